This is an optimization exercise on Yosys and OpenROAD, whose aim is small area, a short achievable clock period and few clock cycles, not a production implementation.
At most, simulation tests tie the RTL to the original design; equivalence was not proved.
The runs stand in the order in which they began. Some may have run side by side, so a run need not build on the results above it, and the first need not be the original design.
The series may have gaps, and a smaller design here may also do less where the tests do not look.
Only the layout flow was run in runs 2 to 4; the RTL was not checked for function there.
Power figures rest on the tool's default switching activity, not on a simulated workload.

[design/flow/run.sh]
#!/bin/bash
# synth_recipe.tcl (not shown) runs the flow's synth.tcl, then flattens the netlist and writes it again
# the make line also repeats each setting of config.mk as NAME=value (left out here)
make -C /OpenROAD-flow-scripts/flow DESIGN_CONFIG=/design/flow/config.mk WORK_HOME=/design/flow/orfs CLKGATE_MAP_FILE= SYNTH_SCRIPT=/design/flow/synth_recipe.tcl finish
[design/flow/config.mk]
export PLATFORM = sky130hd
export DESIGN_NAME = sha3_512_core
export DESIGN_NICKNAME = sha3_512_core
export VERILOG_FILES = /design/flow/design.v
export SDC_FILE = /design/flow/constraint.sdc
export NUM_CORES = 4
export LEC_CHECK = 0
export CAP_MARGIN = 40
export CORE_MARGIN = 2
export CORE_UTILIZATION = 30
export SLEW_MARGIN = 20
[design/flow/constraint.sdc]
create_clock -name core_clock -period 5.0 [get_ports {clk}]
set_input_delay 1.0000 -clock core_clock [delete_from_list [all_inputs] [get_ports {clk}]]
set_output_delay 1.0000 -clock core_clock [all_outputs]
set_load 0.01 [all_outputs]
[design/flow/design.v]
module keccak_round (
    input  wire [1599:0] state_in,
    input  wire [4:0]    round,
    output wire [1599:0] state_out
);
    localparam [149:0] ROT = {
        6'd14, 6'd56, 6'd61, 6'd2,  6'd18,    
        6'd8,  6'd21, 6'd15, 6'd45, 6'd41,    
        6'd39, 6'd25, 6'd43, 6'd10, 6'd3,     
        6'd20, 6'd55, 6'd6,  6'd44, 6'd36,    
        6'd27, 6'd28, 6'd62, 6'd1,  6'd0      
    };
    wire [63:0] a [0:24];    
    wire [63:0] c [0:4];     
    wire [63:0] d [0:4];     
    wire [63:0] e [0:24];    
    wire [63:0] b [0:24];    
    wire [63:0] f [0:24];    
    reg  [63:0] rc;          
    genvar x, y;
    generate
        for (x = 0; x < 5; x = x + 1) begin : g_col
            for (y = 0; y < 5; y = y + 1) begin : g_in
                assign a[x+5*y] = state_in[64*(x+5*y) +: 64];
            end
            assign c[x] = a[x] ^ a[x+5] ^ a[x+10] ^ a[x+15] ^ a[x+20];
        end
        for (x = 0; x < 5; x = x + 1) begin : g_d
            assign d[x] = c[(x+4)%5] ^ {c[(x+1)%5][62:0], c[(x+1)%5][63]};
        end
        for (x = 0; x < 5; x = x + 1) begin : g_x
            for (y = 0; y < 5; y = y + 1) begin : g_y
                localparam integer R = ROT[6*(x+5*y) +: 6];
                assign e[x+5*y] = a[x+5*y] ^ d[x];
                if (R == 0) begin : g_r0
                    assign b[y+5*((2*x+3*y)%5)] = e[x+5*y];
                end else begin : g_r
                    assign b[y+5*((2*x+3*y)%5)] = {e[x+5*y][63-R:0], e[x+5*y][63:64-R]};
                end
            end
        end
        for (x = 0; x < 5; x = x + 1) begin : g_chi_x
            for (y = 0; y < 5; y = y + 1) begin : g_chi_y
                assign f[x+5*y] = b[x+5*y] ^ (~b[(x+1)%5+5*y] & b[(x+2)%5+5*y]);
                if (x + 5*y == 0) begin : g_iota
                    assign state_out[63:0] = f[0] ^ rc;
                end else begin : g_out
                    assign state_out[64*(x+5*y) +: 64] = f[x+5*y];
                end
            end
        end
    endgenerate
    always @(*) begin
        case (round)
            5'd0:  rc = 64'h0000000000000001;
            5'd1:  rc = 64'h0000000000008082;
            5'd2:  rc = 64'h800000000000808A;
            5'd3:  rc = 64'h8000000080008000;
            5'd4:  rc = 64'h000000000000808B;
            5'd5:  rc = 64'h0000000080000001;
            5'd6:  rc = 64'h8000000080008081;
            5'd7:  rc = 64'h8000000000008009;
            5'd8:  rc = 64'h000000000000008A;
            5'd9:  rc = 64'h0000000000000088;
            5'd10: rc = 64'h0000000080008009;
            5'd11: rc = 64'h000000008000000A;
            5'd12: rc = 64'h000000008000808B;
            5'd13: rc = 64'h800000000000008B;
            5'd14: rc = 64'h8000000000008089;
            5'd15: rc = 64'h8000000000008003;
            5'd16: rc = 64'h8000000000008002;
            5'd17: rc = 64'h8000000000000080;
            5'd18: rc = 64'h000000000000800A;
            5'd19: rc = 64'h800000008000000A;
            5'd20: rc = 64'h8000000080008081;
            5'd21: rc = 64'h8000000000008080;
            5'd22: rc = 64'h0000000080000001;
            5'd23: rc = 64'h8000000080008008;
            default: rc = 64'h0000000000000000;
        endcase
    end
endmodule
module sha3_512_core (
    input  wire         clk,
    input  wire         rst,           
    input  wire         in_valid,
    output wire         in_ready,
    input  wire [63:0]  in_data,
    input  wire         in_last,
    input  wire [3:0]   in_nbytes,
    output wire         out_valid,
    input  wire         out_ready,
    output wire [511:0] out_digest
);
    localparam [1:0] S_ABSORB = 2'd0,    
                     S_PERM   = 2'd1,    
                     S_PAD    = 2'd2,    
                     S_DONE   = 2'd3;    
    reg  [1:0]    state;
    reg  [3:0]    word_idx;      
    reg  [4:0]    round;
    reg           final_perm;    
    reg           pad_next;      
    reg  [1599:0] s;             
    wire [1599:0] s_round;
    keccak_round u_round (
        .state_in  (s),
        .round     (round),
        .state_out (s_round)
    );
    assign in_ready   = (state == S_ABSORB);
    assign out_valid  = (state == S_DONE);
    assign out_digest = s[511:0];
    wire accept = in_valid && in_ready;
    wire [3:0] nbytes = in_last ? in_nbytes : 4'd8;
    reg [63:0] word_masked;
    integer j;
    always @(*) begin
        for (j = 0; j < 8; j = j + 1)
            word_masked[8*j +: 8] = (j < nbytes) ? in_data[8*j +: 8] : 8'h00;
    end
    wire [6:0] pad_pos  = {word_idx, 3'b000} + {3'b000, nbytes};
    wire       pad_here = in_last && (pad_pos < 7'd72);
    wire [575:0] word_block = {512'd0, word_masked} << {word_idx, 6'd0};
    wire [575:0] pad_first  = pad_here ? ({568'd0, 8'h06} << {pad_pos, 3'b000}) : 576'd0;
    wire [575:0] pad_end    = pad_here ? {8'h80, 568'd0} : 576'd0;
    wire [575:0] absorb     = word_block ^ pad_first ^ pad_end;
    always @(posedge clk) begin
        if (rst) begin
            state      <= S_ABSORB;
            word_idx   <= 4'd0;
            round      <= 5'd0;
            final_perm <= 1'b0;
            pad_next   <= 1'b0;
            s          <= 1600'd0;
        end else begin
            case (state)
                S_ABSORB: begin
                    if (accept) begin
                        s[575:0] <= s[575:0] ^ absorb;
                        if (in_last || word_idx == 4'd8) begin
                            state      <= S_PERM;
                            round      <= 5'd0;
                            word_idx   <= 4'd0;
                            final_perm <= pad_here;
                            pad_next   <= in_last && !pad_here;
                        end else begin
                            word_idx <= word_idx + 4'd1;
                        end
                    end
                end
                S_PERM: begin
                    s     <= s_round;
                    round <= round + 5'd1;
                    if (round == 5'd23) begin
                        if (final_perm)
                            state <= S_DONE;
                        else if (pad_next)
                            state <= S_PAD;
                        else
                            state <= S_ABSORB;
                    end
                end
                S_PAD: begin
                    s[63:0]    <= s[63:0] ^ 64'h0000000000000006;
                    s[575:512] <= s[575:512] ^ 64'h8000000000000000;
                    state      <= S_PERM;
                    round      <= 5'd0;
                    final_perm <= 1'b1;
                    pad_next   <= 1'b0;
                end
                S_DONE: begin
                    if (out_ready) begin
                        s     <= 1600'd0;
                        state <= S_ABSORB;
                    end
                end
            endcase
        end
    end
endmodule
==> flow_metrics.tcl, run 1 <==
set metrics [dict create \
    vias 127654 \
    firstDrtPassIters 6 \
    ys_seq_area_frac 0.243 \
    synth-edff-count 0 \
    cp.required_ns 5.98 \
    cp_slowest_cell "dfxtp_1" \
    whs_path_depth 2 \
    synth_area_sq_um 134000 \
    cts.path.max_buffers 4 \
    drtIter0Drc 22211 \
    grt_usage 0.522 \
    post_cts_buffers 0 \
    antenna_found_initial 204 \
    instances_no_fill 21244 \
    worstSetupPathType "flip-flop to flip-flop" \
    clock_skew_ns 0.107 \
    worst_pin_slew_ns 1.23 \
    grt_pass1_vias 111203 \
    core-area_sq_um 444000 \
    synth.area.top_cells "dfxtp_1 (24%), xnor2_1 (18%), xnor3_1 (14%), a22o_1 (6.7%), xor2_1 (6.5%)" \
    timing.rr.start "s[370]" \
    post_drt_wl_per_cell_um 57.3 \
    top_level_ports 587 \
    cp.arrival_ns 5.08 \
    startpoint_type "flip-flop" \
    max_freq_mhz 244 \
    syn_avg_cell_area_sq_um 9.81 \
    drv_slew 0 \
    rr_endpoint "s[1230]" \
    cts_tree "done" \
    syn_inst 13624 \
    drive_gt1_frac 0.199 \
    gp_congestion 1.17 \
    cp_cell_sequence "xnor3_1, xnor2_2, xor2_1, xnor2_2, buf_4, nand2b_1, xnor2_1, a22o_1" \
    finalSetupViolations 0 \
    synth_top_area_share 0.243 \
    rsz0062_at_grt "false" \
    synth.distinct_cells 77 \
    outcome "no timing/DRC/antenna violations" \
    final.min_clock_period_ns 4.10 \
    yosys_warnings 2 \
    overflow 0 \
    syn_nets 13715 \
    ys_async_sr_fraction 0 \
    yosys_register_bits 1620 \
    clkLatencyLatePin_ns 1.10 \
    holdPathEnd "state[0]" \
    fp.dieW_um 671 \
    dp_hpwl_um 1040000 \
    root_buffer "clkbuf_16" \
    cpPeakStageDelay_ns 0.86 \
    final_net_count 15027 \
    grt_pass1_wl_um 1470000 \
    clkTransAtPathRegs_ns 0.06 \
    placed_cells 20599 \
    viasPerCell 6.01 \
    ys.flop_type "dfxtp_1" \
    cp_common_cell "xnor2_2" \
    finalHoldViolCount 0 \
    fin_crit_sh 0.821 \
    fp.dieH_um 671 \
    drc 0 \
    rows 245 \
    postCtsHoldBufs 0 \
    hp-start "rst" \
    grt_max_degree 124 \
    finalSetupTns_ns 0 \
    ant_nets 0 \
    worst_hold_path_type "input pin to flip-flop" \
    initial_utilization 0.301 \
    path_max_fanout 6 \
    end_kind "flip-flop" \
    portBuffers 586 \
    cts_buffers 231 \
    cts_resized 0 \
    yosys.area.top_type "dfxtp_1" \
    routed_wl_um 1220000 \
    maxCapViolCount 0 \
    die-area_sq_um 451000 \
    relSlewSlack 0.180 \
    reg2reg_slack_ns 0.90 \
    r2r_cells 8 \
    cts-htree-levels 4 \
    area_delta_synth_final_pct 27.2 \
    clock_sinks 1620 \
]
==> per-layer routing <==
layer | part of all wire | GRT usage
met5 | 0.00061 | 0.000106
met4 | 0.11 | 0.484
met3 | 0.14 | 0.241
met2 | 0.37 | 0.679
met1 | 0.38 | 0.626
==> cells by family after synthesis <==
family,synth area share
XOR/XNOR,0.456
buffers and inverters,0.0497
multiplexers,0.00302
AO/OA/AOI/OAI,0.139
flip-flops,0.243
AND/OR/NAND/NOR,0.108
adder cells (fa/ha/maj),0.00169
==> synthesized netlist by cell type, types with 4 or more instances <==
library cell / count
a31oi_1: 135
nor3b_1: 4
o21ai_1: 14
a21boi_1: 10
o211ai_1: 4
nand3_1: 69
nor2_1: 872
o211a_1: 21
buf_4: 512
xnor2_2: 204
nor2b_1: 388
buf_1: 27
mux2i_1: 37
a32o_1: 4
xor2_1: 991
ha_1: 18
xor2_2: 125
o32ai_1: 5
clkbuf_1: 661
a21oi_1: 302
o221ai_1: 26
nand4_1: 26
a211oi_1: 10
a221oi_1: 345
a22o_1: 1024
and2_1: 74
o31a_1: 6
buf_2: 8
nand2_1: 1034
a211o_1: 22
xnor2_4: 118
xor3_1: 31
a21o_1: 4
inv_1: 44
nor3_1: 20
xnor2_1: 2775
or3_1: 54
dfxtp_1: 1620
o21ai_0: 592
xnor3_1: 818
o22ai_1: 8
nand2b_1: 462
and3_1: 41
xor2_4: 7
==> stage by stage <==
step	area (sq um)	hold slack, ns	util	worst slack (ns)
3_3_place_gp	155000	0.472	0.349	0.593
2_1_floorplan	134000	0.444	-	1.50
4_1_cts	169000	0.313	0.380	0.921
3_5_place_dp	161000	0.478	0.362	0.555
5_1_grt	170000	0.324	0.382	0.890
6_report	170000	0.321	0.382	0.896
==> registers in the layout, summed over array words and instances, names as in the netlist <==
name and flops:
u_round.rc 7, round 5, word_idx 4, s 1600, state 2, pad_next 1
final_perm 1
==> cells in the final DEF (no fill, tap or decap), types with 231 or more instances in the layout <==
| cell | instances |
|---|---|
| xnor2_1 | 2513 |
| dfxtp_1 | 1619 |
| buf_4 | 1256 |
| nand2_1 | 1032 |
| a22o_1 | 1024 |
| nor2_1 | 863 |
| xor2_1 | 833 |
| xnor3_1 | 813 |
| o21ai_0 | 591 |
| clkdlybuf4s50_1 | 585 |
| xnor2_2 | 462 |
| nand2b_1 | 461 |
| nor2b_1 | 385 |
| a221oi_1 | 345 |
| a21oi_1 | 301 |
| xor2_2 | 253 |
| clkbuf_16 | 231 |
==> worst max-delay path: cells and delay by family, from the launching register on <==
family	cells	cell delay, ns
xor gates and xnor gates	5	2.36
DFF	1	0.86
buffers and inverters	1	0.37
AOI/OAI and AO/OA	1	0.21
and+or+nand+nor	1	0.15
==> how the worst max path moves through the flow <==
stage / cells past startpoint / slack [ns] / endpoint / from
finish: 8 / 0.90 / s[1230] / s[370]
global route: 15 / 0.89 / u_round.rc[3] / word_idx[0]
CTS: 8 / 0.92 / s[1230] / s[370]
detailed placement: 12 / 0.56 / s[433] / in_nbytes[3]
global placement: 12 / 0.59 / s[433] / in_nbytes[3]
floorplan: 12 / 1.50 / s[450] / in_last
==> cell type report <==
class                   count  area [sq um]
well taps                5928          7420
diodes                    184           460
inverters                  46           185
clock buffers             339          6820
multi-input cells       10750         98300
clock inverters            90          1250
flip-flops and latches   1620         32400
fillers                 44289        275000
repair buffers           2287         23100
Testbench counts, summed over its fixed seeds: cycles 79,912.
Power of run 1 is left out: the tool's default activity adds up to more than one toggle a clock period on the data nets, which glitch-free logic cannot reach.
==> inputs of run 2 (changes only) <==
--- a/design/flow/design.v
+++ b/design/flow/design.v
@@ -92,90 +92,109 @@
     input  wire         out_ready,
     output wire [511:0] out_digest
 );
-    localparam [1:0] S_ABSORB = 2'd0,    
-                     S_PERM   = 2'd1,    
-                     S_PAD    = 2'd2,    
-                     S_DONE   = 2'd3;    
-    reg  [1:0]    state;
-    reg  [3:0]    word_idx;      
-    reg  [4:0]    round;
-    reg           final_perm;    
-    reg           pad_next;      
+    reg  [575:0]  bf;            
+    reg  [3:0]    widx;          
+    reg           full;          
+    reg           bf_final;      
+    reg           zfill;         
+    reg           pend06;        
     reg  [1599:0] s;             
+    reg           busy;          
+    reg  [4:0]    rnd;           
+    reg           cur_final;     
+    reg           done;          
+    wire go0  = !busy && full && !done;         
+    wire run  = busy || go0;
+    wire take = done && out_ready;
+    assign out_valid  = done;
+    assign out_digest = s[511:0];
+    wire room   = !full || go0;
+    assign in_ready = room && !zfill;
+    wire accept = in_valid && in_ready;
+    wire wr     = accept || (zfill && room);
+    wire [3:0] nb = in_last ? in_nbytes : 4'd8;
+    reg  [63:0] wdata;
+    integer j;
+    always @(*) begin
+        if (zfill) begin
+            wdata = {56'd0, pend06 ? 8'h06 : 8'h00};
+        end else begin
+            for (j = 0; j < 8; j = j + 1)
+                wdata[8*j +: 8] = (j < nb)  ? in_data[8*j +: 8] :
+                                  (j == nb) ? 8'h06 : 8'h00;
+        end
+        if (widx == 4'd8 && (zfill || (in_last && nb != 4'd8)))
+            wdata[63] = 1'b1;
+    end
+    wire blk_end   = wr && (widx == 4'd8);
+    wire wr_final  = zfill || (in_last && nb != 4'd8);
+    always @(posedge clk) begin
+        if (wr)
+            bf <= {wdata, bf[575:64]};
+    end
+    always @(posedge clk) begin
+        if (rst) begin
+            widx     <= 4'd0;
+            full     <= 1'b0;
+            bf_final <= 1'b0;
+            zfill    <= 1'b0;
+            pend06   <= 1'b0;
+        end else begin
+            if (go0)
+                full <= 1'b0;
+            if (wr) begin
+                if (blk_end) begin
+                    widx     <= 4'd0;
+                    full     <= 1'b1;
+                    bf_final <= wr_final;
+                end else begin
+                    widx <= widx + 4'd1;
+                end
+                if (zfill) begin
+                    pend06 <= 1'b0;
+                    if (blk_end)
+                        zfill <= 1'b0;
+                end else if (in_last) begin
+                    zfill  <= !(blk_end && nb != 4'd8);
+                    pend06 <= (nb == 4'd8);
+                end
+            end
+        end
+    end
+    wire [1599:0] s_in = {s[1599:576], s[575:0] ^ (bf & {576{go0}})};
     wire [1599:0] s_round;
     keccak_round u_round (
-        .state_in  (s),
-        .round     (round),
+        .state_in  (s_in),
+        .round     (busy ? rnd : 5'd0),
         .state_out (s_round)
     );
-    assign in_ready   = (state == S_ABSORB);
-    assign out_valid  = (state == S_DONE);
-    assign out_digest = s[511:0];
-    wire accept = in_valid && in_ready;
-    wire [3:0] nbytes = in_last ? in_nbytes : 4'd8;
-    reg [63:0] word_masked;
-    integer j;
-    always @(*) begin
-        for (j = 0; j < 8; j = j + 1)
-            word_masked[8*j +: 8] = (j < nbytes) ? in_data[8*j +: 8] : 8'h00;
-    end
-    wire [6:0] pad_pos  = {word_idx, 3'b000} + {3'b000, nbytes};
-    wire       pad_here = in_last && (pad_pos < 7'd72);
-    wire [575:0] word_block = {512'd0, word_masked} << {word_idx, 6'd0};
-    wire [575:0] pad_first  = pad_here ? ({568'd0, 8'h06} << {pad_pos, 3'b000}) : 576'd0;
-    wire [575:0] pad_end    = pad_here ? {8'h80, 568'd0} : 576'd0;
-    wire [575:0] absorb     = word_block ^ pad_first ^ pad_end;
+    always @(posedge clk) begin
+        if (rst || take)
+            s <= 1600'd0;
+        else if (run)
+            s <= s_round;
+    end
     always @(posedge clk) begin
         if (rst) begin
-            state      <= S_ABSORB;
-            word_idx   <= 4'd0;
-            round      <= 5'd0;
-            final_perm <= 1'b0;
-            pad_next   <= 1'b0;
-            s          <= 1600'd0;
+            busy      <= 1'b0;
+            rnd       <= 5'd0;
+            cur_final <= 1'b0;
+            done      <= 1'b0;
         end else begin
-            case (state)
-                S_ABSORB: begin
-                    if (accept) begin
-                        s[575:0] <= s[575:0] ^ absorb;
-                        if (in_last || word_idx == 4'd8) begin
-                            state      <= S_PERM;
-                            round      <= 5'd0;
-                            word_idx   <= 4'd0;
-                            final_perm <= pad_here;
-                            pad_next   <= in_last && !pad_here;
-                        end else begin
-                            word_idx <= word_idx + 4'd1;
-                        end
-                    end
-                end
-                S_PERM: begin
-                    s     <= s_round;
-                    round <= round + 5'd1;
-                    if (round == 5'd23) begin
-                        if (final_perm)
-                            state <= S_DONE;
-                        else if (pad_next)
-                            state <= S_PAD;
-                        else
-                            state <= S_ABSORB;
-                    end
-                end
-                S_PAD: begin
-                    s[63:0]    <= s[63:0] ^ 64'h0000000000000006;
-                    s[575:512] <= s[575:512] ^ 64'h8000000000000000;
-                    state      <= S_PERM;
-                    round      <= 5'd0;
-                    final_perm <= 1'b1;
-                    pad_next   <= 1'b0;
-                end
-                S_DONE: begin
-                    if (out_ready) begin
-                        s     <= 1600'd0;
-                        state <= S_ABSORB;
-                    end
-                end
-            endcase
+            if (take)
+                done <= 1'b0;
+            if (go0) begin
+                busy      <= 1'b1;
+                rnd       <= 5'd1;
+                cur_final <= bf_final;
+            end else if (busy) begin
+                rnd <= rnd + 5'd1;
+                if (rnd == 5'd23) begin
+                    busy <= 1'b0;
+                    if (cur_final)
+                        done <= 1'b1;
+                end
+            end
         end
     end
 endmodule
==> run 2 against run 1 <==
Now fails the layout checks on setup timing. Routed wire length grew 11%. Register-to-register slack lost 0.99 ns. Clock-buffer cell count grew 97. Sequential cell count grew 572. Setup slack lost 0.99 ns. Via count grew 13%. Critical path depth grew 6. Fmax shrank 19%. Core utilization grew 2.6 points. Synthesized area grew 9.5%. Critical path type unchanged.
==> flow_metrics.tcl, run 2 <==
set metrics [dict create \
    outcome "complete, but fails checks" \
    violatedChecks "setup timing" \
    overflow 0 \
    final_core_util 0.408 \
    cts_tree "done" \
    final.min_clock_period_ns 5.09 \
    holdWs_ns 0.391 \
    synth_commonest_cells "xnor2_1 (2586), dfxtp_1 (1616), nand2_1 (1303)" \
    firstDrtPassIters 8 \
    cts-htree-levels 5 \
    area_delta_synth_final_pct 35.6 \
    synth.area.top_cells "dfxtp_1 (22%), xnor2_1 (15%), edfxtp_1 (12%), xor2_1 (7.6%), nand2_1 (3.3%)" \
    final_net_count 17676 \
    vias 144075 \
    cp.arrival_ns 6.00 \
    cts_buffers 307 \
    ys_seq_area_frac 0.339 \
    ys.flop_type "dfxtp_1" \
    synth-compound-area-share 0.0967 \
    cp_cell_sequence "buf_12, buf_12, nor4bb_1, buf_4, xnor2_1, xnor3_1, xnor2_2, buf_12, xnor2_2, buf_12, nand2_1, xnor2_1, buf_4, a21oi_1" \
    cp_common_cell "buf_12" \
    clock_skew_ns 0.0666 \
    cpPeakStageDelay_ns 0.91 \
    gp_congestion 1.16 \
    regMostFlops "s" \
    grt_pass1_vias 123154 \
    most-common-layout-cells "buf_4 (2324), xnor2_1 (2270), dfxtp_1 (1613)" \
    p_leak_nw 77.3 \
    maxCapViolCount 0 \
    final_common_cell "buf_4" \
    post_drt_wl_per_cell_um 55.2 \
    grt_usage 0.529 \
    place_ws_ns -0.0758 \
    drtIter0Drc 25733 \
    ant_nets 0 \
    yosys_register_bits 2192 \
    yosys_warnings 2 \
    finalSetupViolations 2 \
    ys_async_sr_fraction 0 \
    synth.most_common_cell "xnor2_1" \
    antenna_found_initial 190 \
    whs_path_depth 0 \
    dp_hpwl_um 1170000 \
    fin_crit_sh 1.02 \
    n_fill_cell 47810 \
    synthSimpleGateAreaFrac 0.166 \
    fp.dieH_um 702 \
    synth.distinct_cells 65 \
    root_buffer "clkbuf_16" \
    yosys.area.top_type "dfxtp_1" \
    synth_comb_area_leader "XOR/XNOR gates" \
    drive_gt1_frac 0.282 \
    synth-edff-count 576 \
    drc 0 \
    grt_max_degree 148 \
    relSlewSlack 0.205 \
    post_cts_buffers 0 \
    cts.path.max_buffers 4 \
    path_max_fanout 74 \
    portBuffers 586 \
    clkLatencyLatePin_ns 1.06 \
    top_level_ports 587 \
    die-area_sq_um 493000 \
    core-area_sq_um 486000 \
    rows 256 \
    synth_xor_xnor_area_share 0.344 \
    instances_no_fill 24450 \
    muxShareOfSynthArea 0.00535 \
    syn_nets 15019 \
    cp.required_ns 5.91 \
    cp_num_buf_inv 6 \
    worstSetupPathType "flip-flop to flip-flop" \
    synth_adder_area_share 0.000770 \
    largest_reg_flops 1600 \
    r2r_cells 14 \
    grt_pass1_wl_um 1620000 \
    startpoint_type "flip-flop" \
    placed_cells 23717 \
    max_freq_mhz 197 \
    timing.final.ws_setup_ns -0.0889 \
    fp.dieW_um 702 \
    routed_wl_um 1350000 \
    end_kind "flip-flop" \
    initial_utilization 0.301 \
    rsz0062_at_grt "false" \
    synth_area_sq_um 146000 \
    finalHoldViolCount 0 \
    syn_inst 14937 \
    viasPerCell 5.89 \
    synth_top_area_share 0.221 \
    worst_pin_slew_ns 1.19 \
    drv_slew 0 \
    worst_hold_path_type "flip-flop to flip-flop" \
    path_delay_family "XOR/XNOR gates" \
    power_density_nw_per_um2 225 \
    cp_slowest_cell "nor4bb_1" \
    clkTransAtPathRegs_ns 0.06 \
    syn_avg_cell_area_sq_um 9.79 \
    clock_sinks 2192 \
    crit_cells 14 \
    peakVddDrop_v 0.000288 \
]
run 2: changes by cell type in the layout (fill, tap and decap cells not counted), sizes merged, moves of 449 or more:
cell and delta:
edfxtp +576, buf +1306, and4bb +449, xnor3 -583, a22o -1024, a21oi +648
run 2: stage by stage:
stage	power, mW	setup TNS (ns)	cell area, sq um
after CTS	44.4	0	198000
after detailed placement	20.9	-0.0758	187000
final	44.6	-0.128	198000
after floorplan	19.9	-3078.43	146000
after global placement	20.9	-6.58	186000
after global routing	45.1	0	198000
run 2: cell families (layout without fill, tap and decap cells):
kind of cell | count (synthesis) | after routing
flip-flops | 2192 | 2192
XOR/XNOR | 4637 | 4637
buffers and inverters | 1272 | 4185
AND/OR/NAND/NOR | 4308 | 4308
other | 0 | 150
adder cells (fa/ha/maj) | 9 | 9
multiplexers | 78 | 78
AO/OA/AOI/OAI | 2441 | 2441
run 2: layout make-up:
| cell class | count | area (sq um) | share of cell area |
|---|---|---|---|
| antenna | 150 | 375 | 0.00189 |
| clock buffer | 436 | 8740 | 0.0440 |
| clock inverter | 129 | 1510 | 0.00759 |
| inverter | 32 | 124 | 0.000624 |
| multi-input combinational | 11473 | 93400 | 0.470 |
| sequential | 2192 | 49700 | 0.250 |
| tap | 6450 | 8070 | 0.0407 |
| timing repair buffer | 3588 | 36600 | 0.184 |
run 2: path summary, 6_finish.rpt:
kind | startpoint | to | slack [ns]
worst max-delay path | full | s[1361] | -0.09
worst min-delay path | bf[437] | bf[373] | 0.39
worst max register to register | full | s[1361] | -0.09
worst min register to register | bf[437] | bf[373] | 0.39
run 2: repair_timing:
item | CTS | global route
hold buffers | 0 | 0
setup endpoints to repair | 1 | 0
resized for setup | 1 | 0
run 2: report_power, final:
| part | internal (mW) | switching (mW) |
|---|---|---|
| Clock | 13.6 | 10.3 |
| Sequential | 18.8 | 0.428 |
| Combinational | 0.414 | 1.09 |
| Total | 32.8 | 11.8 |
run 2: layer usage:
metal  routed length [um]  vias up  GRT usage
li1                     -    56031          -
met1               511000    73417      0.644
met2               491000    11951      0.669
met3               205000     2606      0.278
met4               142000       70      0.451
met5                 1120        -     0.0169
==> inputs of run 3 (changes only) <==
--- a/design/flow/design.v
+++ b/design/flow/design.v
@@ -99,12 +99,13 @@
     reg           zfill;         
     reg           pend06;        
     reg  [1599:0] s;             
+    reg           r0;            
     reg           busy;          
     reg  [4:0]    rnd;           
     reg           cur_final;     
     reg           done;          
-    wire go0  = !busy && full && !done;         
-    wire run  = busy || go0;
+    wire go0  = r0;
+    wire run  = busy || r0;
     wire take = done && out_ready;
     assign out_valid  = done;
     assign out_digest = s[511:0];
@@ -140,7 +141,7 @@
             zfill    <= 1'b0;
             pend06   <= 1'b0;
         end else begin
-            if (go0)
+            if (r0)
                 full <= 1'b0;
             if (wr) begin
                 if (blk_end) begin
@@ -174,16 +175,21 @@
         else if (run)
             s <= s_round;
     end
+    wire full_next = (full && !r0) || blk_end;
+    wire last_rnd  = busy && (rnd == 5'd23);
     always @(posedge clk) begin
         if (rst) begin
+            r0        <= 1'b0;
             busy      <= 1'b0;
             rnd       <= 5'd0;
             cur_final <= 1'b0;
             done      <= 1'b0;
         end else begin
+            r0 <= full_next && ((last_rnd && !cur_final) ||
+                                (!busy && !r0 && (!done || take)));
             if (take)
                 done <= 1'b0;
-            if (go0) begin
+            if (r0) begin
                 busy      <= 1'b1;
                 rnd       <= 5'd1;
                 cur_final <= bf_final;
--- a/design/flow/config.mk
+++ b/design/flow/config.mk
@@ -8,4 +8,5 @@
 export CAP_MARGIN = 40
 export CORE_MARGIN = 2
 export CORE_UTILIZATION = 30
+export SETUP_SLACK_MARGIN = 1.0
 export SLEW_MARGIN = 20
==> run 3 against run 2 <==
The run now finishes clean. Final area down 11%. Total power up 0.24%. Sequential power about the same. Largest cell class unchanged. Final cell count down 7.2%. Via count down 15%. Synthesized cell count down 0.39%. Clock-buffer cell count down 29. Critical path type unchanged. Combinational power up 37%. Die area down 3.5%. Fmax up 24%.
==> flow_metrics.tcl, run 3 <==
set metrics [dict create \
    outcome "no timing/DRC/antenna violations" \
    path_max_fanout 22 \
    use_met2 0.590 \
    final_net_count 16241 \
    p_leak_nw 64.3 \
    cts_buffers 298 \
    gr-usage-met3 0.173 \
    clkLatencyLatePin_ns 1.04 \
    fp.dieH_um 690 \
    antenna_found_initial 113 \
    ys.flop_type "dfxtp_1" \
    synth-edff-count 576 \
    clock_skew_ns 0.0699 \
    grt_usage 0.434 \
    synth.area.top_cells "dfxtp_1 (23%), xnor2_1 (20%), edfxtp_1 (12%), xor2_1 (11%), a211oi_1 (5.3%)" \
    clock_sinks 2193 \
    core-area_sq_um 468000 \
    synth.most_common_cell "xnor2_1" \
    use_met1 0.526 \
    busiest_layer "met2" \
    yosys.area.top_type "dfxtp_1" \
    drv_slew 0 \
    p_total_mw 44.7 \
    peakVddDrop_v 0.000258 \
    die-area_sq_um 476000 \
    worst_hold_path_type "flip-flop to flip-flop" \
    dp_hpwl_um 916000 \
    relSlewSlack 0.260 \
    gp_congestion 1.17 \
    largest_reg_flops 1600 \
    regMostFlops "s" \
    postCtsHoldBufs 0 \
    finalSetupViolations 0 \
    cts.path.max_buffers 4 \
    synth_xor_xnor_area_share 0.398 \
    max_freq_mhz 244 \
    drtIter0Drc 18551 \
    most-common-layout-cells "xnor2_1 (2590), xor2_1 (1809), dfxtp_1 (1616)" \
    fp.dieW_um 690 \
    portBuffers 586 \
    top_level_ports 587 \
    ys_seq_area_frac 0.352 \
    cp.arrival_ns 5.03 \
    drive_gt1_frac 0.183 \
    power_density_nw_per_um2 252 \
    synth_commonest_cells "xnor2_1 (3161), xor2_1 (1842), dfxtp_1 (1617), nor2_1 (1617), nand2_1 (1460)" \
    grt_pass1_vias 109731 \
    area_delta_synth_final_pct 25.6 \
    synth-compound-area-share 0.0791 \
    firstDrtPassIters 8 \
    drc 0 \
    syn_avg_cell_area_sq_um 9.49 \
    grt_max_degree 172 \
    overflow 0 \
    viasPerCell 5.43 \
    yosys_register_bits 2193 \
    ant_nets 0 \
    maxCapViolCount 0 \
    routed_wl_um 1060000 \
    finalHoldViolCount 0 \
    synth_comb_area_leader "XOR/XNOR gates" \
    final.min_clock_period_ns 4.09 \
    vias 123157 \
    ys_async_sr_fraction 0 \
    synth_top_area_share 0.229 \
    initial_utilization 0.302 \
    clkTransAtPathRegs_ns 0.07 \
    synth_area_sq_um 141000 \
    post_drt_wl_per_cell_um 46.8 \
    cp.required_ns 5.94 \
    muxShareOfSynthArea 0.000496 \
    synth_adder_area_share 0.000798 \
    worstSetupPathType "flip-flop to flip-flop" \
    worst_pin_slew_ns 1.11 \
    rows 251 \
    cts-htree-levels 5 \
    finalSetupTns_ns 0 \
    syn_inst 14879 \
    fin_crit_sh 0.819 \
    rsz0062_at_grt "false" \
    syn_nets 14961 \
    synth.distinct_cells 57 \
    startpoint_type "flip-flop" \
    yosys_warnings 2 \
    final_common_cell "xnor2_1" \
    root_buffer "clkbuf_16" \
    end_kind "flip-flop" \
    synthSimpleGateAreaFrac 0.124 \
    cts_tree "done" \
    grt_pass1_wl_um 1300000 \
]
-- run 3: cell count changes after synthesis, moves of 133 or more --
cell      before   now
a211oi_1      15   989
a21oi_1      950    70
a221o_1      186     0
and2_1       221    49
and4bb_2     390     0
nand2_1     1303  1460
nand3_1      458   591
nor2_1       796  1617
nor3_1       171     8
o211ai_1     270     6
o21ai_0      927   602
xnor2_1     2586  3161
xnor2_4      168    18
xor2_1      1272  1842
-- run 3: cells by family (layout without fill, tap and decap cells) --
group	after synthesis	count (layout)
AO/OA/AOI/OAI	1714	1714
XOR/XNOR	5644	5644
adder cells (fa/ha/maj)	9	9
buffers and inverters	1159	2682
flip-flops	2193	2193
multiplexers	7	7
other	0	82
AND/OR/NAND/NOR	4153	4153
-- run 3: what timing repair did --
| action | 4_1_cts | 5_1_grt |
|---|---|---|
| setup endpoints to repair | 92 | 6 |
| setup buffers | 8 | 0 |
| resized for setup | 2 | 5 |
-- run 3: layout make-up --
cell class	count	area [sq um]
Fill cell	47100	291000
Clock buffer	407	8350
Clock inverter	136	1740
Timing Repair Buffer	2131	19600
Inverter	8	56.3
Multi-Input combinational cell	11527	89900
Tap cell	6198	7750
Sequential cell	2193	49700
Antenna cell	82	205
-- run 3: worst paths after layout --
path	from	to	slack, ns	cells past startpoint
worst max-delay path	r0	s[1267]	0.91	12
worst max register to register	r0	s[1267]	0.91	12
worst min-delay path	bf[290]	bf[226]	0.44	0
worst min register to register	bf[290]	bf[226]	0.44	0
-- run 3: routing by layer --
layer / vias to the layer above / wire length, um
met5: - / 362
met4: 46 / 113000
met3: 1816 / 134000
met2: 7865 / 413000
met1: 62463 / 401000
li1: 50967 / -
-- run 3: through the flow --
step                      hold WS, ns  instances  utilization  cell area, sq um  setup slack [ns]
after floorplan                 0.427      14879            -            141000              1.28
after global placement          0.428      21780        0.349            163000             0.128
after detailed placement        0.432      22024        0.356            167000             0.547
after CTS                       0.440      22575        0.378            177000             0.989
after global routing            0.462      22601        0.379            177000              1.00
final                           0.439      22682        0.379            177000             0.907
-- run 3: critical path, cell delays in order, from the launching register on --
cell and delay (ns):
dfxtp_4 0.38, buf_4 0.21, buf_12 0.20, buf_4 0.21, nand2_1 0.07, xor2_1 0.72
xnor2_2 0.28, xnor2_4 0.61, buf_12 0.23, xor2_1 0.47, nor2_1 0.17, xnor2_1 0.17
a211oi_1 0.22
-- run 3: report_power, final --
group / internal, mW / switching (mW) / total, mW
clock: 13.2 / 10.0 / 23.3
combinational: 0.614 / 1.44 / 2.06
sequential: 18.9 / 0.553 / 19.4
total: 32.7 / 12.0 / 44.7
==> inputs of run 4 (changes only) <==
==> design/flow/design.v (replaced) <==
module keccak_round (
    input  wire [1599:0] state_in,
    input  wire [4:0]    round,
    output wire [1599:0] state_out
);
    localparam [149:0] ROT = {
        6'd14, 6'd56, 6'd61, 6'd2,  6'd18,    
        6'd8,  6'd21, 6'd15, 6'd45, 6'd41,    
        6'd39, 6'd25, 6'd43, 6'd10, 6'd3,     
        6'd20, 6'd55, 6'd6,  6'd44, 6'd36,    
        6'd27, 6'd28, 6'd62, 6'd1,  6'd0      
    };
    wire [63:0] a [0:24];    
    wire [63:0] p [0:4];     
    wire [63:0] q [0:4];     
    wire [63:0] r [0:4];     
    wire [63:0] c [0:4];     
    wire [63:0] d [0:4];     
    wire [63:0] e [0:24];    
    wire [63:0] b [0:24];    
    wire [63:0] f [0:24];    
    reg  [63:0] rc;          
    genvar x, y;
    generate
        for (x = 0; x < 5; x = x + 1) begin : g_col
            for (y = 0; y < 5; y = y + 1) begin : g_in
                assign a[x+5*y] = state_in[64*(x+5*y) +: 64];
            end
            keccak_xor u_p (.a(a[x]),    .b(a[x+5]),  .y(p[x]));
            keccak_xor u_q (.a(a[x+10]), .b(a[x+15]), .y(q[x]));
            keccak_xor u_r (.a(p[x]),    .b(q[x]),    .y(r[x]));
            keccak_xor u_c (.a(r[x]),    .b(a[x+20]), .y(c[x]));
        end
        for (x = 0; x < 5; x = x + 1) begin : g_d
            keccak_xor u_d (.a(c[(x+4)%5]),
                            .b({c[(x+1)%5][62:0], c[(x+1)%5][63]}),
                            .y(d[x]));
        end
        for (x = 0; x < 5; x = x + 1) begin : g_x
            for (y = 0; y < 5; y = y + 1) begin : g_y
                localparam integer R = ROT[6*(x+5*y) +: 6];
                keccak_xor u_e (.a(a[x+5*y]), .b(d[x]), .y(e[x+5*y]));
                if (R == 0) begin : g_r0
                    assign b[y+5*((2*x+3*y)%5)] = e[x+5*y];
                end else begin : g_r
                    assign b[y+5*((2*x+3*y)%5)] = {e[x+5*y][63-R:0], e[x+5*y][63:64-R]};
                end
            end
        end
        for (x = 0; x < 5; x = x + 1) begin : g_chi_x
            for (y = 0; y < 5; y = y + 1) begin : g_chi_y
                keccak_chi u_chi (.a(b[x+5*y]), .b(b[(x+1)%5+5*y]),
                                  .c(b[(x+2)%5+5*y]), .y(f[x+5*y]));
                if (x + 5*y == 0) begin : g_iota
                    wire [6:0] fi, fo;
                    assign fi = {f[0][63], f[0][31], f[0][15], f[0][7],
                                 f[0][3], f[0][1], f[0][0]};
                    keccak_iota u_iota (.a(fi),
                                        .rc({rc[63], rc[31], rc[15], rc[7],
                                             rc[3], rc[1], rc[0]}),
                                        .y(fo));
                    assign state_out[63:0] = {fo[6], f[0][62:32], fo[5],
                                              f[0][30:16], fo[4], f[0][14:8],
                                              fo[3], f[0][6:4], fo[2], f[0][2],
                                              fo[1], fo[0]};
                end else begin : g_out
                    assign state_out[64*(x+5*y) +: 64] = f[x+5*y];
                end
            end
        end
    endgenerate
    always @(*) begin
        case (round)
            5'd0:  rc = 64'h0000000000000001;
            5'd1:  rc = 64'h0000000000008082;
            5'd2:  rc = 64'h800000000000808A;
            5'd3:  rc = 64'h8000000080008000;
            5'd4:  rc = 64'h000000000000808B;
            5'd5:  rc = 64'h0000000080000001;
            5'd6:  rc = 64'h8000000080008081;
            5'd7:  rc = 64'h8000000000008009;
            5'd8:  rc = 64'h000000000000008A;
            5'd9:  rc = 64'h0000000000000088;
            5'd10: rc = 64'h0000000080008009;
            5'd11: rc = 64'h000000008000000A;
            5'd12: rc = 64'h000000008000808B;
            5'd13: rc = 64'h800000000000008B;
            5'd14: rc = 64'h8000000000008089;
            5'd15: rc = 64'h8000000000008003;
            5'd16: rc = 64'h8000000000008002;
            5'd17: rc = 64'h8000000000000080;
            5'd18: rc = 64'h000000000000800A;
            5'd19: rc = 64'h800000008000000A;
            5'd20: rc = 64'h8000000080008081;
            5'd21: rc = 64'h8000000000008080;
            5'd22: rc = 64'h0000000080000001;
            5'd23: rc = 64'h8000000080008008;
            default: rc = 64'h0000000000000000;
        endcase
    end
endmodule
module keccak_iota (
    input  wire [6:0] a,
    input  wire [6:0] rc,
    output wire [6:0] y
);
    assign y = a ^ rc;
endmodule
module keccak_xor (
    input  wire [63:0] a,
    input  wire [63:0] b,
    output wire [63:0] y
);
    assign y = a ^ b;
endmodule
module keccak_chi (
    input  wire [63:0] a,
    input  wire [63:0] b,
    input  wire [63:0] c,
    output wire [63:0] y
);
    wire [63:0] t;
    keccak_orn  u_t (.a(b), .b(c), .y(t));
    keccak_xnor u_y (.a(a), .b(t), .y(y));
endmodule
module keccak_orn (
    input  wire [63:0] a,
    input  wire [63:0] b,
    output wire [63:0] y
);
    assign y = a | ~b;
endmodule
module keccak_xnor (
    input  wire [63:0] a,
    input  wire [63:0] b,
    output wire [63:0] y
);
    assign y = ~(a ^ b);
endmodule
module sha3_512_core (
    input  wire         clk,
    input  wire         rst,           
    input  wire         in_valid,
    output wire         in_ready,
    input  wire [63:0]  in_data,
    input  wire         in_last,
    input  wire [3:0]   in_nbytes,
    output wire         out_valid,
    input  wire         out_ready,
    output wire [511:0] out_digest
);
    reg  [575:0]  bf;            
    reg  [3:0]    widx;          
    reg           full;          
    reg           bf_final;      
    reg           zfill;         
    reg           pend06;        
    reg           rdy;           
    reg  [1599:0] s;             
    reg           ab;            
    reg           busy;          
    reg  [4:0]    rnd;           
    reg           cur_final;     
    reg           done;          
    wire take = done && out_ready;
    wire load = take && full;                
    wire consume = ab || load;
    assign out_valid  = done;
    assign out_digest = s[511:0];
    assign in_ready   = rdy;
    wire accept = in_valid && rdy;
    wire wr     = accept || (zfill && (!full || consume));
    wire [3:0] nb = in_last ? in_nbytes : 4'd8;
    reg  [63:0] wdata;
    integer j;
    always @(*) begin
        if (zfill) begin
            wdata = {56'd0, pend06 ? 8'h06 : 8'h00};
        end else begin
            for (j = 0; j < 8; j = j + 1)
                wdata[8*j +: 8] = (j < nb)  ? in_data[8*j +: 8] :
                                  (j == nb) ? 8'h06 : 8'h00;
        end
        if (widx == 4'd8 && (zfill || (in_last && nb != 4'd8)))
            wdata[63] = 1'b1;
    end
    wire blk_end  = wr && (widx == 4'd8);
    wire wr_final = zfill || (in_last && nb != 4'd8);
    always @(posedge clk) begin
        if (wr)
            bf <= {wdata, bf[575:64]};
    end
    wire full_n  = blk_end || (full && !consume);
    wire zfill_n = zfill ? !blk_end : (accept && in_last && !(blk_end && nb != 4'd8));
    wire last_rnd = busy && (rnd == 5'd23);
    wire busy_n   = ab || load || (busy && !last_rnd);
    wire done_n   = (last_rnd && cur_final) || (done && !out_ready);
    wire ab_n     = full_n && ((last_rnd && !cur_final) ||
                               (!busy && !ab && !done && !load));
    always @(posedge clk) begin
        if (rst) begin
            widx      <= 4'd0;
            full      <= 1'b0;
            bf_final  <= 1'b0;
            zfill     <= 1'b0;
            pend06    <= 1'b0;
            rdy       <= 1'b1;
            ab        <= 1'b0;
            busy      <= 1'b0;
            rnd       <= 5'd0;
            cur_final <= 1'b0;
            done      <= 1'b0;
        end else begin
            full  <= full_n;
            zfill <= zfill_n;
            rdy   <= !zfill_n && (!full_n || ab_n);
            if (wr) begin
                if (blk_end) begin
                    widx     <= 4'd0;
                    bf_final <= wr_final;
                end else begin
                    widx <= widx + 4'd1;
                end
                if (zfill)
                    pend06 <= 1'b0;
                else if (in_last)
                    pend06 <= (nb == 4'd8);
            end
            ab   <= ab_n;
            busy <= busy_n;
            done <= done_n;
            if (consume)
                cur_final <= bf_final;
            if (ab || load)
                rnd <= 5'd0;
            else if (busy)
                rnd <= rnd + 5'd1;
        end
    end
    wire [1599:0] s_round;
    keccak_round u_round (
        .state_in  (s),
        .round     (rnd),
        .state_out (s_round)
    );
    wire sel_round = busy && !rst;
    wire sel_keep  = !busy && !rst && !take;
    wire sel_blk   = (ab || load) && !rst;
    wire [1599:0] s_next;
    wire [575:0]  s_abs;
    genvar i;
    generate
        for (i = 0; i < 25; i = i + 1) begin : g_lane
            if (i < 9) begin : g_rate
                keccak_absorb u_abs (.s(s[64*i +: 64]), .keep(sel_keep),
                                     .blk(bf[64*i +: 64]), .add(sel_blk),
                                     .y(s_abs[64*i +: 64]));
                keccak_pick u_pick (.r(s_round[64*i +: 64]), .run(sel_round),
                                    .other(s_abs[64*i +: 64]),
                                    .y(s_next[64*i +: 64]));
            end else begin : g_cap
                keccak_hold u_hold (.r(s_round[64*i +: 64]), .run(sel_round),
                                    .s(s[64*i +: 64]), .keep(sel_keep),
                                    .y(s_next[64*i +: 64]));
            end
        end
    endgenerate
    always @(posedge clk)
        s <= s_next;
endmodule
module keccak_absorb (
    input  wire [63:0] s,
    input  wire        keep,
    input  wire [63:0] blk,
    input  wire        add,
    output wire [63:0] y
);
    assign y = (s & {64{keep}}) ^ (blk & {64{add}});
endmodule
module keccak_pick (
    input  wire [63:0] r,
    input  wire        run,
    input  wire [63:0] other,
    output wire [63:0] y
);
    assign y = (r & {64{run}}) | other;
endmodule
module keccak_hold (
    input  wire [63:0] r,
    input  wire        run,
    input  wire [63:0] s,
    input  wire        keep,
    output wire [63:0] y
);
    assign y = (r & {64{run}}) | (s & {64{keep}});
endmodule
--- a/design/flow/config.mk
+++ b/design/flow/config.mk
@@ -8,5 +8,6 @@
 export CAP_MARGIN = 40
 export CORE_MARGIN = 2
 export CORE_UTILIZATION = 30
-export SETUP_SLACK_MARGIN = 1.0
+export SETUP_SLACK_MARGIN = 1.8
 export SLEW_MARGIN = 20
+export SYNTH_HIERARCHICAL = 1
==> run 4 against run 3 <==
Hold slack improved by 0.00082 ns. Largest power group unchanged. Sequential power about the same. Final area decreased by 0.48%. Critical path depth decreased by 2. Setup slack improved by 0.74 ns. Critical endpoint is now s[344]. Sequential share of layout area increased by 0.34 points.
==> flow_metrics.tcl, run 4 <==
set metrics [dict create \
    synthSimpleGateAreaFrac 0.112 \
    core-area_sq_um 449000 \
    portBuffers 586 \
    firstDrtPassIters 6 \
    syn_avg_cell_area_sq_um 10.3 \
    synth_adder_area_share 0.000924 \
    maxCapViolCount 0 \
    power_density_nw_per_um2 244 \
    synth-compound-area-share 0.103 \
    viasPerCell 5.26 \
    drv_slew 0 \
    r2r_cells 10 \
    multi_input_area_sq_um 86300 \
    p_leak_nw 83.7 \
    wl_met2_um 404000 \
    final.min_clock_period_ns 3.35 \
    cp_common_cell "xor2_1" \
    rr_endpoint "s[344]" \
    max_freq_mhz 298 \
    final_common_cell "xor2_1" \
    cts.path.max_buffers 4 \
    seqCellArea_sq_um 50000 \
    vias 112218 \
    grt_pass1_wl_um 1250000 \
    clkTransAtPathRegs_ns 0.06 \
    grt_pass1_vias 104451 \
    ys.flop_type "dfxtp_1" \
    startpoint_type "flip-flop" \
    fp.dieW_um 676 \
    path_delay_family "XOR/XNOR gates" \
    fin_area_sq_um 177000 \
    fp.dieH_um 676 \
    holdWs_ns 0.440 \
    dp_hpwl_um 894000 \
    synth.distinct_cells 54 \
    drc 0 \
    initial_utilization 0.301 \
    reg2reg_slack_ns 1.65 \
    whs_path_depth 0 \
    drtIter0Drc 15556 \
    placed_cells 20562 \
    finalSetupViolations 0 \
    cts_tree "done" \
    ys_seq_area_frac 0.367 \
    grt_max_degree 136 \
    path_max_fanout 5 \
    timing.rr.start "s[963]" \
    regMostFlops "s" \
    instances_no_fill 21334 \
    cts-htree-levels 5 \
    overflow 0 \
    synth_commonest_cells "xor2_1 (3786), dfxtp_1 (1618), nand2b_1 (1604)" \
    worst_hold_path_type "flip-flop to flip-flop" \
    rsz0062_at_grt "true" \
    area_delta_synth_final_pct 30.4 \
    n_fill_cell 44498 \
    syn_inst 13093 \
    maxUsedRoutingLayer "met5" \
    die-area_sq_um 457000 \
    gp_congestion 1.14 \
    final_core_util 0.393 \
    wl_met1_um 413000 \
    dpl_cell_area_sq_um 160000 \
    wl_met3_um 106000 \
    worst_pin_slew_ns 1.01 \
    synth_area_sq_um 135000 \
    cp.arrival_ns 4.29 \
    syn_nets 13176 \
    clock_sinks 2194 \
    cts_buffers 295 \
    end_kind "flip-flop" \
    relSlewSlack 0.327 \
    synth_xor_xnor_area_share 0.349 \
    worstSetupPathType "flip-flop to flip-flop" \
    drive_gt1_frac 0.261 \
    rows 246 \
    top_level_ports 587 \
    synth-edff-count 576 \
    most-common-layout-cells "xor2_1 (2698), buf_4 (1777), nand2b_1 (1604)" \
    yosys_register_bits 2194 \
    cpPeakStageDelay_ns 0.66 \
    cp_cell_sequence "xor2_2, xor2_1, xor2_1, xor2_1, buf_4, xor2_2, buf_4, nand2b_1, xnor2_1, a21o_1" \
    largest_reg_flops 1600 \
    clkLatencyLatePin_ns 1.01 \
    hp-start "bf[134]" \
    synth_top_area_share 0.245 \
    synth.area.top_cells "xor2_1 (24%), dfxtp_1 (24%), edfxtp_1 (13%), xnor2_1 (10%), nand2b_1 (7.4%)" \
    grt_usage 0.436 \
    cp_slowest_cell "dfxtp_1" \
    antenna_found_initial 147 \
    post_drt_wl_per_cell_um 48.2 \
    peakVddDrop_v 0.000301 \
    crit_cells 10 \
    ys_async_sr_fraction 0 \
    muxShareOfSynthArea 0.000647 \
    yosys.area.top_type "xor2_1" \
    root_buffer "clkbuf_16" \
    clock_skew_ns 0.0690 \
    outcome "no timing/DRC/antenna violations" \
    ant_nets 0 \
    routed_wl_um 1030000 \
    synth_comb_area_leader "XOR/XNOR gates" \
    holdPathEnd "bf[70]" \
    cp.required_ns 5.94 \
    yosys_warnings 8 \
    fin_crit_sh 0.670 \
    finalSetupTns_ns 0 \
    cp_num_buf_inv 2 \
    finalHoldViolCount 0 \
    final_net_count 15110 \
    synth.most_common_cell "xor2_1" \
]
-- run 4: cell types whose count changed in the layout (fill, tap and decap cells not counted), moves of 587 or more --
cell,previous run,this run
o21ai_0,600,13
xnor2_2,736,37
nor2_1,1613,19
a22o_1,0,960
xor2_2,195,981
xor2_1,1809,2698
nand2b_1,132,1604
xnor2_1,2590,1562
a211oi_1,989,2
-- run 4: worst register-to-register path, delay by kind of cell, from the launching register on --
family / cells / cell delay, ns
flops: 1 / 0.66
compound gates: 1 / 0.19
buf+inv: 2 / 0.47
simple gates: 1 / 0.20
xor+xnor: 6 / 1.76
-- run 4: cells by family after synthesis --
logic type / count (synthesis)
XOR/XNOR: 5387
AND/OR/NAND/NOR: 2870
flip-flops: 2194
AO/OA/AOI/OAI: 1674
buffers and inverters: 950
adder cells (fa/ha/maj): 10
multiplexers: 8
-- run 4: worst max path at each step --
stage,to,start
after CTS,s[230],s[23]
after detailed placement,bf[560],in_last
after global routing,s[1262],s[713]
after floorplan,bf[0],out_ready
after global placement,s[724],s[844]
final,s[344],s[963]
-- run 4: cell type report --
| cell class | instances | area share |
|---|---|---|
| well taps | 5952 | 0.0422 |
| inverters | 12 | 0.000255 |
| diodes | 117 | 0.00166 |
| clock inverters | 122 | 0.00939 |
| flip-flops and latches | 2194 | 0.283 |
| clock buffers | 413 | 0.0465 |
| multi-input cells | 9949 | 0.489 |
| repair buffers | 2575 | 0.128 |
-- run 4: Yosys stat by module, one instance, submodules excluded, excerpt --
module | times used | area (sq um)
keccak_round | 1 | 414
keccak_xor | 50 | 561
sha3_512_core | 1 | 54600
keccak_orn | 25 | 400
keccak_xnor | 25 | 561
keccak_pick | 9 | 617
keccak_hold | 16 | 723
keccak_absorb | 9 | 1230
keccak_iota | 1 | 61.3
-- run 4: metal layers --
metal	vias to the layer above	GRT usage
met4	50	0.367
met2	6807	0.597
met3	1682	0.143
met5	-	0
li1	45363	-
met1	58316	0.551
-- run 4: what timing repair did --
action / 4_1_cts / 5_1_grt
resized for setup: 715 / 240
pin swaps: 49 / 38
setup endpoints to repair: 1184 / 371
setup buffers: 79 / 38
hold buffers: 0 / 0
gates cloned: 0 / 0
-- run 4: metrics by stage --
stage | power, mW | worst slack, ns
final | 43.0 | 1.65
after global routing | 43.7 | 1.72
after CTS | 43.0 | 1.66
after detailed placement | 20.7 | 1.17
after global placement | 20.6 | 0.734
after floorplan | 20.1 | 1.04
-- run 4: power by group --
group / total, mW / internal (mW) / switching (mW)
clock: 22.7 / 12.9 / 9.82
sequential: 19.3 / 19.0 / 0.364
combinational: 0.955 / 0.233 / 0.723
total: 43.0 / 32.1 / 10.9
==> inputs of run 5 (changes only) <==
--- a/design/flow/design.v
+++ b/design/flow/design.v
@@ -1,6 +1,8 @@
 module keccak_round (
     input  wire [1599:0] state_in,
     input  wire [4:0]    round,
+    input  wire [575:0]  blk,         
+    input  wire          absorb,      
     output wire [1599:0] state_out
 );
     localparam [149:0] ROT = {
@@ -18,6 +20,7 @@
     wire [63:0] d [0:4];     
     wire [63:0] e [0:24];    
     wire [63:0] b [0:24];    
+    wire [63:0] g [0:24];    
     wire [63:0] f [0:24];    
     reg  [63:0] rc;          
     genvar x, y;
@@ -39,7 +42,11 @@
         for (x = 0; x < 5; x = x + 1) begin : g_x
             for (y = 0; y < 5; y = y + 1) begin : g_y
                 localparam integer R = ROT[6*(x+5*y) +: 6];
-                keccak_xor u_e (.a(a[x+5*y]), .b(d[x]), .y(e[x+5*y]));
+                if (y == 1 || y == 3) begin : g_en
+                    keccak_xnor u_e (.a(a[x+5*y]), .b(d[x]), .y(e[x+5*y]));
+                end else begin : g_ep
+                    keccak_xor u_e (.a(a[x+5*y]), .b(d[x]), .y(e[x+5*y]));
+                end
                 if (R == 0) begin : g_r0
                     assign b[y+5*((2*x+3*y)%5)] = e[x+5*y];
                 end else begin : g_r
@@ -47,10 +54,29 @@
                 end
             end
         end
+        for (x = 0; x < 25; x = x + 1) begin : g_blk
+            if (x < 9) begin : g_rate
+                keccak_inject u_inj (.a(b[x]), .m(blk[64*x +: 64]), .en(absorb),
+                                     .y(g[x]));
+            end else begin : g_cap
+                assign g[x] = b[x];
+            end
+        end
         for (x = 0; x < 5; x = x + 1) begin : g_chi_x
             for (y = 0; y < 5; y = y + 1) begin : g_chi_y
-                keccak_chi u_chi (.a(b[x+5*y]), .b(b[(x+1)%5+5*y]),
-                                  .c(b[(x+2)%5+5*y]), .y(f[x+5*y]));
+                if (x == 0 || x == 2) begin : g_and
+                    keccak_chi_and u_chi (.a(g[x+5*y]), .b(b[(x+1)%5+5*y]),
+                                          .c(b[(x+2)%5+5*y]), .y(f[x+5*y]));
+                end else if (x == 1) begin : g_norn
+                    keccak_chi_norn u_chi (.a(g[x+5*y]), .b(b[(x+1)%5+5*y]),
+                                           .c(b[(x+2)%5+5*y]), .y(f[x+5*y]));
+                end else if (x == 3) begin : g_orn
+                    keccak_chi_orn u_chi (.a(g[x+5*y]), .b(b[(x+1)%5+5*y]),
+                                          .c(b[(x+2)%5+5*y]), .y(f[x+5*y]));
+                end else begin : g_nor
+                    keccak_chi_nor u_chi (.a(g[x+5*y]), .b(b[(x+1)%5+5*y]),
+                                          .c(b[(x+2)%5+5*y]), .y(f[x+5*y]));
+                end
                 if (x + 5*y == 0) begin : g_iota
                     wire [6:0] fi, fo;
                     assign fi = {f[0][63], f[0][31], f[0][15], f[0][7],
@@ -99,6 +125,14 @@
         endcase
     end
 endmodule
+module keccak_inject (
+    input  wire [63:0] a,
+    input  wire [63:0] m,
+    input  wire        en,
+    output wire [63:0] y
+);
+    assign y = a ^ (m & {64{en}});
+endmodule
 module keccak_iota (
     input  wire [6:0] a,
     input  wire [6:0] rc,
@@ -113,16 +147,60 @@
 );
     assign y = a ^ b;
 endmodule
-module keccak_chi (
+module keccak_chi_and (
     input  wire [63:0] a,
     input  wire [63:0] b,
     input  wire [63:0] c,
     output wire [63:0] y
 );
     wire [63:0] t;
-    keccak_orn  u_t (.a(b), .b(c), .y(t));
+    keccak_nand u_t (.a(b), .b(c), .y(t));
+    keccak_xnor u_y (.a(a), .b(t), .y(y));
+endmodule
+module keccak_chi_norn (
+    input  wire [63:0] a,
+    input  wire [63:0] b,
+    input  wire [63:0] c,
+    output wire [63:0] y
+);
+    wire [63:0] t;
+    keccak_nor  u_t (.a(b), .b(c), .y(t));
     keccak_xnor u_y (.a(a), .b(t), .y(y));
 endmodule
+module keccak_chi_orn (
+    input  wire [63:0] a,
+    input  wire [63:0] b,
+    input  wire [63:0] c,
+    output wire [63:0] y
+);
+    wire [63:0] t;
+    keccak_orn  u_t (.a(b), .b(c), .y(t));
+    keccak_xor  u_y (.a(a), .b(t), .y(y));
+endmodule
+module keccak_chi_nor (
+    input  wire [63:0] a,
+    input  wire [63:0] b,
+    input  wire [63:0] c,
+    output wire [63:0] y
+);
+    wire [63:0] t;
+    keccak_nor  u_t (.a(b), .b(c), .y(t));
+    keccak_xor  u_y (.a(a), .b(t), .y(y));
+endmodule
+module keccak_nand (
+    input  wire [63:0] a,
+    input  wire [63:0] b,
+    output wire [63:0] y
+);
+    assign y = ~(a & b);
+endmodule
+module keccak_nor (
+    input  wire [63:0] a,
+    input  wire [63:0] b,
+    output wire [63:0] y
+);
+    assign y = ~(a | b);
+endmodule
 module keccak_orn (
     input  wire [63:0] a,
     input  wire [63:0] b,
@@ -157,14 +235,16 @@
     reg           pend06;        
     reg           rdy;           
     reg  [1599:0] s;             
-    reg           ab;            
     reg           busy;          
     reg  [4:0]    rnd;           
+    reg           a23;           
     reg           cur_final;     
     reg           done;          
-    wire take = done && out_ready;
-    wire load = take && full;                
-    wire consume = ab || load;
+    wire take    = done && out_ready;
+    wire at23    = busy && (rnd == 5'd23);
+    wire run     = busy && (!at23 || cur_final || a23);
+    wire load    = !busy && full && (take || !done);
+    wire consume = a23 || load;
     assign out_valid  = done;
     assign out_digest = s[511:0];
     assign in_ready   = rdy;
@@ -172,16 +252,16 @@
     wire wr     = accept || (zfill && (!full || consume));
     wire [3:0] nb = in_last ? in_nbytes : 4'd8;
     reg  [63:0] wdata;
+    reg         keep_j, pad_j;
     integer j;
     always @(*) begin
-        if (zfill) begin
-            wdata = {56'd0, pend06 ? 8'h06 : 8'h00};
-        end else begin
-            for (j = 0; j < 8; j = j + 1)
-                wdata[8*j +: 8] = (j < nb)  ? in_data[8*j +: 8] :
-                                  (j == nb) ? 8'h06 : 8'h00;
+        for (j = 0; j < 8; j = j + 1) begin
+            keep_j = !zfill && (!in_last || (in_nbytes > j));
+            pad_j  = zfill ? (j == 0 && pend06) : (in_last && in_nbytes == j);
+            wdata[8*j +: 8] = (in_data[8*j +: 8] & {8{keep_j}}) |
+                              {5'd0, pad_j, pad_j, 1'b0};
         end
-        if (widx == 4'd8 && (zfill || (in_last && nb != 4'd8)))
+        if (widx == 4'd8 && (zfill || (in_last && in_nbytes != 4'd8)))
             wdata[63] = 1'b1;
     end
     wire blk_end  = wr && (widx == 4'd8);
@@ -192,11 +272,12 @@
     end
     wire full_n  = blk_end || (full && !consume);
     wire zfill_n = zfill ? !blk_end : (accept && in_last && !(blk_end && nb != 4'd8));
-    wire last_rnd = busy && (rnd == 5'd23);
-    wire busy_n   = ab || load || (busy && !last_rnd);
-    wire done_n   = (last_rnd && cur_final) || (done && !out_ready);
-    wire ab_n     = full_n && ((last_rnd && !cur_final) ||
-                               (!busy && !ab && !done && !load));
+    wire fin_n   = consume ? bf_final : cur_final;
+    wire busy_n  = load || (busy && !(run && at23 && cur_final));
+    wire [4:0] rnd_n = load ? 5'd0 :
+                       run  ? (at23 ? 5'd0 : rnd + 5'd1) : rnd;
+    wire done_n  = (run && at23 && cur_final) || (done && !out_ready);
+    wire a23_n   = busy_n && (rnd_n == 5'd23) && !fin_n && full_n;
     always @(posedge clk) begin
         if (rst) begin
             widx      <= 4'd0;
@@ -205,7 +286,7 @@
             zfill     <= 1'b0;
             pend06    <= 1'b0;
             rdy       <= 1'b1;
-            ab        <= 1'b0;
+            a23       <= 1'b0;
             busy      <= 1'b0;
             rnd       <= 5'd0;
             cur_final <= 1'b0;
@@ -213,7 +294,7 @@
         end else begin
             full  <= full_n;
             zfill <= zfill_n;
-            rdy   <= !zfill_n && (!full_n || ab_n);
+            rdy   <= !zfill_n && (!full_n || a23_n);
             if (wr) begin
                 if (blk_end) begin
                     widx     <= 4'd0;
@@ -226,38 +307,35 @@
                 else if (in_last)
                     pend06 <= (nb == 4'd8);
             end
-            ab   <= ab_n;
-            busy <= busy_n;
-            done <= done_n;
-            if (consume)
-                cur_final <= bf_final;
-            if (ab || load)
-                rnd <= 5'd0;
-            else if (busy)
-                rnd <= rnd + 5'd1;
+            a23       <= a23_n;
+            busy      <= busy_n;
+            done      <= done_n;
+            cur_final <= fin_n;
+            rnd       <= rnd_n;
         end
     end
     wire [1599:0] s_round;
     keccak_round u_round (
         .state_in  (s),
         .round     (rnd),
+        .blk       (bf),
+        .absorb    (a23),
         .state_out (s_round)
     );
-    wire sel_round = busy && !rst;
-    wire sel_keep  = !busy && !rst && !take;
-    wire sel_blk   = (ab || load) && !rst;
+    wire sel_round = run && !rst;
+    wire sel_keep  = !run && !load && !take && !rst;
+    wire sel_load  = load && !rst;
     wire [1599:0] s_next;
-    wire [575:0]  s_abs;
     genvar i;
     generate
         for (i = 0; i < 25; i = i + 1) begin : g_lane
             if (i < 9) begin : g_rate
-                keccak_absorb u_abs (.s(s[64*i +: 64]), .keep(sel_keep),
-                                     .blk(bf[64*i +: 64]), .add(sel_blk),
-                                     .y(s_abs[64*i +: 64]));
+                wire [63:0] other;
+                keccak_hold u_other (.r(bf[64*i +: 64]), .run(sel_load),
+                                     .s(s[64*i +: 64]), .keep(sel_keep),
+                                     .y(other));
                 keccak_pick u_pick (.r(s_round[64*i +: 64]), .run(sel_round),
-                                    .other(s_abs[64*i +: 64]),
-                                    .y(s_next[64*i +: 64]));
+                                    .other(other), .y(s_next[64*i +: 64]));
             end else begin : g_cap
                 keccak_hold u_hold (.r(s_round[64*i +: 64]), .run(sel_round),
                                     .s(s[64*i +: 64]), .keep(sel_keep),
@@ -268,15 +346,6 @@
     always @(posedge clk)
         s <= s_next;
 endmodule
-module keccak_absorb (
-    input  wire [63:0] s,
-    input  wire        keep,
-    input  wire [63:0] blk,
-    input  wire        add,
-    output wire [63:0] y
-);
-    assign y = (s & {64{keep}}) ^ (blk & {64{add}});
-endmodule
 module keccak_pick (
     input  wire [63:0] r,
     input  wire        run,
==> run 5 against run 4 <==
Core utilization down 0.79 points. First-iteration DRC count up 16%. Still clean on timing, DRC and antenna. Critical path type unchanged. Highest routed layer unchanged. Global-route usage down 4.0 points.
==> flow_metrics.tcl, run 5 <==
set metrics [dict create \
    grt_pass1_vias 104969 \
    fin_crit_sh 0.690 \
    routed_wl_um 940000 \
    synth.area.top_cells "dfxtp_1 (24%), xor2_1 (21%), xnor2_1 (14%), edfxtp_1 (13%), a22o_1 (9.7%)" \
    yosys_warnings 8 \
    cts_buffers 290 \
    antenna_found_initial 79 \
    startpoint_type "flip-flop" \
    maxCapViolCount 0 \
    cp.required_ns 5.97 \
    fp.dieW_um 676 \
    fin_area_sq_um 173000 \
    die-area_sq_um 457000 \
    firstDrtPassIters 10 \
    seqCellArea_sq_um 50000 \
    postCtsHoldBufs 0 \
    ys_seq_area_frac 0.367 \
    portBuffers 586 \
    worst_pin_slew_ns 1.16 \
    regMostFlops "s" \
    cts.path.max_buffers 4 \
    synth-edff-count 576 \
    clkLatencyLatePin_ns 1.04 \
    clock_sinks 2194 \
    synth_commonest_cells "xor2_1 (3207), xnor2_1 (2176), dfxtp_1 (1618)" \
    final_net_count 14848 \
    root_buffer "clkbuf_16" \
    final_common_cell "xor2_1" \
    worst_hold_path_type "flip-flop to flip-flop" \
    gp_congestion 1.15 \
    multi_input_area_sq_um 85200 \
    yosys.area.top_type "dfxtp_1" \
    overflow 0 \
    cp.arrival_ns 4.42 \
    drive_gt1_frac 0.235 \
    synth_top_area_share 0.239 \
    outcome "no timing/DRC/antenna violations" \
    fp.dieH_um 676 \
    core-area_sq_um 449000 \
    largest_reg_flops 1600 \
    p_total_mw 42.3 \
    end_kind "flip-flop" \
    most-common-layout-cells "xor2_1 (2486), xnor2_1 (1875), a22o_1 (1500)" \
    max_freq_mhz 290 \
    finalHoldViolCount 0 \
    path_max_fanout 5 \
    drc 0 \
    drtIter0Drc 18090 \
    grt_usage 0.397 \
    viasPerCell 5.48 \
    p_leak_nw 81.8 \
    syn_avg_cell_area_sq_um 10.3 \
    dpl_cell_area_sq_um 156000 \
    cts_tree "done" \
    relSlewSlack 0.227 \
    vias 115038 \
    ys_async_sr_fraction 0 \
    drv_slew 0 \
    finalSetupTns_ns 0 \
    syn_nets 13257 \
    grt_pass1_wl_um 1170000 \
    post_drt_wl_per_cell_um 44.8 \
    ys.flop_type "dfxtp_1" \
    final_core_util 0.385 \
    synth.distinct_cells 59 \
    cts-htree-levels 5 \
    grt_max_degree 159 \
    peakVddDrop_v 0.000239 \
    synth_area_sq_um 136000 \
    synth.most_common_cell "xor2_1" \
    final.min_clock_period_ns 3.45 \
    dp_hpwl_um 796000 \
    rows 246 \
    worstSetupPathType "flip-flop to flip-flop" \
    area_delta_synth_final_pct 27.7 \
    clkTransAtPathRegs_ns 0.06 \
    rsz0062_at_grt "true" \
    power_density_nw_per_um2 244 \
    ant_nets 0 \
    initial_utilization 0.302 \
    syn_inst 13174 \
    finalSetupViolations 0 \
    n_fill_cell 44549 \
    yosys_register_bits 2194 \
    clock_skew_ns 0.0581 \
    top_level_ports 587 \
]
-- run 5: changes by cell type after synthesis, moves of 90 or more --
cell      delta
a22o_1     +540
nand2_1    +158
nand2_2     -90
nand2b_1  -1277
nor2_1     +641
xnor2_1    +575
xor2_1     -579
-- run 5: layout make-up --
class | instances | share of cell area
antenna | 63 | 0.000911
clock buffer | 406 | 0.0471
clock inverter | 114 | 0.00739
inverter | 10 | 0.000369
multi-input combinational | 9967 | 0.492
sequential | 2194 | 0.289
tap | 5952 | 0.0430
timing repair buffer | 2302 | 0.120
-- run 5: worst max-delay path, stage by stage (launching register included) --
cell and delay (ns):
dfxtp_1 0.54, xor2_2 0.42, xor2_1 0.21, xor2_1 0.47, xor2_1 0.18, buf_4 0.26, xor2_1 0.47, nand2b_1 0.22
xor2_1 0.38, a22o_1 0.22
-- run 5: stage by stage --
stage               cells  hold WS [ns]  setup WS, ns
floorplan           13174         0.452          1.80
global placement    20020         0.457         0.870
detailed placement  20323         0.463         0.961
CTS                 20897         0.461          1.65
global route        20954         0.475          1.72
finish              21008         0.466          1.55
-- run 5: Yosys stat by module, one instance, submodules excluded, excerpt --
module | cell area (sq um) | flip-flops and latches | cells inside | copies in the design
sha3_512_core | 54700 | 2194 | 2908 | 1
keccak_orn | 400 | 0 | 64 | 5
keccak_xor | 561 | 0 | 64 | 50
keccak_xnor | 561 | 0 | 64 | 25
keccak_nand | 240 | 0 | 64 | 10
keccak_nor | 240 | 0 | 64 | 10
-- run 5: cell families (layout without fill, tap and decap cells) --
kind of cell    count (synthesis)  count (layout)  synth area share
other cells                     0              63                 0
compound gates               2257            2257             0.140
fa+ha+maj                      10              10          0.000923
buf+inv                      1013            2832            0.0720
xor+xnor                     5383            5383             0.348
flops                        2194            2194             0.367
mux                             7               7          0.000563
simple gates                 2310            2310            0.0717
-- run 5: path summary, 6_finish.rpt --
path	endpoint	slack (ns)	cells past startpoint	start
setup / recovery	s[888]	1.55	9	s[934]
hold / removal	bf[411]	0.47	0	bf[475]
setup reg to reg	s[888]	1.55	9	s[934]
hold reg to reg	bf[411]	0.47	0	bf[475]
-- run 5: timing repair --
action,in CTS,in global routing
cloned,0,2
pin swaps,31,33
setup endpoints to repair,1780,656
resized for setup,757,236
setup buffers,54,38
-- run 5: where the power goes --
| part | internal, mW | switching, mW |
|---|---|---|
| registers | 19.0 | 0.534 |
| logic | 0.210 | 0.721 |
| clock network | 12.4 | 9.49 |
| total | 31.5 | 10.7 |
-- run 5: metal layers --
| layer | routed length [um] | global-route usage | vias up |
|---|---|---|---|
| li1 | - | - | 46280 |
| met1 | 370000 | 0.506 | 59194 |
| met2 | 365000 | 0.540 | 7810 |
| met3 | 108000 | 0.128 | 1722 |
| met4 | 96600 | 0.327 | 32 |
| met5 | 713 | 0 | - |
Testbench counts for the RTL of run 5, summed over its fixed seeds: cycles 59,080.
==> inputs of run 6 (changes only) <==
--- a/design/flow/config.mk
+++ b/design/flow/config.mk
@@ -8,6 +8,8 @@
 export CAP_MARGIN = 40
 export CORE_MARGIN = 2
 export CORE_UTILIZATION = 30
-export SETUP_SLACK_MARGIN = 1.8
+export CTS_CLUSTER_DIAMETER = 50
+export CTS_CLUSTER_SIZE = 20
+export SETUP_SLACK_MARGIN = 2.0
 export SLEW_MARGIN = 20
 export SYNTH_HIERARCHICAL = 1
==> run 6 against run 5 <==
Non-clock buffer count rose by 326. Sequential share of layout area fell by 1.6 points. Core utilization rose by 3.0 points. Routed wire length rose by 2.6%. Hold slack got worse by 0.034 ns. Critical path depth rose by 1. Setup slack improved by 0.25 ns. Register-to-register slack improved by 0.25 ns. Final area rose by 7.8%. Fmax rose by 7.9%. Critical endpoint is now s[680].
==> flow_metrics.tcl, run 6 <==
set metrics [dict create \
    synth-edff-count 576 \
    maxCapViolCount 0 \
    worst_hold_path_type "flip-flop to flip-flop" \
    rows 246 \
    clkTransAtPathRegs_ns 0.06 \
    synth_commonest_cells "xor2_1 (3207), xnor2_1 (2176), dfxtp_1 (1618)" \
    rsz0062_at_grt "true" \
    grt_usage 0.408 \
    clock_skew_ns 0.0938 \
    finalHoldViolCount 0 \
    p_sw_frac 0.256 \
    antenna_found_initial 100 \
    cp.required_ns 5.97 \
    dp_hpwl_um 816000 \
    largest_reg_flops 1600 \
    startpoint_type "flip-flop" \
    clkLatencyLatePin_ns 1.08 \
    synth_area_sq_um 136000 \
    end_kind "flip-flop" \
    area_delta_synth_final_pct 37.7 \
    viasPerCell 5.45 \
    cp.arrival_ns 4.17 \
    postCtsHoldBufs 0 \
    fp.dieW_um 676 \
    final.min_clock_period_ns 3.20 \
    cp_cell_sequence "xor2_2, xor2_1, xor2_2, buf_4, xor2_1, buf_4, xnor2_1, nand2_1, xnor2_1, a22o_1" \
    peakVddDrop_v 0.000288 \
    syn_inst 13174 \
    final_net_count 15277 \
    overflow 0 \
    vias 117541 \
    cp_slowest_cell "xnor2_1" \
    core-area_sq_um 449000 \
    power.switching_mw 12.7 \
    relSlewSlack 0.319 \
    cts-htree-levels 5 \
    share_seq_of_total_power 0.389 \
    gp_congestion 1.13 \
    synth.distinct_cells 59 \
    comb_power_share 0.019 \
    power_density_nw_per_um2 267 \
    drc 0 \
    drv_slew 0 \
    path_delay_family "XOR/XNOR gates" \
    synth_top_area_share 0.239 \
    clkPwrFrac 0.592 \
    grt_max_degree 139 \
    r2r_cells 10 \
    finalSetupViolations 0 \
    cpPeakStageDelay_ns 0.56 \
    p_leak_nw 88.8 \
    fp.dieH_um 676 \
    fin_crit_sh 0.640 \
    finalSetupTns_ns 0 \
    whs_path_depth 0 \
    dpl_cell_area_sq_um 157000 \
    post_drt_wl_per_cell_um 44.8 \
    cp_num_buf_inv 2 \
    syn_nets 13257 \
    path_max_fanout 5 \
    yosys.area.top_type "dfxtp_1" \
    most-common-layout-cells "xor2_1 (2107), xnor2_1 (1791), buf_4 (1567)" \
    regMostFlops "s" \
    die-area_sq_um 457000 \
    firstDrtPassIters 8 \
    portBuffers 586 \
    yosys_warnings 8 \
    ys.flop_type "dfxtp_1" \
    worstSetupPathType "flip-flop to flip-flop" \
    worst_pin_slew_ns 1.02 \
    synth.area.top_cells "dfxtp_1 (24%), xor2_1 (21%), xnor2_1 (14%), edfxtp_1 (13%), a22o_1 (9.7%)" \
    syn_avg_cell_area_sq_um 10.3 \
    root_buffer "clkbuf_16" \
    p_int_mw 37.0 \
    initial_utilization 0.302 \
    drive_gt1_frac 0.315 \
    ant_nets 0 \
    grt_pass1_wl_um 1200000 \
    grt_pass1_vias 107951 \
    synth.most_common_cell "xor2_1" \
    final_common_cell "xor2_1" \
    clock_sinks 2194 \
    max_freq_mhz 313 \
    routed_wl_um 965000 \
    outcome "no timing/DRC/antenna violations" \
    cts_buffers 393 \
    top_level_ports 587 \
    drtIter0Drc 17477 \
    cts.path.max_buffers 4 \
    ys_seq_area_frac 0.367 \
    crit_cells 10 \
    ys_async_sr_fraction 0 \
    cts_tree "done" \
    fin_area_sq_um 187000 \
    yosys_register_bits 2194 \
]
run 6: power groups by stage:
stage / clock, mW / combinational [mW] / sequential (mW)
after floorplan: 0 / 0.500 / 19.6
after global placement: 0 / 0.875 / 19.8
after detailed placement: 0 / 0.907 / 19.8
after CTS: 29.5 / 0.917 / 19.4
after global routing: 30.2 / 0.970 / 19.4
final: 29.4 / 0.944 / 19.4
run 6: metal layers:
| layer | track usage | part of all wire |
|---|---|---|
| met5 | 0 | 0.00072 |
| met4 | 0.326 | 0.099 |
| met3 | 0.138 | 0.12 |
| met2 | 0.557 | 0.39 |
| met1 | 0.519 | 0.39 |
run 6: final timing paths:
path	startpoint	to	slack, ns
setup / recovery	s[738]	s[680]	1.80
hold / removal	bf[506]	bf[442]	0.43
setup reg to reg	s[738]	s[680]	1.80
hold reg to reg	bf[506]	bf[442]	0.43
run 6: cell type report:
| cell class | instances | area, sq um |
|---|---|---|
| fillers | 43722 | 263000 |
| multi-input cells | 9967 | 90000 |
| flip-flops and latches | 2194 | 50900 |
| repair buffers | 2628 | 24100 |
| clock buffers | 462 | 10400 |
| well taps | 5952 | 7450 |
| clock inverters | 278 | 3670 |
| diodes | 65 | 163 |
| inverters | 10 | 63.8 |
run 6: through the flow:
| step | util | worst slack, ns | power, mW | instances | hold WS [ns] |
|---|---|---|---|---|---|
| 4_1_cts | 0.406 | 1.76 | 49.8 | 21335 | 0.431 |
| 3_3_place_gp | 0.342 | -0.186 | 20.7 | 20054 | 0.458 |
| 2_1_floorplan | - | 1.86 | 20.1 | 13174 | 0.452 |
| 3_5_place_dp | 0.350 | 1.05 | 20.7 | 20352 | 0.462 |
| 6_report | 0.415 | 1.80 | 49.8 | 21556 | 0.433 |
| 5_1_grt | 0.415 | 1.88 | 50.6 | 21495 | 0.446 |
run 6: kinds of logic (layout without fill, tap and decap cells):
group / count (synthesis) / count (layout) / share of synthesized area
other: 0 / 65 / 0
muxes: 7 / 7 / 0.000563
and+or+nand+nor: 2310 / 2310 / 0.0717
DFF: 2194 / 2194 / 0.367
adders and majority gates: 10 / 10 / 0.000923
AOI/OAI and AO/OA: 2257 / 2257 / 0.140
buffers and inverters: 1013 / 3378 / 0.0720
xor gates and xnor gates: 5383 / 5383 / 0.348
run 6: per-module statistics from Yosys, one instance, submodules excluded, a selection:
module        cells inside  times used
keccak_round            55           1
keccak_nor              64          10
keccak_orn              64           5
keccak_xnor             64          25
keccak_nand             64          10
keccak_hold             78          25
run 6: timing repair:
action	4_1_cts	5_1_grt
setup buffers	243	152
pin swaps	114	112
endpoints found under the setup margin	2109	927
resized for setup	2250	422
cloned	0	2
hold endpoints to repair	0	0
==> inputs of run 7 (changes only) <==
--- a/design/flow/config.mk
+++ b/design/flow/config.mk
@@ -8,8 +8,7 @@
 export CAP_MARGIN = 40
 export CORE_MARGIN = 2
 export CORE_UTILIZATION = 30
-export CTS_CLUSTER_DIAMETER = 50
-export CTS_CLUSTER_SIZE = 20
-export SETUP_SLACK_MARGIN = 2.0
+export GPL_ROUTABILITY_DRIVEN = 0
+export SETUP_SLACK_MARGIN = 1.8
 export SLEW_MARGIN = 20
 export SYNTH_HIERARCHICAL = 1
==> run 7 against run 6 <==
Core utilization down 4.0 points. Largest power group unchanged. Combinational power shrank 7.1%. Highest routed layer unchanged. Synthesized cell count unchanged. Setup slack worse by 0.38 ns. Routed wire length shrank 14%. Largest cell class unchanged. Sequential cell count is the same. Final area fell by 9.7%. Clock-buffer cell count fell by 52. Sequential share of layout area up 2.4 points.
==> flow_metrics.tcl, run 7 <==
set metrics [dict create \
    top_level_ports 587 \
    maxCapViolCount 0 \
    synth_area_sq_um 136000 \
    syn_nets 13257 \
    p_total_mw 41.0 \
    cp.required_ns 5.96 \
    syn_inst 13174 \
    drtIter0Drc 22158 \
    path_max_fanout 5 \
    end_kind "flip-flop" \
    crit_cells 8 \
    regMostFlops "s" \
    cts_tree "done" \
    final_core_util 0.375 \
    timing.rr.start "s[96]" \
    rows 246 \
    peakVddDrop_v 0.000254 \
    ant_nets 0 \
    relSlewSlack 0.229 \
    path_delay_family "XOR/XNOR gates" \
    cp_num_buf_inv 0 \
    reg2reg_slack_ns 1.42 \
    synth.distinct_cells 59 \
    outcome "no timing/DRC/antenna violations" \
    grt_usage 0.345 \
    final_common_cell "xor2_1" \
    clock_sinks 2194 \
    cp.arrival_ns 4.54 \
    dp_hpwl_um 660000 \
    p_leak_nw 80.1 \
    core-area_sq_um 449000 \
    grt_pass1_vias 103236 \
    cts.path.max_buffers 4 \
    startpoint_type "flip-flop" \
    final_net_count 14415 \
    overflow 0 \
    fp.dieH_um 676 \
    cp_slowest_cell "xor2_1" \
    synth.area.top_cells "dfxtp_1 (24%), xor2_1 (21%), xnor2_1 (14%), edfxtp_1 (13%), a22o_1 (9.7%)" \
    die-area_sq_um 457000 \
    routed_wl_um 828000 \
    post_drt_wl_per_cell_um 40.3 \
    cp_cell_sequence "xor2_1, xor2_1, xor2_2, xor2_2, xnor2_2, nand2_1, xnor2_2, a22o_1" \
    synth_top_area_share 0.239 \
    area_delta_synth_final_pct 24.3 \
    cts-htree-levels 5 \
    max_freq_mhz 279 \
    rr_endpoint "s[678]" \
    ys.flop_type "dfxtp_1" \
    synth_commonest_cells "xor2_1 (3207), xnor2_1 (2176), dfxtp_1 (1618)" \
    cpPeakStageDelay_ns 0.57 \
    synth-edff-count 576 \
    place_ws_ns 1.15 \
    viasPerCell 5.75 \
    finalHoldViolCount 0 \
    root_buffer "clkbuf_16" \
    yosys_warnings 8 \
    cts_buffers 270 \
    largest_reg_flops 1600 \
    finalSetupTns_ns 0 \
    worstSetupPathType "flip-flop to flip-flop" \
    fp.dieW_um 676 \
    initial_utilization 0.302 \
    worst_pin_slew_ns 1.16 \
    clkTransAtPathRegs_ns 0.06 \
    rsz0062_at_grt "true" \
    fin_crit_sh 0.716 \
    ys_seq_area_frac 0.367 \
    clock_skew_ns 0.0659 \
    cp-startpoint "s[96]" \
    grt_pass1_wl_um 1040000 \
    grt_max_degree 171 \
    portBuffers 586 \
    firstDrtPassIters 13 \
    timing.final.ws_setup_ns 1.42 \
    final.min_clock_period_ns 3.58 \
    most-common-layout-cells "xor2_1 (2500), xnor2_1 (1957), a22o_1 (1500)" \
    r2r_cells 8 \
    finalSetupViolations 0 \
    syn_avg_cell_area_sq_um 10.3 \
    synth.most_common_cell "xor2_1" \
    ys_async_sr_fraction 0 \
    drc 0 \
    power_density_nw_per_um2 243 \
    vias 118117 \
    drv_slew 0 \
    worst_hold_path_type "flip-flop to flip-flop" \
    endpoint "s[678]" \
    yosys.area.top_type "dfxtp_1" \
    drive_gt1_frac 0.203 \
    clkLatencyLatePin_ns 1.04 \
    yosys_register_bits 2194 \
    antenna_found_initial 68 \
]
-- run 7: kinds of logic after synthesis --
kind of cell | Yosys count | synth area share
buf+inv | 1013 | 0.0720
fa+ha+maj | 10 | 0.000923
compound gates | 2257 | 0.140
flops | 2194 | 0.367
xor+xnor | 5383 | 0.348
simple gates | 2310 | 0.0717
mux | 7 | 0.000563
-- run 7: final cells by class --
cell class | instances | area, sq um
inverter | 10 | 63.8
clock inverter | 75 | 802
antenna | 42 | 105
tap | 5952 | 7450
sequential | 2194 | 49900
timing repair buffer | 1889 | 17400
multi-input combinational | 9967 | 84700
fill | 44150 | 281000
clock buffer | 410 | 8090
-- run 7: worst min path at each step --
| stage | start | to | slack, ns | cells past startpoint |
|---|---|---|---|---|
| after global routing | bf[409] | bf[345] | 0.48 | 0 |
| final | bf[280] | bf[216] | 0.46 | 0 |
| after floorplan | bf[64] | bf[0] | 0.45 | 0 |
| after CTS | bf[504] | bf[440] | 0.46 | 0 |
| after detailed placement | bf[146] | bf[82] | 0.46 | 0 |
| after global placement | bf[68] | bf[4] | 0.46 | 0 |
-- run 7: stage by stage --
stage          hold slack [ns]  instance area (sq um)  cells
6_report                 0.463                 169000  20539
5_1_grt                  0.478                 168000  20502
4_1_cts                  0.463                 164000  20413
3_5_place_dp             0.463                 151000  19902
3_3_place_gp             0.456                 147000  19540
2_1_floorplan            0.452                 136000  13174
-- run 7: timing repair --
action                                  4_1_cts  5_1_grt
hold buffers                                  0        0
gates cloned                                  0        1
setup buffers                                26       72
endpoints found under the setup margin     1752     1105
gates resized for setup                     687      498
pin swaps                                    22       50
-- run 7: report_power, final --
part           leakage [nW]  switching [mW]  internal (mW)
clock network          4.36            8.97           11.6
registers              18.8           0.512           19.0
logic                  56.9           0.688          0.189
total                  80.1            10.2           30.8
-- run 7: worst reg2reg max path: cells and delay by family (launching register included) --
kind | cells | cell delay (ns)
xor gates and xnor gates | 6 | 2.69
DFF | 1 | 0.42
AOI/OAI and AO/OA | 1 | 0.27
and+or+nand+nor | 1 | 0.18
-- run 7: routing by layer --
metal	track usage	up-vias	routed length (um)
li1	-	45439	-
met1	0.382	58588	279000
met2	0.427	10951	290000
met3	0.240	3051	157000
met4	0.308	88	97500
met5	0.0537	-	4340
-- run 7: modules after synthesis (local to each module, per instance), excerpt --
| module | flip-flops and latches | cells inside | copies in the design | area [sq um] |
|---|---|---|---|---|
| keccak_nand | 0 | 64 | 10 | 240 |
| keccak_xnor | 0 | 64 | 25 | 561 |
| keccak_nor | 0 | 64 | 10 | 240 |
| keccak_hold | 0 | 78 | 25 | 723 |
| sha3_512_core | 2194 | 2908 | 1 | 54700 |
| keccak_orn | 0 | 64 | 5 | 400 |
| keccak_iota | 0 | 7 | 1 | 61.3 |
| keccak_inject | 0 | 135 | 9 | 876 |
| keccak_xor | 0 | 64 | 50 | 561 |
| keccak_pick | 0 | 71 | 9 | 617 |
| keccak_round | 0 | 55 | 1 | 414 |
==> inputs of run 8 (changes only) <==
--- a/design/flow/config.mk
+++ b/design/flow/config.mk
@@ -8,7 +8,7 @@
 export CAP_MARGIN = 40
 export CORE_MARGIN = 2
 export CORE_UTILIZATION = 30
-export GPL_ROUTABILITY_DRIVEN = 0
+export CTS_BUF_LIST = sky130_fd_sc_hd__clkbuf_8
 export SETUP_SLACK_MARGIN = 1.8
 export SLEW_MARGIN = 20
 export SYNTH_HIERARCHICAL = 1
==> run 8 against run 7 <==
Via count fell by 1.5%. Register-to-register slack improved by 0.21 ns. Hold slack got worse by 0.059 ns. Highest routed layer unchanged. Still clean on timing, DRC and antenna. Synthesized cell count did not move. Sequential share of layout area fell by 0.21 points. First-iteration DRC count fell by 17%. Total power fell by 3.6%. Combinational power rose by 7.6%. Clock-buffer cell count rose by 96.
==> flow_metrics.tcl, run 8 <==
set metrics [dict create \
    outcome "no timing/DRC/antenna violations" \
    final_net_count 15006 \
    grt_usage 0.398 \
    path_max_fanout 5 \
    fp.dieH_um 676 \
    drc 0 \
    ys.flop_type "dfxtp_1" \
    syn_inst 13174 \
    rows 246 \
    fp.dieW_um 676 \
    die-area_sq_um 457000 \
    overflow 0 \
    ys_seq_area_frac 0.367 \
    rsz0062_at_grt "true" \
    cp.arrival_ns 4.56 \
    synth.most_common_cell "xor2_1" \
    fin_crit_sh 0.674 \
    vias 116320 \
    post_drt_wl_per_cell_um 44.2 \
    dpl_cell_area_sq_um 156000 \
    antenna_found_initial 98 \
    grt_pass1_vias 106526 \
    worst_hold_path_type "input pin to flip-flop" \
    viasPerCell 5.45 \
    grt_max_degree 159 \
    finalSetupViolations 0 \
    path_delay_family "XOR/XNOR gates" \
    final_common_cell "xor2_1" \
    final.min_clock_period_ns 3.37 \
    cts-htree-levels 5 \
    place_ws_ns 0.961 \
    maxCapViolCount 0 \
    relSlewSlack 0.230 \
    gp_congestion 1.15 \
    yosys_register_bits 2194 \
    clkLatencyLatePin_ns 1.31 \
    synth_top_area_share 0.239 \
    portBuffers 586 \
    synth.area.top_cells "dfxtp_1 (24%), xor2_1 (21%), xnor2_1 (14%), edfxtp_1 (13%), a22o_1 (9.7%)" \
    largest_reg_flops 1600 \
    cp.required_ns 6.19 \
    area_delta_synth_final_pct 27.1 \
    whs_path_depth 2 \
    clock_skew_ns 0.127 \
    drv_slew 0 \
    drive_gt1_frac 0.250 \
    synth_area_sq_um 136000 \
    reg2reg_slack_ns 1.63 \
    startpoint_type "flip-flop" \
    syn_nets 13257 \
    root_buffer "clkbuf_8" \
    syn_avg_cell_area_sq_um 10.3 \
    drtIter0Drc 18341 \
    synth.distinct_cells 59 \
    holdWs_ns 0.403 \
    routed_wl_um 943000 \
    worst_pin_slew_ns 1.16 \
    cp_num_buf_inv 0 \
    timing.final.ws_setup_ns 1.63 \
    cp_common_cell "xor2_1" \
    synth_commonest_cells "xor2_1 (3207), xnor2_1 (2176), dfxtp_1 (1618)" \
    clock_sinks 2194 \
    cts_buffers 431 \
    ant_nets 0 \
    crit_cells 8 \
    grt_pass1_wl_um 1170000 \
    finalSetupTns_ns 0 \
    finalHoldViolCount 0 \
    ys_async_sr_fraction 0 \
    p_leak_nw 84.8 \
    cpPeakStageDelay_ns 0.78 \
    cts.path.max_buffers 4 \
    regMostFlops "s" \
    core-area_sq_um 449000 \
    p_total_mw 39.5 \
    clkTransAtPathRegs_ns 0.06 \
    top_level_ports 587 \
    cts_tree "done" \
    yosys_warnings 8 \
    synth-edff-count 576 \
    cp_slowest_cell "xnor2_2" \
    peakVddDrop_v 0.000200 \
    r2r_cells 8 \
    firstDrtPassIters 8 \
    most-common-layout-cells "xor2_1 (2508), xnor2_1 (1891), a22o_1 (1500)" \
    initial_utilization 0.302 \
    dp_hpwl_um 796000 \
    end_kind "flip-flop" \
    power_density_nw_per_um2 229 \
    max_freq_mhz 297 \
    worstSetupPathType "flip-flop to flip-flop" \
    yosys.area.top_type "dfxtp_1" \
    cp_cell_sequence "xor2_1, xor2_1, xor2_1, xor2_2, xnor2_2, nand2_1, xnor2_1, a22o_1" \
    fin_area_sq_um 172000 \
]
==> run 8: cell counts after synthesis <==
Identical to the previous run, type by type.
==> run 8: metrics by stage <==
stage                util  cells
floorplan               -  13174
global placement    0.340  20020
detailed placement  0.348  20323
CTS                 0.378  21204
global route        0.383  21255
finish              0.383  21325
==> run 8: worst paths after layout <==
path | endpoint | start
worst max register to register | s[1296] | s[600]
worst min-delay path | bf[519] | in_data[7]
worst max-delay path | s[1296] | s[600]
worst min register to register | bf[188] | bf[252]
==> run 8: worst reg2reg max path: cells and delay by family, from the launching register on <==
kind / cells / cell delay, ns
flip-flops: 1 / 0.48
XOR/XNOR: 6 / 2.36
AND/OR/NAND/NOR: 1 / 0.24
AO/OA/AOI/OAI: 1 / 0.25
==> run 8: modules after synthesis, one instance, submodules excluded, a selection <==
| module | area (sq um) | flip-flops and latches | times used | cells |
|---|---|---|---|---|
| keccak_xor | 561 | 0 | 50 | 64 |
| keccak_xnor | 561 | 0 | 25 | 64 |
| keccak_nand | 240 | 0 | 10 | 64 |
| keccak_pick | 617 | 0 | 9 | 71 |
| keccak_hold | 723 | 0 | 25 | 78 |
| keccak_round | 414 | 0 | 1 | 55 |
| sha3_512_core | 54700 | 2194 | 1 | 2908 |
| keccak_iota | 61.3 | 0 | 1 | 7 |
==> run 8: what timing repair did <==
item                                    4_1_cts  5_1_grt
setup buffers                                70       38
endpoints found under the setup margin     2112      849
hold buffers                                  0        0
resized for setup                          1623      214
cloned                                        3        0
pin swaps                                    28       27
hold endpoints to repair                      0        0
==> run 8: cells by family (layout without fill, tap and decap cells) <==
| family | after synthesis | after routing | share of synthesized area |
|---|---|---|---|
| simple gates | 2310 | 2310 | 0.0717 |
| mux | 7 | 7 | 0.000563 |
| xor+xnor | 5383 | 5383 | 0.348 |
| other cells | 0 | 75 | 0 |
| buf+inv | 1013 | 3137 | 0.0720 |
| fa+ha+maj | 10 | 10 | 0.000923 |
| flops | 2194 | 2194 | 0.367 |
| compound gates | 2257 | 2257 | 0.140 |
==> run 8: power breakdown <==
| group | total (mW) | switching [mW] | internal, mW |
|---|---|---|---|
| registers | 19.4 | 0.535 | 18.9 |
| clock network | 19.2 | 9.58 | 9.58 |
| logic | 0.944 | 0.728 | 0.216 |
==> run 8: cell type report <==
type | count | area [sq um]
Fill cell | 45084 | 277000
Antenna cell | 75 | 188
Timing Repair Buffer | 2319 | 20700
Clock buffer | 506 | 6960
Sequential cell | 2194 | 50600
Inverter | 10 | 63.8
Clock inverter | 302 | 1620
Multi-Input combinational cell | 9967 | 84600
Tap cell | 5952 | 7450
==> run 8: per-layer routing <==
| metal | GRT usage | wire length [um] | share of wire |
|---|---|---|---|
| met5 | 0 | 222 | 0.00024 |
| met4 | 0.326 | 94900 | 0.10 |
| met3 | 0.131 | 108000 | 0.11 |
| met2 | 0.546 | 369000 | 0.39 |
| met1 | 0.505 | 371000 | 0.39 |
==> inputs of run 9 (changes only) <==
--- a/design/flow/config.mk
+++ b/design/flow/config.mk
@@ -5,10 +5,10 @@
 export SDC_FILE = /design/flow/constraint.sdc
 export NUM_CORES = 4
 export LEC_CHECK = 0
-export CAP_MARGIN = 40
+export CAP_MARGIN = 20
 export CORE_MARGIN = 2
 export CORE_UTILIZATION = 30
 export CTS_BUF_LIST = sky130_fd_sc_hd__clkbuf_8
 export SETUP_SLACK_MARGIN = 1.8
-export SLEW_MARGIN = 20
+export SLEW_MARGIN = 10
 export SYNTH_HIERARCHICAL = 1
==> run 9 against run 8 <==
Hold slack lost 0.0037 ns. Synthesized cell count is the same. Register-to-register slack lost 0.05 ns. Synthesized area is the same.
==> flow_metrics.tcl, run 9 <==
set metrics [dict create \
    timing.final.ws_setup_ns 1.58 \
    finalSetupViolations 0 \
    drive_gt1_frac 0.256 \
    yosys_register_bits 2194 \
    drc 0 \
    grt_pass1_vias 105396 \
    relSlewSlack 0.166 \
    clkLatencyLatePin_ns 1.29 \
    gp_congestion 1.15 \
    whs_path_depth 0 \
    peakVddDrop_v 0.000218 \
    post_drt_wl_per_cell_um 44.6 \
    power_density_nw_per_um2 226 \
    place_ws_ns 0.875 \
    final_net_count 14818 \
    firstDrtPassIters 8 \
    finalSetupTns_ns 0 \
    clock_skew_ns 0.131 \
    worst_hold_path_type "flip-flop to flip-flop" \
    portBuffers 586 \
    synth-edff-count 576 \
    overflow 0 \
    synth_top_area_share 0.239 \
    grt_usage 0.398 \
    clkTransAtPathRegs_ns 0.07 \
    worstSetupPathType "flip-flop to flip-flop" \
    hp-start "bf[475]" \
    n_fill_cell 44686 \
    ys.flop_type "dfxtp_1" \
    initial_utilization 0.302 \
    cts-htree-levels 5 \
    cp_slowest_cell "xnor2_2" \
    core-area_sq_um 449000 \
    clock_sinks 2194 \
    outcome "no timing/DRC/antenna violations" \
    cp.arrival_ns 4.55 \
    fin_crit_sh 0.685 \
    power.switching_mw 10.8 \
    cp.required_ns 6.13 \
    regMostFlops "s" \
    startpoint_type "flip-flop" \
    ys_seq_area_frac 0.367 \
    ys_async_sr_fraction 0 \
    synth.distinct_cells 59 \
    reg2reg_slack_ns 1.58 \
    area_delta_synth_final_pct 28.9 \
    synth_commonest_cells "xor2_1 (3207), xnor2_1 (2176), dfxtp_1 (1618)" \
    yosys.area.top_type "dfxtp_1" \
    share_seq_of_total_power 0.490 \
    r2r_cells 9 \
    synth.most_common_cell "xor2_1" \
    cp_common_cell "xor2_1" \
    ant_nets 0 \
    grt_pass1_wl_um 1170000 \
    worst_pin_slew_ns 1.25 \
    vias 115953 \
    synth.area.top_cells "dfxtp_1 (24%), xor2_1 (21%), xnor2_1 (14%), edfxtp_1 (13%), a22o_1 (9.7%)" \
    cts_buffers 428 \
    drtIter0Drc 17741 \
    comb_power_share 0.023 \
    antenna_found_initial 106 \
    synth_area_sq_um 136000 \
    dpl_cell_area_sq_um 153000 \
    maxCapViolCount 0 \
    rows 246 \
    routed_wl_um 943000 \
    cp_num_buf_inv 1 \
    syn_inst 13174 \
    fp.dieW_um 676 \
    max_freq_mhz 292 \
    placed_cells 20036 \
    holdPathEnd "bf[411]" \
    fp.dieH_um 676 \
    final.min_clock_period_ns 3.42 \
    clkPwrFrac 0.487 \
    grt_max_degree 159 \
    cp_cell_sequence "xor2_1, xor2_1, xor2_1, xor2_1, buf_4, xnor2_2, nor2_1, xor2_1, a22o_1" \
    p_leak_nw 84.2 \
    root_buffer "clkbuf_8" \
    cts_tree "done" \
    cpPeakStageDelay_ns 0.81 \
    viasPerCell 5.49 \
    finalHoldViolCount 0 \
    fin_area_sq_um 175000 \
    end_kind "flip-flop" \
    rr_endpoint "s[1555]" \
    drv_slew 0 \
    cts.path.max_buffers 4 \
    p_int_mw 28.7 \
    syn_avg_cell_area_sq_um 10.3 \
    most-common-layout-cells "xor2_1 (2392), xnor2_1 (1791), a22o_1 (1500)" \
    largest_reg_flops 1600 \
    syn_nets 13257 \
    instances_no_fill 21129 \
    postCtsHoldBufs 0 \
    top_level_ports 587 \
    crit_cells 9 \
    die-area_sq_um 457000 \
    path_delay_family "XOR/XNOR gates" \
    final_common_cell "xor2_1" \
    path_max_fanout 5 \
    rsz0062_at_grt "true" \
    dp_hpwl_um 796000 \
    final_core_util 0.389 \
    p_sw_frac 0.274 \
    yosys_warnings 8 \
    cp-startpoint "s[1243]" \
    holdWs_ns 0.400 \
    p_total_mw 39.5 \
    timing.rr.start "s[1243]" \
]
==> run 9: changes by cell type in the layout (fill, tap and decap cells not counted), moves of 75 or more <==
cell     previous run  this run
buf_4            1403      1314
xnor2_1          1891      1791
xor2_1           2508      2392
buf_8              99        24
xor2_4             75       208
xnor2_4            18       120
==> run 9: worst max-delay path by stage <==
stage	slack, ns	endpoint
after global placement	0.87	s[1019]
after floorplan	1.80	rdy
after detailed placement	0.88	s[1019]
after global routing	1.66	s[616]
final	1.58	s[1555]
after CTS	1.52	s[1229]
==> run 9: timing repair <==
action | 4_1_cts | 5_1_grt
setup buffers | 148 | 73
pin swaps | 65 | 57
endpoints found under the setup margin | 2112 | 661
gates resized for setup | 2035 | 289
==> run 9: logic make-up after synthesis <==
logic type / after synthesis / share of synthesized area
compound gates: 2257 / 0.140
fa+ha+maj: 10 / 0.000923
flops: 2194 / 0.367
xor+xnor: 5383 / 0.348
simple gates: 2310 / 0.0717
buf+inv: 1013 / 0.0720
mux: 7 / 0.000563
==> run 9: area by class of cell <==
type | count | area, sq um | share of cell area
clock buffer | 497 | 6840 | 0.0391
antenna | 76 | 190 | 0.00109
tap | 5952 | 7450 | 0.0426
multi-input combinational | 9967 | 88900 | 0.509
sequential | 2194 | 50700 | 0.290
clock inverter | 299 | 1730 | 0.00989
inverter | 10 | 63.8 | 0.000365
timing repair buffer | 2134 | 18900 | 0.108
==> run 9: modules after synthesis, one instance, submodules excluded, a selection <==
module / cells / area (sq um) / flip-flops and latches
keccak_hold: 78 / 723 / 0
keccak_inject: 135 / 876 / 0
keccak_iota: 7 / 61.3 / 0
keccak_nand: 64 / 240 / 0
keccak_nor: 64 / 240 / 0
keccak_orn: 64 / 400 / 0
keccak_pick: 71 / 617 / 0
keccak_round: 55 / 414 / 0
keccak_xnor: 64 / 561 / 0
keccak_xor: 64 / 561 / 0
==> run 9: power groups by stage <==
stage	sequential, mW	clock, mW	combinational, mW
2_1_floorplan	19.6	0	0.500
3_3_place_gp	19.9	0	0.863
3_5_place_dp	19.9	0	0.865
4_1_cts	19.4	19.2	0.873
5_1_grt	19.4	20.0	0.912
6_report	19.4	19.3	0.892
==> run 9: routing by layer <==
layer  global-route usage  vias up  wire length, um
met2                0.548     8160           370000
met5                    0        -             1140
met3                0.134     1835           109000
met4                0.321       46            93900
met1                0.503    59562           369000
li1                     -    46350                -
==> inputs of run 10 (changes only) <==
==> design/flow/config.mk (replaced) <==
export PLATFORM = sky130hd
export DESIGN_NAME = sha3_512_core
export DESIGN_NICKNAME = sha3_512_core
export VERILOG_FILES = /design/flow/design.v
export SDC_FILE = /design/flow/constraint.sdc
export NUM_CORES = 4
export LEC_CHECK = 0
export CAP_MARGIN = 40
export CORE_MARGIN = 2
export CORE_UTILIZATION = 30
export CTS_BUF_LIST = sky130_fd_sc_hd__clkbuf_8
export PLACE_DENSITY = 0.5
export SETUP_SLACK_MARGIN = 1.9
export SLEW_MARGIN = 20
export SYNTH_HIERARCHICAL = 1
==> run 10 against run 9 <==
Register-to-register slack better by 0.16 ns. Total power increased by 0.81%. Clock skew is 0.0059 ns lower. Largest power group is now clock. Highest routed layer unchanged.
==> flow_metrics.tcl, run 10 <==
set metrics [dict create \
    outcome "no timing/DRC/antenna violations" \
    ys.flop_type "dfxtp_1" \
    grt_max_degree 145 \
    peakVddDrop_v 0.000197 \
    cts_tree "done" \
    worstSetupPathType "flip-flop to flip-flop" \
    drc 0 \
    post_drt_wl_per_cell_um 44.3 \
    ant_nets 0 \
    synth.most_common_cell "xor2_1" \
    p_sw_frac 0.274 \
    grt_pass1_wl_um 1180000 \
    yosys.area.top_type "dfxtp_1" \
    power_density_nw_per_um2 224 \
    top_level_ports 587 \
    syn_inst 13174 \
    grt_pass1_vias 105548 \
    drtIter0Drc 16842 \
    fin_crit_sh 0.653 \
    startpoint_type "flip-flop" \
    rows 246 \
    reg2reg_slack_ns 1.73 \
    power.switching_mw 10.9 \
    cp.required_ns 6.13 \
    yosys_register_bits 2194 \
    placed_cells 20380 \
    most-common-layout-cells "xor2_1 (2305), xnor2_1 (1843), a22o_1 (1499)" \
    syn_avg_cell_area_sq_um 10.3 \
    syn_nets 13257 \
    worst_hold_path_type "input pin to flip-flop" \
    r2r_cells 9 \
    seqCellArea_sq_um 50800 \
    drive_gt1_frac 0.288 \
    regMostFlops "s" \
    clock_sinks 2194 \
    initial_utilization 0.302 \
    cts-htree-levels 5 \
    cts.path.max_buffers 4 \
    synth_area_sq_um 136000 \
    synth-edff-count 576 \
    clkPwrFrac 0.490 \
    hp-start "in_data[3]" \
    finalSetupViolations 0 \
    cp.arrival_ns 4.40 \
    fp.dieW_um 676 \
    portBuffers 586 \
    dpl_cell_area_sq_um 158000 \
    vias 115169 \
    postCtsHoldBufs 0 \
    synth.distinct_cells 59 \
    clkTransAtPathRegs_ns 0.06 \
    rsz0062_at_grt "true" \
    clock_skew_ns 0.125 \
    firstDrtPassIters 6 \
    n_fill_cell 44677 \
    viasPerCell 5.36 \
    cp_slowest_cell "xor2_1" \
    yosys_warnings 8 \
    path_max_fanout 4 \
    finalSetupTns_ns 0 \
    cp-startpoint "s[520]" \
    antenna_found_initial 90 \
    relSlewSlack 0.302 \
    routed_wl_um 953000 \
    synth_commonest_cells "xor2_1 (3207), xnor2_1 (2176), dfxtp_1 (1618)" \
    core-area_sq_um 449000 \
    root_buffer "clkbuf_8" \
    timing.rr.start "s[520]" \
    rr_endpoint "s[1327]" \
    instances_no_fill 21490 \
    worst_pin_slew_ns 1.04 \
    holdPathEnd "bf[515]" \
    ys_async_sr_fraction 0 \
    path_delay_family "XOR/XNOR gates" \
    cp_cell_sequence "xor2_1, xor2_1, xor2_1, xor2_1, buf_4, xor2_4, nand2_1, xnor2_1, a22o_1" \
    die-area_sq_um 457000 \
    multi_input_area_sq_um 87600 \
    area_delta_synth_final_pct 31.4 \
    final.min_clock_period_ns 3.27 \
    share_seq_of_total_power 0.486 \
    gp_congestion 1.12 \
    p_int_mw 29.0 \
    cp_common_cell "xor2_1" \
    p_leak_nw 85.7 \
    ys_seq_area_frac 0.367 \
    drv_slew 0 \
    fin_area_sq_um 178000 \
    clkLatencyLatePin_ns 1.29 \
    maxCapViolCount 0 \
    final_core_util 0.396 \
    fp.dieH_um 676 \
    comb_power_share 0.024 \
    synth.area.top_cells "dfxtp_1 (24%), xor2_1 (21%), xnor2_1 (14%), edfxtp_1 (13%), a22o_1 (9.7%)" \
    whs_path_depth 2 \
    finalHoldViolCount 0 \
    cp_num_buf_inv 1 \
    largest_reg_flops 1600 \
    overflow 0 \
    cpPeakStageDelay_ns 0.53 \
    cts_buffers 440 \
    grt_usage 0.403 \
    synth_top_area_share 0.239 \
    max_freq_mhz 306 \
    final_net_count 15189 \
    dp_hpwl_um 809000 \
    final_common_cell "xor2_1" \
    end_kind "flip-flop" \
]
run 10: how the worst max path moves through the flow:
stage,end,slack (ns),depth (start not counted)
after detailed placement,s[1207],0.87,10
after floorplan,rdy,1.86,6
after global routing,s[1327],1.75,9
after CTS,s[63],1.62,10
final,s[1327],1.73,9
after global placement,s[668],0.29,8
run 10: cell type report:
cell class / count / area share
repair buffers: 2493 / 0.131
clock inverters: 296 / 0.00840
well taps: 5952 / 0.0418
clock buffers: 533 / 0.0412
multi-input cells: 9967 / 0.492
inverters: 10 / 0.000358
diodes: 45 / 0.000632
flip-flops and latches: 2194 / 0.285
run 10: logic make-up (layout without fill, tap and decap cells):
logic type / count (synthesis) / in the layout / share of synthesized area
muxes: 7 / 7 / 0.000563
and+or+nand+nor: 2310 / 2310 / 0.0717
adders and majority gates: 10 / 10 / 0.000923
DFF: 2194 / 2194 / 0.367
AOI/OAI and AO/OA: 2257 / 2257 / 0.140
other: 0 / 45 / 0
xor gates and xnor gates: 5383 / 5383 / 0.348
buffers and inverters: 1013 / 3332 / 0.0720
run 10: per-layer routing:
| layer | global-route usage | part of all wire | vias up |
|---|---|---|---|
| met1 | 0.525 | 0.41 | 59551 |
| met2 | 0.556 | 0.40 | 7057 |
| li1 | - | - | 46919 |
| met3 | 0.120 | 0.11 | 1612 |
| met4 | 0.304 | 0.093 | 30 |
| met5 | 0 | 0.00021 | - |
run 10: per-module statistics from Yosys, one instance, submodules excluded, excerpt:
module / cells inside / flops+latches
keccak_hold: 78 / 0
keccak_inject: 135 / 0
keccak_iota: 7 / 0
keccak_nand: 64 / 0
keccak_nor: 64 / 0
keccak_orn: 64 / 0
keccak_pick: 71 / 0
keccak_round: 55 / 0
keccak_xnor: 64 / 0
keccak_xor: 64 / 0
sha3_512_core: 2908 / 2194
run 10: power groups by stage:
stage	sequential, mW	clock [mW]	combinational, mW
finish	19.4	19.6	0.949
floorplan	19.6	0	0.501
global placement	19.9	0	0.881
global route	19.4	20.3	0.984
CTS	19.4	19.6	0.940
detailed placement	19.8	0	0.934
run 10: metrics by stage:
stage	hold WS, ns	power (mW)	setup slack [ns]
finish	0.406	39.9	1.73
global route	0.403	40.7	1.75
CTS	0.304	39.9	1.62
detailed placement	0.464	20.8	0.872
global placement	0.463	20.7	0.291
floorplan	0.452	20.1	1.86
run 10: worst reg2reg max path, stage by stage, from the launching register on:
cell,delay [ns]
dfxtp_1,0.48
xor2_1,0.22
xor2_1,0.19
xor2_1,0.34
xor2_1,0.53
buf_4,0.28
xor2_4,0.53
nand2_1,0.17
xnor2_1,0.17
a22o_1,0.24
run 10: what timing repair did:
action / CTS / global route
resized for setup: 2276 / 358
setup buffers: 145 / 89
endpoints found under the setup margin: 2114 / 698
pin swaps: 53 / 59
==> inputs of run 11 (changes only) <==
--- a/design/flow/config.mk
+++ b/design/flow/config.mk
@@ -8,8 +8,8 @@
 export CAP_MARGIN = 40
 export CORE_MARGIN = 2
 export CORE_UTILIZATION = 30
-export CTS_BUF_LIST = sky130_fd_sc_hd__clkbuf_8
-export PLACE_DENSITY = 0.5
-export SETUP_SLACK_MARGIN = 1.9
+export CTS_CLUSTER_DIAMETER = 100
+export CTS_CLUSTER_SIZE = 15
+export SETUP_SLACK_MARGIN = 1.8
 export SLEW_MARGIN = 20
 export SYNTH_HIERARCHICAL = 1
==> run 11 against run 10 <==
Still clean on timing, DRC and antenna. Non-clock buffer count fell by 178. Synthesized area unchanged. Fmax down 3.0%. Largest power group is now registers.
==> flow_metrics.tcl, run 11 <==
set metrics [dict create \
    placed_cells 20323 \
    yosys.area.top_type "dfxtp_1" \
    cts.path.max_buffers 4 \
    overflow 0 \
    outcome "no timing/DRC/antenna violations" \
    finalSetupTns_ns 0 \
    gr-usage-met3 0.130 \
    rsz0062_at_grt "true" \
    use_met1 0.501 \
    root_buffer "clkbuf_16" \
    synth_commonest_cells "xor2_1 (3207), xnor2_1 (2176), dfxtp_1 (1618)" \
    cpPeakStageDelay_ns 0.75 \
    grt_pass1_vias 103542 \
    drtIter0Drc 17612 \
    firstDrtPassIters 8 \
    cp_common_cell "xor2_1" \
    gp_congestion 1.15 \
    max_freq_mhz 297 \
    clock_skew_ns 0.0936 \
    comb_power_share 0.026 \
    ant_nets 0 \
    cp_cell_sequence "xor2_1, xor2_1, xor2_1, xor2_1, xor2_1, buf_4, xnor2_1, xnor2_1, a21o_1" \
    finalHoldViolCount 0 \
    synth.most_common_cell "xor2_1" \
    cp.arrival_ns 4.25 \
    post_drt_wl_per_cell_um 44.9 \
    dp_hpwl_um 796000 \
    fp.dieH_um 676 \
    portBuffers 586 \
    postCtsHoldBufs 0 \
    dpl_cell_area_sq_um 156000 \
    ys_seq_area_frac 0.367 \
    area_delta_synth_final_pct 24.9 \
    syn_nets 13257 \
    syn_avg_cell_area_sq_um 10.3 \
    fin_area_sq_um 169000 \
    final_net_count 14751 \
    ys_async_sr_fraction 0 \
    grt_usage 0.395 \
    cp_slowest_cell "xor2_1" \
    path_delay_family "XOR/XNOR gates" \
    instances_no_fill 20849 \
    cp_num_buf_inv 1 \
    syn_inst 13174 \
    yosys_warnings 8 \
    vias 114730 \
    routed_wl_um 937000 \
    cp.required_ns 5.88 \
    clkPwrFrac 0.433 \
    viasPerCell 5.50 \
    startpoint_type "flip-flop" \
    clkTransAtPathRegs_ns 0.09 \
    worst_hold_path_type "flip-flop to flip-flop" \
    p_sw_frac 0.263 \
    place_ws_ns 0.961 \
    initial_utilization 0.302 \
    timing.final.ws_setup_ns 1.63 \
    share_seq_of_total_power 0.541 \
    most-common-layout-cells "xor2_1 (2498), xnor2_1 (1879), a22o_1 (1500)" \
    synth-edff-count 576 \
    power.switching_mw 9.47 \
    die-area_sq_um 457000 \
    yosys_register_bits 2194 \
    cts_tree "done" \
    ys.flop_type "dfxtp_1" \
    synth_area_sq_um 136000 \
    final_common_cell "xor2_1" \
    grt_max_degree 159 \
    maxCapViolCount 0 \
    fp.dieW_um 676 \
    cts-htree-levels 4 \
    peakVddDrop_v 0.000251 \
    p_int_mw 26.5 \
    worst_pin_slew_ns 1.20 \
    regMostFlops "s" \
    cts_buffers 180 \
    synth.area.top_cells "dfxtp_1 (24%), xor2_1 (21%), xnor2_1 (14%), edfxtp_1 (13%), a22o_1 (9.7%)" \
    core-area_sq_um 449000 \
    antenna_found_initial 88 \
    clkLatencyLatePin_ns 1.02 \
    p_leak_nw 79.9 \
    path_max_fanout 3 \
    final.min_clock_period_ns 3.37 \
    synth.distinct_cells 59 \
    drc 0 \
    use_met2 0.540 \
    rows 246 \
    synth_top_area_share 0.239 \
    fin_crit_sh 0.674 \
    busiest_layer "met2" \
    finalSetupViolations 0 \
    drv_slew 0 \
    worstSetupPathType "flip-flop to flip-flop" \
    drive_gt1_frac 0.225 \
    clock_sinks 2194 \
    top_level_ports 587 \
    power_density_nw_per_um2 213 \
    end_kind "flip-flop" \
    largest_reg_flops 1600 \
    n_fill_cell 44906 \
    grt_pass1_wl_um 1160000 \
    relSlewSlack 0.201 \
]
## run 11: cell counts after synthesis
No cell type changed its count.
## run 11: stage by stage
stage,hold WS (ns),utilization,power (mW)
floorplan,0.452,-,20.1
global placement,0.457,0.340,20.7
detailed placement,0.463,0.348,20.7
CTS,0.455,0.371,35.9
global route,0.474,0.376,36.6
finish,0.445,0.377,36.0
## run 11: timing repair
action                                  4_1_cts  5_1_grt
pin swaps                                    30       36
cloned                                        1        1
endpoints found under the setup margin     1797      666
resized for setup                           767      223
setup buffers                                53       54
## run 11: cells by family after synthesis
family | count (synthesis) | share of synthesized area
adder cells (fa/ha/maj) | 10 | 0.000923
AO/OA/AOI/OAI | 2257 | 0.140
XOR/XNOR | 5383 | 0.348
flip-flops | 2194 | 0.367
buffers and inverters | 1013 | 0.0720
AND/OR/NAND/NOR | 2310 | 0.0717
multiplexers | 7 | 0.000563
## run 11: per-module statistics from Yosys (local to each module, per instance), excerpt
| module | cells inside | flip-flops and latches |
|---|---|---|
| keccak_orn | 64 | 0 |
| keccak_round | 55 | 0 |
| keccak_xnor | 64 | 0 |
| keccak_iota | 7 | 0 |
| keccak_nand | 64 | 0 |
| keccak_pick | 71 | 0 |
| keccak_nor | 64 | 0 |
| keccak_hold | 78 | 0 |
| keccak_xor | 64 | 0 |
## run 11: power by group through the flow
| stage | logic [mW] | clock network (mW) | registers [mW] |
|---|---|---|---|
| global placement | 0.863 | 0 | 19.9 |
| global route | 0.943 | 16.1 | 19.5 |
| detailed placement | 0.885 | 0 | 19.9 |
| finish | 0.922 | 15.6 | 19.5 |
| CTS | 0.901 | 15.6 | 19.4 |
| floorplan | 0.500 | 0 | 19.6 |
## run 11: path summary, 6_finish.rpt
| kind | start | to | slack [ns] | depth (start not counted) |
|---|---|---|---|---|
| worst max register to register | s[765] | s[168] | 1.63 | 9 |
| worst min register to register | bf[475] | bf[411] | 0.45 | 0 |
| worst max-delay path | s[765] | s[168] | 1.63 | 9 |
| worst min-delay path | bf[475] | bf[411] | 0.45 | 0 |
## run 11: per-layer routing
metal	vias up	part of all wire
met2	7741	0.39
met5	-	0.00016
met3	1712	0.11
li1	46039	-
met4	22	0.10
met1	59216	0.40
## run 11: cell type report
cell class              count  area, sq um  share of cell area
flip-flops and latches   2194        50000               0.295
diodes                     93          233             0.00138
clock buffers             278         5000              0.0296
multi-input cells        9967        84900               0.502
well taps                5952         7450              0.0440
clock inverters            40          569             0.00336
repair buffers           2315        21000               0.124
inverters                  10         63.8            0.000377
==> inputs of run 12 (changes only) <==
--- a/design/flow/config.mk
+++ b/design/flow/config.mk
@@ -8,8 +8,9 @@
 export CAP_MARGIN = 40
 export CORE_MARGIN = 2
 export CORE_UTILIZATION = 30
+export CTS_BUF_LIST = sky130_fd_sc_hd__clkbuf_8
 export CTS_CLUSTER_DIAMETER = 100
-export CTS_CLUSTER_SIZE = 15
+export CTS_CLUSTER_SIZE = 8
 export SETUP_SLACK_MARGIN = 1.8
 export SLEW_MARGIN = 20
 export SYNTH_HIERARCHICAL = 1
==> run 12 against run 11 <==
Still clean. Non-clock buffer count is 34 higher. Sequential share of layout area grew 0.42 points. First-iteration DRC count grew 1.4%. Die area is the same. Synthesized cell count did not move. Final area barely moved. Fmax down 0.67%. Clock power shrank 6%. Register-to-register slack worse by 0.02 ns. Critical path depth stayed put. Critical endpoint is now s[37]. Largest cell class unchanged.
==> flow_metrics.tcl, run 12 <==
set metrics [dict create \
    postCtsHoldBufs 0 \
    ant_nets 0 \
    ys_async_sr_fraction 0 \
    viasPerCell 5.48 \
    worst_hold_path_type "flip-flop to flip-flop" \
    end_kind "flip-flop" \
    gp_congestion 1.15 \
    final.min_clock_period_ns 3.39 \
    finalHoldViolCount 0 \
    grt_pass1_wl_um 1170000 \
    ys.flop_type "dfxtp_1" \
    fin_crit_sh 0.679 \
    most-common-layout-cells "xor2_1 (2513), xnor2_1 (1884), a22o_1 (1500)" \
    maxCapViolCount 0 \
    worstSetupPathType "flip-flop to flip-flop" \
    peakVddDrop_v 0.000207 \
    synth_area_sq_um 136000 \
    n_fill_cell 45224 \
    grt_max_degree 159 \
    instances_no_fill 21036 \
    cp_cell_sequence "xor2_1, xor2_1, xor2_1, xor2_1, buf_4, xor2_1, nand2_1, xnor2_1, a21o_1" \
    drive_gt1_frac 0.242 \
    synth_commonest_cells "xor2_1 (3207), xnor2_1 (2176), dfxtp_1 (1618)" \
    cts-htree-levels 5 \
    root_buffer "clkbuf_8" \
    synth.area.top_cells "dfxtp_1 (24%), xor2_1 (21%), xnor2_1 (14%), edfxtp_1 (13%), a22o_1 (9.7%)" \
    fp.dieW_um 676 \
    synth.most_common_cell "xor2_1" \
    overflow 0 \
    holdWs_ns 0.425 \
    final_net_count 14920 \
    routed_wl_um 942000 \
    cp_common_cell "xor2_1" \
    syn_avg_cell_area_sq_um 10.3 \
    relSlewSlack 0.209 \
    placed_cells 20323 \
    synth_top_area_share 0.239 \
    max_freq_mhz 295 \
    worst_pin_slew_ns 1.19 \
    rows 246 \
    grt_pass1_vias 105262 \
    drc 0 \
    die-area_sq_um 457000 \
    finalSetupViolations 0 \
    syn_nets 13257 \
    top_level_ports 587 \
    clkTransAtPathRegs_ns 0.08 \
    portBuffers 586 \
    grt_usage 0.398 \
    outcome "no timing/DRC/antenna violations" \
    core-area_sq_um 449000 \
    largest_reg_flops 1600 \
    drtIter0Drc 17866 \
    rsz0062_at_grt "true" \
    clock_skew_ns 0.114 \
    clock_sinks 2194 \
    vias 115342 \
    finalSetupTns_ns 0 \
    post_drt_wl_per_cell_um 44.8 \
    yosys_register_bits 2194 \
    dp_hpwl_um 796000 \
    cpPeakStageDelay_ns 0.64 \
    seqCellArea_sq_um 50700 \
    drv_slew 0 \
    initial_utilization 0.302 \
    cp.arrival_ns 4.47 \
    regMostFlops "s" \
    power_density_nw_per_um2 206 \
    multi_input_area_sq_um 84600 \
    firstDrtPassIters 6 \
    yosys_warnings 8 \
    cp_slowest_cell "xor2_1" \
    fp.dieH_um 676 \
    cts_tree "done" \
    startpoint_type "flip-flop" \
    p_leak_nw 82.9 \
    area_delta_synth_final_pct 24.8 \
    final_common_cell "xor2_1" \
    syn_inst 13174 \
    yosys.area.top_type "dfxtp_1" \
    final_core_util 0.376 \
    synth-edff-count 576 \
    path_max_fanout 5 \
    ys_seq_area_frac 0.367 \
    cp.required_ns 6.08 \
    cts.path.max_buffers 4 \
    antenna_found_initial 100 \
    synth.distinct_cells 59 \
    cts_buffers 315 \
    clkLatencyLatePin_ns 1.23 \
]
==> run 12: kinds of logic after synthesis <==
group | share of synthesized area
flip-flops | 0.367
multiplexers | 0.000563
AO/OA/AOI/OAI | 0.140
XOR/XNOR | 0.348
AND/OR/NAND/NOR | 0.0717
adder cells (fa/ha/maj) | 0.000923
buffers and inverters | 0.0720
==> run 12: timing repair <==
item                                     CTS  global route
cloned                                     2             1
gates resized for setup                 1571           201
pin swaps                                 32            31
endpoints found under the setup margin  2111           962
setup buffers                             91            46
==> run 12: stage by stage <==
step | total power, mW | setup slack [ns] | cell area [sq um]
floorplan | 20.1 | 1.80 | 136000
finish | 34.9 | 1.61 | 169000
global route | 35.6 | 1.72 | 169000
detailed placement | 20.7 | 0.961 | 156000
CTS | 34.8 | 1.58 | 167000
global placement | 20.7 | 0.870 | 153000
==> run 12: worst paths after layout <==
check             depth (start not counted)  startpoint  slack, ns  endpoint
hold reg to reg                           0     bf[225]       0.42   bf[161]
setup / recovery                          9      s[889]       1.61     s[37]
setup reg to reg                          9      s[889]       1.61     s[37]
hold / removal                            0     bf[225]       0.42   bf[161]
==> run 12: per-module statistics from Yosys, one instance, submodules excluded, a selection <==
module         flops+latches  cell area, sq um
keccak_inject              0               876
keccak_nor                 0               240
keccak_orn                 0               400
keccak_hold                0               723
keccak_round               0               414
keccak_xor                 0               561
keccak_pick                0               617
keccak_iota                0              61.3
keccak_nand                0               240
keccak_xnor                0               561
sha3_512_core           2194             54700
==> run 12: report_power, final <==
part / total [mW] / internal [mW] / switching, mW / leakage, nW
combinational: 0.944 / 0.215 / 0.729 / 60.6
sequential: 19.4 / 18.8 / 0.529 / 19.0
clock: 14.6 / 5.96 / 8.60 / 3.30
total: 34.9 / 25.0 / 9.86 / 82.9
==> run 12: cell type report <==
class                   instances  share of cell area
inverters                      10            0.000377
clock inverters               186             0.00551
multi-input cells            9967               0.500
flip-flops and latches       2194               0.300
well taps                    5952              0.0440
repair buffers               2349               0.124
diodes                         59            0.000873
clock buffers                 319              0.0260
==> run 12: critical path: cells and delay by family (launching register included) <==
family	cells	cell delay [ns]
XOR/XNOR	6	2.05
flip-flops	1	0.56
buffers and inverters	1	0.26
AND/OR/NAND/NOR	1	0.18
AO/OA/AOI/OAI	1	0.18
==> run 12: metal layers <==
layer	vias up	wire length, um	track usage
li1	46414	-	-
met1	59184	369000	0.503
met2	7911	366000	0.541
met3	1791	110000	0.134
met4	42	97100	0.332
met5	-	326	0

-- port drivers added, routing unchanged --
No port has a modelled driver above. Below, the same layouts with a new extraction and two added sets of constraints. Step 1 sets driving cells, clkbuf_16 on the clock port and buf_2 on the other inputs (assumed; they add their load-dependent delay and slew). Step 2, shift: input delay + t, output delay - t, t = (earliest + latest rising clock arrival at the registers) / 2. This alone moves slack from input paths to output paths. a / b / c = ideal / step 1 / step 2; a / b = the first two.
run | t, ns | setup slack, ns | hold WS [ns] | clock arrival spread, ns | cell pins on the clock port's net
run 1 | 1.178 | 0.896 / 0.896 / 0.345 | 0.321 / 0.216 / 0.512 | 0.109 / 0.108 | 1
run 2 | 1.163 | -0.089 / -0.089 / -0.089 | 0.391 / 0.391 / 0.391 | 0.069 / 0.069 | 1
run 3 | 1.114 | 0.907 / 0.907 / 0.907 | 0.439 / 0.439 / 0.439 | 0.070 / 0.070 | 1
run 4 | 1.111 | 1.649 / 1.649 / 1.148 | 0.440 / 0.440 / 0.440 | 0.069 / 0.069 | 1
run 5 | 1.111 | 1.549 / 1.549 / 1.185 | 0.466 / 0.466 / 0.466 | 0.059 / 0.059 | 1
run 6 | 1.158 | 1.800 / 1.800 / 1.119 | 0.433 / 0.433 / 0.433 | 0.094 / 0.094 | 1
run 7 | 1.130 | 1.418 / 1.418 / 1.028 | 0.463 / 0.463 / 0.463 | 0.066 / 0.066 | 1
run 8 | 1.346 | 1.629 / 1.629 / 1.183 | 0.403 / 0.328 / 0.415 | 0.131 / 0.131 | 1
run 9 | 1.347 | 1.577 / 1.577 / 1.028 | 0.400 / 0.311 / 0.400 | 0.140 / 0.140 | 1
run 10 | 1.359 | 1.733 / 1.733 / 0.948 | 0.406 / 0.294 / 0.425 | 0.128 / 0.128 | 1
run 11 | 1.101 | 1.630 / 1.630 / 1.179 | 0.445 / 0.445 / 0.445 | 0.097 / 0.097 | 1
run 12 | 1.295 | 1.607 / 1.607 / 1.145 | 0.425 / 0.352 / 0.425 | 0.122 / 0.122 | 1
For run 10, which loses most, drivers alone change the setup slack by 0.000 ns; drivers and shift together by -0.785 ns.
